This design comes from an exercise in tuning for a short achievable clock period and few clock cycles on the open sky130 flow, not from production work. Function was checked by simulation only, so behaviour that the tests miss may differ from the original. Order is by start time. A run may have started before the one above it ended, and the first run may already hold edits. Some runs may be left out. An edit can pass the tests and still lose a function that they never use. Power is estimated from default activity; no workload was simulated.

--- design/flow/config.mk ---
export PLATFORM = sky130hd
export DESIGN_NAME = cue_core
export DESIGN_NICKNAME = cue_core
export VERILOG_FILES = /design/flow/design.v
export SDC_FILE = /design/flow/constraint.sdc
export NUM_CORES = 8
export LEC_CHECK = 0
export CAP_MARGIN = 30
export CORE_MARGIN = 2
export CORE_UTILIZATION = 40
export SLEW_MARGIN = 30
--- design/flow/run.sh ---
#!/bin/bash
# synth_recipe.tcl (not shown) runs the flow's synth.tcl, then flattens the netlist and writes it again
# the make line also repeats each setting of config.mk as NAME=value (left out here)
make -C /OpenROAD-flow-scripts/flow DESIGN_CONFIG=/design/flow/config.mk WORK_HOME=/design/flow/orfs CLKGATE_MAP_FILE= SYNTH_SCRIPT=/design/flow/synth_recipe.tcl finish
--- design/flow/design.v ---
module cue_core (
    input  wire        clk,
    input  wire        rst,           
    input  wire        start,         
    input  wire [13:0] entry,         
    input  wire [13:0] vbase,         
    input  wire [1:0]  level,         
    output wire        halted,
    output reg  [3:0]  stop,          
    output reg  [13:0] pc,            
    output reg  [31:0] retired,       
    output wire        imem_en,
    output wire [13:0] imem_addr,
    input  wire [39:0] imem_rdata,
    output wire        dmem_en,
    output wire        dmem_we,
    output wire [12:0] dmem_addr,
    output wire [39:0] dmem_wdata,
    input  wire [39:0] dmem_rdata
);
    localparam [1:0] S_HALT  = 2'd0;
    localparam [1:0] S_FETCH = 2'd1;
    localparam [1:0] S_EXEC  = 2'd2;
    localparam [1:0] S_LOAD  = 2'd3;
    localparam [3:0] STOP_RESET  = 4'd0;
    localparam [3:0] STOP_DONE   = 4'd1;
    localparam [3:0] STOP_DOUBLE = 4'd4;
    localparam [2:0] V_ILLEGAL = 3'd0;
    localparam [2:0] V_RANGE   = 3'd1;
    localparam [2:0] V_BREAK   = 3'd6;
    localparam [5:0] OP_NOP   = 6'h01, OP_HALT  = 6'h02, OP_TRAP  = 6'h03,
                     OP_ADD   = 6'h04, OP_SUB   = 6'h05, OP_AND   = 6'h06,
                     OP_OR    = 6'h07, OP_XOR   = 6'h08, OP_SHL   = 6'h09,
                     OP_SHR   = 6'h0A, OP_SAR   = 6'h0B, OP_MUL   = 6'h0C,
                     OP_MULHU = 6'h0D, OP_SEL   = 6'h0E,
                     OP_ADDI  = 6'h10, OP_ANDI  = 6'h11, OP_ORI   = 6'h12,
                     OP_XORI  = 6'h13, OP_SHLI  = 6'h14, OP_SHRI  = 6'h15,
                     OP_SARI  = 6'h16, OP_LI    = 6'h17, OP_LUI   = 6'h18,
                     OP_SUBI  = 6'h19, OP_BFX   = 6'h1A, OP_BFI   = 6'h1B,
                     OP_BCC   = 6'h20, OP_CALL  = 6'h21, OP_JALR  = 6'h22,
                     OP_LD    = 6'h24, OP_ST    = 6'h25,
                     OP_RDS   = 6'h30, OP_WRS   = 6'h31, OP_RETT  = 6'h32;
    reg  [1:0]  state;
    reg  [39:0] rf [1:31];            
    reg  [4:0]  flags;                
    reg         ie;
    reg  [13:0] epc;
    reg  [2:0]  ecause;
    reg  [31:0] edata;
    reg  [4:0]  eflags;
    reg  [4:0]  ld_rd;                
    wire fz = flags[0];
    wire fn = flags[1];
    wire fc = flags[2];
    wire fv = flags[3];
    wire fl = flags[4];
    assign halted = (state == S_HALT);
    wire [39:0] ir     = imem_rdata;
    wire [5:0]  op     = ir[39:34];
    wire [4:0]  rd     = ir[33:29];
    wire [4:0]  rs1    = ir[28:24];
    wire [4:0]  rs2    = ir[23:19];
    wire [18:0] imm19  = ir[18:0];
    wire [28:0] imm29  = ir[28:0];
    wire [39:0] simm   = {{21{imm19[18]}}, imm19};
    wire [39:0] zimm   = {21'd0, imm19};
    wire [39:0] a      = (rs1 == 5'd0) ? 40'd0 : rf[rs1];
    wire [39:0] b_reg  = (rs2 == 5'd0) ? 40'd0 : rf[rs2];
    wire [39:0] d_old  = (rd  == 5'd0) ? 40'd0 : rf[rd];
    wire [14:0] pc_next = {1'b0, pc} + 15'd1;
    wire        pc_ovf  = pc_next[14];
    wire [39:0] pc1_40  = {25'd0, pc_next};
    wire zr_r  = (ir[18:0] == 19'd0);
    wire zr_i  = (rs2 == 5'd0);
    wire zr_s  = (rd == 5'd0);
    wire zr_b  = (rs1 == 5'd0) && (rs2 == 5'd0);
    reg        known;       
    reg        form_ok;
    reg [1:0]  op_level;
    always @* begin
        known    = 1'b1;
        form_ok  = 1'b1;
        op_level = 2'd0;
        case (op)
            OP_NOP, OP_HALT, OP_ADD, OP_SUB, OP_AND, OP_OR, OP_XOR,
            OP_SHL, OP_SHR, OP_SAR:          form_ok = zr_r;
            OP_MUL, OP_MULHU:                begin form_ok = zr_r; op_level = 2'd1; end
            OP_SEL:                          begin form_ok = zr_r; op_level = 2'd2; end
            OP_TRAP:                         form_ok = zr_i && rd == 5'd0 && rs1 == 5'd0;
            OP_ADDI, OP_ANDI, OP_ORI, OP_XORI, OP_SUBI,
            OP_JALR, OP_LD:                  form_ok = zr_i;
            OP_SHLI, OP_SHRI, OP_SARI:       form_ok = zr_i && imm19[18:6] == 13'd0;
            OP_BFX, OP_BFI:                  begin form_ok = zr_i; op_level = 2'd2; end
            OP_LI, OP_LUI:                   form_ok = 1'b1;
            OP_ST:                           form_ok = zr_s;
            OP_BCC:                          form_ok = zr_b && rd < 5'd15;
            OP_CALL:                         form_ok = zr_b && rd == 5'd0;
            OP_RDS:                          form_ok = zr_i && rs1 == 5'd0 && imm19 <= 19'd12;
            OP_WRS:                          form_ok = zr_i && rd == 5'd0 &&
                                                       (imm19 <= 19'd4 || imm19 == 19'd12);
            OP_RETT:                         form_ok = (ir[33:0] == 34'd0);
            default:                         known = 1'b0;
        endcase
    end
    wire [5:0] bf_lsb = imm19[5:0];
    wire [5:0] bf_w   = imm19[11:6];
    wire [6:0] bf_end = {1'b0, bf_lsb} + {1'b0, bf_w};
    wire       bf_ok  = (bf_w != 6'd0) && (bf_w <= 6'd40) && (bf_end <= 7'd40);
    wire       is_bf  = (op == OP_BFX) || (op == OP_BFI);
    wire illegal = !known || !form_ok || (op_level > level) || (is_bf && !bf_ok);
    wire is_imm_alu = op[4];                           
    wire [39:0] b   = is_imm_alu ? ((op == OP_ADDI || op == OP_SUBI) ? simm : zimm) : b_reg;
    wire [40:0] add_full = {1'b0, a} + {1'b0, b};
    wire [40:0] sub_full = {1'b0, a} - {1'b0, b};
    wire [39:0] add_r    = add_full[39:0];
    wire [39:0] sub_r    = sub_full[39:0];
    wire        add_c    = add_full[40];
    wire        sub_c    = ~sub_full[40];          
    wire        add_v    = (~(a[39] ^ b[39])) & (a[39] ^ add_r[39]);
    wire        sub_v    = (a[39] ^ b[39]) & (a[39] ^ sub_r[39]);
    wire [5:0]  sh_k   = b[5:0];
    wire [40:0] shl_x  = {1'b0, a} << sh_k;
    wire [40:0] shr_x  = {a, 1'b0} >> sh_k;
    wire [40:0] sar_x  = $signed({a, 1'b0}) >>> sh_k;
    wire [79:0] prod   = a * b;
    wire [39:0] bf_mask  = (40'd1 << bf_w) - 40'd1;
    wire [39:0] bfx_r    = (a >> bf_lsb) & bf_mask;
    wire [39:0] bfi_r    = (d_old & ~(bf_mask << bf_lsb)) | ((a & bf_mask) << bf_lsb);
    reg [39:0] sreg_val;
    always @* begin
        case (imm19[3:0])
            4'd0:    sreg_val = {26'd0, epc};
            4'd1:    sreg_val = {37'd0, ecause};
            4'd2:    sreg_val = {8'd0, edata};
            4'd3:    sreg_val = {35'd0, eflags};
            4'd4:    sreg_val = {35'd0, flags};
            4'd12:   sreg_val = {39'd0, ie};
            default: sreg_val = 40'd0;
        endcase
    end
    reg cond_true;
    always @* begin
        case (rd[3:0])
            4'd0:    cond_true = 1'b1;
            4'd1:    cond_true = fz;
            4'd2:    cond_true = !fz;
            4'd3:    cond_true = fn != fv;
            4'd4:    cond_true = fn == fv;
            4'd5:    cond_true = !fz && (fn == fv);
            4'd6:    cond_true = fz || (fn != fv);
            4'd7:    cond_true = !fc;
            4'd8:    cond_true = fc;
            4'd9:    cond_true = fn;
            4'd10:   cond_true = !fn;
            4'd11:   cond_true = fv;
            4'd12:   cond_true = !fv;
            4'd13:   cond_true = fl;
            4'd14:   cond_true = !fl;
            default: cond_true = 1'b0;
        endcase
    end
    wire [39:0] br_target = pc1_40 + simm;
    wire        br_range  = (br_target[39:14] != 26'd0);
    wire [39:0] eff       = a + simm;
    wire        jalr_range = (eff[39:14] != 26'd0);
    wire        dm_range   = (eff[39:13] != 27'd0);
    reg        wr_en;        
    reg [4:0]  wr_addr;
    reg [39:0] wr_val;
    reg [4:0]  nflags;
    reg [13:0] npc;
    reg        trap;
    reg [2:0]  trap_v;
    reg [31:0] trap_d;
    reg        do_halt;
    reg        do_load;
    reg        do_store;
    reg        do_wrs;
    reg        do_rett;
    always @* begin
        wr_en    = 1'b0;
        wr_addr  = rd;
        wr_val   = 40'd0;
        nflags   = flags;
        npc      = pc_next[13:0];
        trap     = 1'b0;
        trap_v   = V_ILLEGAL;
        trap_d   = ir[31:0];
        do_halt  = 1'b0;
        do_load  = 1'b0;
        do_store = 1'b0;
        do_wrs   = 1'b0;
        do_rett  = 1'b0;
        if (illegal) begin
            trap   = 1'b1;
            trap_v = V_ILLEGAL;
            trap_d = ir[31:0];
        end else begin
            case (op)
                OP_TRAP: begin
                    trap   = 1'b1;
                    trap_v = V_BREAK;
                    trap_d = {13'd0, imm19};
                end
                OP_BCC: begin
                    if (cond_true) begin
                        if (br_range) begin
                            trap = 1'b1; trap_v = V_RANGE; trap_d = br_target[31:0];
                        end else
                            npc = br_target[13:0];
                    end else if (pc_ovf) begin
                        trap = 1'b1; trap_v = V_RANGE; trap_d = {17'd0, pc_next};
                    end
                end
                OP_CALL: begin
                    if (br_range) begin
                        trap = 1'b1; trap_v = V_RANGE; trap_d = br_target[31:0];
                    end else begin
                        npc     = br_target[13:0];
                        wr_en   = 1'b1;
                        wr_addr = 5'd31;
                        wr_val  = pc1_40;
                    end
                end
                OP_JALR: begin
                    if (jalr_range) begin
                        trap = 1'b1; trap_v = V_RANGE; trap_d = eff[31:0];
                    end else begin
                        npc    = eff[13:0];
                        wr_en  = 1'b1;
                        wr_val = pc1_40;
                    end
                end
                OP_RETT: begin
                    npc     = epc;
                    nflags  = eflags;
                    do_rett = 1'b1;
                end
                default: begin
                    if ((op == OP_LD || op == OP_ST) && dm_range) begin
                        trap = 1'b1; trap_v = V_RANGE; trap_d = eff[31:0];
                    end else if (pc_ovf) begin
                        trap = 1'b1; trap_v = V_RANGE; trap_d = {17'd0, pc_next};
                    end else begin
                        case (op)
                            OP_HALT: do_halt = 1'b1;
                            OP_ADD, OP_ADDI: begin
                                wr_en = 1'b1; wr_val = add_r;
                                nflags[3:0] = {add_v, add_c, add_r[39], add_r == 40'd0};
                            end
                            OP_SUB, OP_SUBI: begin
                                wr_en = 1'b1; wr_val = sub_r;
                                nflags[3:0] = {sub_v, sub_c, sub_r[39], sub_r == 40'd0};
                            end
                            OP_AND, OP_ANDI, OP_OR, OP_ORI, OP_XOR, OP_XORI,
                            OP_MUL, OP_MULHU, OP_BFX, OP_BFI: begin
                                wr_en = 1'b1;
                                case (op)
                                    OP_AND, OP_ANDI: wr_val = a & b;
                                    OP_OR,  OP_ORI:  wr_val = a | b;
                                    OP_XOR, OP_XORI: wr_val = a ^ b;
                                    OP_MUL:          wr_val = prod[39:0];
                                    OP_MULHU:        wr_val = prod[79:40];
                                    OP_BFX:          wr_val = bfx_r;
                                    default:         wr_val = bfi_r;
                                endcase
                                nflags[1:0] = {wr_val[39], wr_val == 40'd0};
                            end
                            OP_SHL, OP_SHLI, OP_SHR, OP_SHRI, OP_SAR, OP_SARI: begin
                                wr_en = 1'b1;
                                if (sh_k == 6'd0) begin
                                    wr_val = a;
                                end else begin
                                    case (op)
                                        OP_SHL, OP_SHLI: begin
                                            wr_val = shl_x[39:0]; nflags[2] = shl_x[40];
                                        end
                                        OP_SHR, OP_SHRI: begin
                                            wr_val = shr_x[40:1]; nflags[2] = shr_x[0];
                                        end
                                        default: begin
                                            wr_val = sar_x[40:1]; nflags[2] = sar_x[0];
                                        end
                                    endcase
                                end
                                nflags[1:0] = {wr_val[39], wr_val == 40'd0};
                            end
                            OP_SEL: begin
                                wr_en = 1'b1; wr_val = fz ? a : b;
                            end
                            OP_LI: begin
                                wr_en = 1'b1; wr_val = {{11{imm29[28]}}, imm29};
                            end
                            OP_LUI: begin
                                wr_en = 1'b1; wr_val = {imm29, 11'd0};
                            end
                            OP_LD:  do_load  = 1'b1;
                            OP_ST:  do_store = 1'b1;
                            OP_RDS: begin
                                wr_en = 1'b1; wr_val = sreg_val;
                            end
                            OP_WRS: begin
                                do_wrs = 1'b1;
                                if (imm19[3:0] == 4'd4) nflags = a[4:0];
                            end
                            default: ;    
                        endcase
                    end
                end
            endcase
        end
    end
    wire exec = (state == S_EXEC);
    assign imem_en    = (state == S_FETCH);
    assign imem_addr  = pc;
    assign dmem_en    = exec && (do_load || do_store);
    assign dmem_we    = exec && do_store;
    assign dmem_addr  = eff[12:0];
    assign dmem_wdata = b_reg;
    always @(posedge clk) begin
        if (exec && !trap && wr_en && wr_addr != 5'd0)
            rf[wr_addr] <= wr_val;
        if (state == S_LOAD && ld_rd != 5'd0)
            rf[ld_rd] <= dmem_rdata;
    end
    always @(posedge clk) begin
        if (rst) begin
            state   <= S_HALT;
            stop    <= STOP_RESET;
            pc      <= 14'd0;
            retired <= 32'd0;
            flags   <= 5'd0;
            ie      <= 1'b0;
            epc     <= 14'd0;
            ecause  <= 3'd0;
            edata   <= 32'd0;
            eflags  <= 5'd0;
            ld_rd   <= 5'd0;
        end else begin
            case (state)
                S_HALT: begin
                    if (start) begin
                        pc    <= entry;
                        flags <= 5'd0;
                        ie    <= 1'b1;
                        state <= S_FETCH;
                    end
                end
                S_FETCH: state <= S_EXEC;
                S_EXEC: begin
                    if (trap) begin
                        if (!ie) begin
                            stop  <= STOP_DOUBLE;
                            state <= S_HALT;
                        end else begin
                            epc    <= pc;
                            ecause <= trap_v;
                            edata  <= trap_d;
                            eflags <= flags;
                            ie     <= 1'b0;
                            pc     <= vbase + {11'd0, trap_v};
                            state  <= S_FETCH;
                        end
                    end else begin
                        retired <= retired + 32'd1;
                        flags   <= nflags;
                        pc      <= npc;
                        if (do_rett)
                            ie <= 1'b1;
                        if (do_wrs) begin
                            case (imm19[3:0])
                                4'd0:    epc    <= a[13:0];
                                4'd1:    ecause <= a[2:0];
                                4'd2:    edata  <= a[31:0];
                                4'd3:    eflags <= a[4:0];
                                4'd12:   ie     <= a[0];
                                default: ;
                            endcase
                        end
                        if (do_halt) begin
                            stop  <= STOP_DONE;
                            state <= S_HALT;
                        end else if (do_load) begin
                            ld_rd <= rd;
                            state <= S_LOAD;
                        end else
                            state <= S_FETCH;
                    end
                end
                default: state <= S_FETCH;    
            endcase
        end
    end
endmodule
--- design/flow/constraint.sdc ---
create_clock -name core_clock -period 20.0 [get_ports {clk}]
set_input_delay 4.0000 -clock core_clock [delete_from_list [all_inputs] [get_ports {clk}]]
set_output_delay 4.0000 -clock core_clock [all_outputs]
set_load 0.01 [all_outputs]
==> impl_metrics.ini, run 1 <==
[placed_design]
place.detailed.hpwl_mm = 663
placedCellCount = 20122
dpl_cell_area_mm2 = 0.164
port_buffers = 231
place_congestion = 1.16

[global_routing]
grt_pass1_vias = 138594
grtUsageMet3_pct = 18.8
grt_overflow = 0
grt_use_met2_pct = 62.5
grt_max_degree = 102
antenna_found_initial = 108
grt_usage_pct = 44.9
grt_util_met1_pct = 52.1
busiest_layer = met2
grt_pass1_wl_mm = 1200

[routing]
drt-pass1-iter-count = 9
drtIter0Drc = 24021
vias = 144929
drc = 0
drt-total-wl_mm = 895
wl_per_cell_um = 43.8
ant_nets = 0
vias_per_cell = 7.09

[worst_setup_path]
critPathCapture = rf[14][36]
critical_path.top_delay_family = adder cells
path_class = primary input to flip-flop
critPathMostFrequentCell = fa_1
cp.required_ps = 20530
slowest_delay_ps = 1020
cp.arrival_ps = 18990
cp_slowest_cell = or3_2
reg2reg_depth = 38
start_kind = primary input
critPathMaxFanout = 56
end_kind = flip-flop
r2r-start = rf[21][17]
crit_cells = 38
r2r-end = rf[14][36]
critPathBufInv = 7
cp-startpoint = imem_rdata[21]
reg2reg_slack_ps = 5590

[layout]
final_util_pct = 44.2
register_area_mm2 = 0.0395
layoutNonFillerInstCount = 20445
final_area_mm2 = 0.169
drive_above_1_share_pct = 14.6
fill_cells = 36595
layout.nets = 17318
multiInputGateArea_mm2 = 0.104
syn2layout_area_growth_pct = 9.98

[synthesis]
async_reset_ff_share_pct = 0
yosysSeqAreaShare_pct = 25.7
avgSynthCellArea_um2 = 10.0
ys_seq_elements = 1355
synth_edf_count = 1240
yosysWarningCount = 1
synth_flop_cell = edfxtp_1
synthCells = 15371
yosys.cell_types.count = 113
synth_area_mm2 = 0.154

[clocking]
postCtsHoldBufs = 0
cts_tree = done
cts_root_buffer = clkbuf_16
clk_pin_slew_worst_paths_ps = 60
h-tree-depth = 4
cts_num_sinks = 1355
clkLatencyLatePin_ps = 880
postCtsSetupRepairBufs = 0
clockBufferDepth = 4
ctsResizeCount = 0
cts_made_buffers = 140

[floorplan]
chipWidth_um = 624
die_area_mm2 = 0.389
initial_core_util_pct = 40.2
die_h_um = 624
coreArea_mm2 = 0.383
row_count = 227
ios = 234

[timing]
max_slew_margin_pct = 15.3
maxSlewViolCount = 0
fmax_mhz = 54.2
fin_skew_ps = 75.3
hold_viol_final = 0
period_share_pct = 92.3
timing.final.crit_period_ps = 18450
setup_viol = 0
rsz0062_at_grt = false
tns_ps = 0
tightestPinTransition_ps = 1260

[worst_hold_path]
min_path_type = flip-flop to flip-flop

[status]
status = timing/DRC/antenna clean

[run]
cap_violations = 0
## worst min-delay path by stage
stage | to | startpoint | slack, ps | cells past startpoint
detailed placement | edata[13] | edata[13] | 440 | 1
finish | edata[13] | edata[13] | 450 | 1
floorplan | edata[2] | edata[2] | 420 | 2
global placement | edata[13] | edata[13] | 430 | 1
CTS | edata[13] | edata[13] | 450 | 1
global route | edata[13] | edata[13] | 470 | 1
## state kept, by name, indices dropped and copies added, names as in the netlist
signal / count
rf: 1240
edata: 32
retired: 32
epc: 14
pc: 14
eflags: 5
flags: 5
ld_rd: 5
ecause: 3
state: 2
stop: 2
ie: 1
## cell usage after synthesis (all sizes together) (52+ instances only)
cell / instances / share of area (%)
nand2: 1780 / 4.3
inv: 1720 / 4.2
fa: 1449 / 19
nor2: 1259 / 3.1
edfxtp: 1240 / 24
clkbuf: 826 / 2.0
mux4: 811 / 12
a21oi: 707 / 2.3
o21ai: 702 / 2.3
mux2i: 648 / 4.2
ha: 518 / 4.2
buf: 409 / 1.4
nand3: 245 / 0.80
nor3: 221 / 0.73
a22oi: 175 / 0.85
a221oi: 166 / 0.98
a211oi: 160 / 0.79
xnor2: 150 / 0.85
o22ai: 148 / 0.60
a21o: 146 / 0.71
o211ai: 137 / 0.68
dfxtp: 115 / 1.5
mux2: 102 / 0.75
a31oi: 100 / 0.41
nand4: 95 / 0.39
o221ai: 75 / 0.43
o21a: 73 / 0.36
nor4: 71 / 0.32
xor2: 71 / 0.40
and3: 69 / 0.28
nor2b: 62 / 0.25
and2: 55 / 0.22
a22o: 54 / 0.31
nand2b: 52 / 0.21
## worst register-to-register path, delay by kind of cell (launching register included)
kind                     cells  cell delay, ps
adder cells (fa/ha/maj)      9            4450
XOR/XNOR                     1             160
multiplexers                 3            1140
AND/OR/NAND/NOR              7            2460
flip-flops                   1             380
AO/OA/AOI/OAI               12            3890
buffers and inverters        6            1590
## routing by layer
layer  vias up  wire (um)
met5         -        885
met4        80     104000
met3      4079     134000
met2     13042     360000
met1     73062     297000
li1      54666          -
## kinds of logic (layout without fill, tap and decap cells)
logic type	after synthesis	after routing	share of synthesized area, %
simple gates	4091	4091	11.5
compound gates	3193	3193	13.9
buf+inv	2982	2943	7.70
fa+ha+maj	1967	1967	23.1
mux	1561	1561	16.8
flops	1355	1355	25.7
xor+xnor	221	221	1.26
other cells	1	76	0.00244
## layout by cell type (no fill, tap or decap), drive strengths merged, types with 55 or more instances in the layout
| cell type | instances |
|---|---|
| a22oi | 175 |
| mux2i | 648 |
| and3 | 69 |
| clkdlybuf4s50 | 200 |
| nand2 | 1780 |
| and2 | 55 |
| diode | 74 |
| nor2b | 62 |
| mux4 | 811 |
| o21ai | 702 |
| dfxtp | 115 |
| clkbuf | 176 |
| o21a | 73 |
| inv | 1725 |
| nand4 | 95 |
| nor2 | 1259 |
| nand3 | 245 |
| clkinv | 69 |
| xnor2 | 150 |
| mux2 | 102 |
| o221ai | 75 |
| buf | 754 |
| nor4 | 71 |
| ha | 518 |
| nor3 | 221 |
| a211oi | 160 |
| a221oi | 166 |
| a21oi | 707 |
| o22ai | 148 |
| o211ai | 137 |
| fa | 1449 |
| a21o | 146 |
| a31oi | 100 |
| edfxtp | 1240 |
| xor2 | 71 |
## stage by stage
step	setup slack [ps]	hold slack, ps
2_1_floorplan	2600	420
3_3_place_gp	1570	433
3_5_place_dp	1590	441
4_1_cts	2340	454
5_1_grt	1620	469
6_report	1550	455
## final cells by class
class / count / share of cell area, %
repair buffers: 959 / 4.84
well taps: 5038 / 3.73
diodes: 74 / 0.109
multi-input cells: 11035 / 61.5
inverters: 1747 / 3.88
clock inverters: 66 / 0.369
clock buffers: 171 / 2.19
flip-flops and latches: 1355 / 23.4
Testbench counts, summed over its fixed seeds: cycles 99,739.
Power of run 1 is left out: the tool's default activity adds up to more than one toggle a clock period on the data nets, which glitch-free logic cannot reach.
==> inputs of run 2 (changes only) <==
==> design/flow/design.v (replaced) <==
module cue_core (
    input  wire        clk,
    input  wire        rst,           
    input  wire        start,         
    input  wire [13:0] entry,         
    input  wire [13:0] vbase,         
    input  wire [1:0]  level,         
    output wire        halted,
    output reg  [3:0]  stop,          
    output reg  [13:0] pc,            
    output reg  [31:0] retired,       
    output wire        imem_en,
    output wire [13:0] imem_addr,
    input  wire [39:0] imem_rdata,
    output wire        dmem_en,
    output wire        dmem_we,
    output wire [12:0] dmem_addr,
    output wire [39:0] dmem_wdata,
    input  wire [39:0] dmem_rdata
);
    localparam [3:0] STOP_RESET  = 4'd0;
    localparam [3:0] STOP_DONE   = 4'd1;
    localparam [3:0] STOP_DOUBLE = 4'd4;
    localparam [2:0] V_ILLEGAL = 3'd0;
    localparam [2:0] V_RANGE   = 3'd1;
    localparam [2:0] V_BREAK   = 3'd6;
    localparam [5:0] OP_NOP   = 6'h01, OP_HALT  = 6'h02, OP_TRAP  = 6'h03,
                     OP_ADD   = 6'h04, OP_SUB   = 6'h05, OP_AND   = 6'h06,
                     OP_OR    = 6'h07, OP_XOR   = 6'h08, OP_SHL   = 6'h09,
                     OP_SHR   = 6'h0A, OP_SAR   = 6'h0B, OP_MUL   = 6'h0C,
                     OP_MULHU = 6'h0D, OP_SEL   = 6'h0E,
                     OP_ADDI  = 6'h10, OP_ANDI  = 6'h11, OP_ORI   = 6'h12,
                     OP_XORI  = 6'h13, OP_SHLI  = 6'h14, OP_SHRI  = 6'h15,
                     OP_SARI  = 6'h16, OP_LI    = 6'h17, OP_LUI   = 6'h18,
                     OP_SUBI  = 6'h19, OP_BFX   = 6'h1A, OP_BFI   = 6'h1B,
                     OP_BCC   = 6'h20, OP_CALL  = 6'h21, OP_JALR  = 6'h22,
                     OP_LD    = 6'h24, OP_ST    = 6'h25,
                     OP_RDS   = 6'h30, OP_WRS   = 6'h31, OP_RETT  = 6'h32;
    localparam integer R_ADD = 0, R_SUB = 1, R_AND = 2, R_OR = 3, R_XOR = 4,
                       R_LEFT = 5, R_RIGHT = 6, R_BFI = 7, R_K = 8, R_SRD = 9;
    reg         halted_q;
    reg  [31:0] ret_p1;               
    reg  [39:0] rf [1:31];            
    reg  [4:0]  flags;                
    reg         ie;
    reg  [13:0] epc;
    reg  [2:0]  ecause;
    reg  [31:0] edata;
    reg  [4:0]  eflags;
    reg  [13:0] vbase_q;              
    reg  [1:0]  level_q;
    assign halted = halted_q;
    wire running = !halted_q;
    reg  [13:0] fpc;                  
    reg         fen;                  
    reg  [13:0] apc;                  
    reg         afl;                  
    reg         abt;                  
    reg  [13:0] atg;
    reg  [13:0] ras;                  
    localparam integer NB = 8;
    reg  [NB-1:0] b_v;
    reg  [13:0]   b_pc [0:NB-1];
    reg  [13:0]   b_tg [0:NB-1];
    reg  [2:0]    b_ptr;
    assign imem_en   = fen;
    assign imem_addr = fpc;
    reg  [39:0] q0_ir, q1_ir, q2_ir;
    reg  [13:0] q0_pc, q1_pc, q2_pc;
    reg  [13:0] q0_pn, q1_pn, q2_pn;  
    reg         q0_bt, q1_bt, q2_bt;  
    reg         q0_v,  q1_v,  q2_v;
    reg         x_v;
    reg  [13:0] x_pc, x_pn;
    reg  [14:0] x_pc1;                
    reg  [39:0] x_a, x_b, x_d, x_k;   
    reg  [5:0]  x_sh;                 
    reg         x_sar;                
    reg  [39:0] x_mask, x_imask;      
    reg  [9:0]  x_rsel;               
    reg  [4:0]  x_rd;
    reg         x_wen;                
    reg         x_fzn;                
    reg         x_addf, x_subf;       
    reg         x_shlc, x_shrc;       
    reg         x_wfall;              
    reg         x_mul, x_mulhu, x_ld, x_st, x_jalr, x_rett, x_halt, x_wrs;
    reg         x_etrap;              
    reg         x_emis;               
    reg  [2:0]  x_tv;
    reg  [31:0] x_td;
    reg         x_bccn;               
    reg         x_pcovf;              
    reg  [3:0]  x_sidx;               
    reg         l1_v, l2_v;
    reg  [4:0]  l1_rd, l2_rd;
    reg         l1_mul, l2_mul;
    reg         l1_fl, l2_fl;         
    reg  [39:0] m_a, m_b;
    reg         m1_hi;
    reg  [319:0] m_r;                 
    reg         m2_hi;
    reg         dm_en_q, dm_we_q;
    reg  [12:0] dm_addr_q;
    reg  [39:0] dm_wdata_q;
    assign dmem_en    = dm_en_q;
    assign dmem_we    = dm_we_q;
    assign dmem_addr  = dm_addr_q;
    assign dmem_wdata = dm_wdata_q;
    reg [80*40-1:0] t0;
    reg [80*27-1:0] t1;
    reg [80*18-1:0] t2;
    reg [80*12-1:0] t3;
    reg [80*8-1:0]  t4;
    reg [80*6-1:0]  t5;
    reg [80*4-1:0]  t6;
    reg [80*3-1:0]  t7;
    reg [80*2-1:0]  t8;
    reg [79:0]      cx, cy, cz, dx, dy, dz;
    integer         i;
    always @* begin
        for (i = 0; i < 40; i = i + 1)
            t0[80*i +: 80] = m_b[i] ? ({40'd0, m_a} << i) : 80'd0;
        for (i = 0; i < 13; i = i + 1) begin
            cx = t0[80*(3*i) +: 80]; cy = t0[80*(3*i+1) +: 80]; cz = t0[80*(3*i+2) +: 80];
            t1[80*(2*i) +: 80]   = cx ^ cy ^ cz;
            t1[80*(2*i+1) +: 80] = ((cx & cy) | (cx & cz) | (cy & cz)) << 1;
        end
        t1[80*26 +: 80] = t0[80*39 +: 80];
        for (i = 0; i < 9; i = i + 1) begin
            cx = t1[80*(3*i) +: 80]; cy = t1[80*(3*i+1) +: 80]; cz = t1[80*(3*i+2) +: 80];
            t2[80*(2*i) +: 80]   = cx ^ cy ^ cz;
            t2[80*(2*i+1) +: 80] = ((cx & cy) | (cx & cz) | (cy & cz)) << 1;
        end
        for (i = 0; i < 6; i = i + 1) begin
            cx = t2[80*(3*i) +: 80]; cy = t2[80*(3*i+1) +: 80]; cz = t2[80*(3*i+2) +: 80];
            t3[80*(2*i) +: 80]   = cx ^ cy ^ cz;
            t3[80*(2*i+1) +: 80] = ((cx & cy) | (cx & cz) | (cy & cz)) << 1;
        end
        for (i = 0; i < 4; i = i + 1) begin
            cx = t3[80*(3*i) +: 80]; cy = t3[80*(3*i+1) +: 80]; cz = t3[80*(3*i+2) +: 80];
            t4[80*(2*i) +: 80]   = cx ^ cy ^ cz;
            t4[80*(2*i+1) +: 80] = ((cx & cy) | (cx & cz) | (cy & cz)) << 1;
        end
        for (i = 0; i < 2; i = i + 1) begin
            cx = t4[80*(3*i) +: 80]; cy = t4[80*(3*i+1) +: 80]; cz = t4[80*(3*i+2) +: 80];
            t5[80*(2*i) +: 80]   = cx ^ cy ^ cz;
            t5[80*(2*i+1) +: 80] = ((cx & cy) | (cx & cz) | (cy & cz)) << 1;
        end
        t5[80*4 +: 160] = t4[80*6 +: 160];
        for (i = 0; i < 2; i = i + 1) begin
            cx = t5[80*(3*i) +: 80]; cy = t5[80*(3*i+1) +: 80]; cz = t5[80*(3*i+2) +: 80];
            t6[80*(2*i) +: 80]   = cx ^ cy ^ cz;
            t6[80*(2*i+1) +: 80] = ((cx & cy) | (cx & cz) | (cy & cz)) << 1;
        end
    end
    always @* begin
        dx = m_r[0 +: 80]; dy = m_r[80 +: 80]; dz = m_r[160 +: 80];
        t7[0 +: 80]   = dx ^ dy ^ dz;
        t7[80 +: 80]  = ((dx & dy) | (dx & dz) | (dy & dz)) << 1;
        t7[160 +: 80] = m_r[240 +: 80];
        dx = t7[0 +: 80]; dy = t7[80 +: 80]; dz = t7[160 +: 80];
        t8[0 +: 80]   = dx ^ dy ^ dz;
        t8[80 +: 80]  = ((dx & dy) | (dx & dz) | (dy & dz)) << 1;
    end
    wire [79:0] m_prod   = t8[0 +: 80] + t8[80 +: 80];
    wire [39:0] m_res    = m2_hi ? m_prod[79:40] : m_prod[39:0];
    wire [39:0] late_val = l2_mul ? m_res : dmem_rdata;
    wire [40:0] add_full = {1'b0, x_a} + {1'b0, x_b};
    wire [40:0] sub_full = {1'b0, x_a} - {1'b0, x_b};
    wire [39:0] add_r    = add_full[39:0];
    wire [39:0] sub_r    = sub_full[39:0];
    wire        add_c    = add_full[40];
    wire        sub_c    = ~sub_full[40];
    wire        add_v    = (~(x_a[39] ^ x_b[39])) & (x_a[39] ^ add_r[39]);
    wire        sub_v    = (x_a[39] ^ x_b[39]) & (x_a[39] ^ sub_r[39]);
    wire [39:0] and_r    = x_a & x_b;
    wire [39:0] or_r     = x_a | x_b;
    wire [39:0] xor_r    = x_a ^ x_b;
    wire [40:0] left_x   = {1'b0, x_a} << x_sh;
    wire [41:0] right_x  = $signed({x_sar & x_a[39], x_a, 1'b0}) >>> x_sh;
    wire [39:0] left_r   = left_x[39:0];
    wire [39:0] right_r  = right_x[40:1] & x_mask;           
    wire [39:0] bfi_r    = (x_d & ~x_imask) | (left_r & x_imask);
    reg [39:0] sreg_val;
    always @* begin
        case (x_sidx)
            4'd0:    sreg_val = {26'd0, epc};
            4'd1:    sreg_val = {37'd0, ecause};
            4'd2:    sreg_val = {8'd0, edata};
            4'd3:    sreg_val = {35'd0, eflags};
            4'd4:    sreg_val = {35'd0, flags};
            4'd12:   sreg_val = {39'd0, ie};
            default: sreg_val = 40'd0;
        endcase
    end
    wire [39:0] x_res =
        ({40{x_rsel[R_ADD]}}   & add_r) |
        ({40{x_rsel[R_SUB]}}   & sub_r) |
        ({40{x_rsel[R_AND]}}   & and_r) |
        ({40{x_rsel[R_OR]}}    & or_r) |
        ({40{x_rsel[R_XOR]}}   & xor_r) |
        ({40{x_rsel[R_LEFT]}}  & left_r) |
        ({40{x_rsel[R_RIGHT]}} & right_r) |
        ({40{x_rsel[R_BFI]}}   & bfi_r) |
        ({40{x_rsel[R_K]}}     & x_k) |
        ({40{x_rsel[R_SRD]}}   & sreg_val);
    wire        z_add = (xor_r == {or_r[38:0], 1'b0});
    wire        z_sub = (x_a == x_b);
    wire        x_z   = (x_rsel[R_ADD]   & z_add) |
                        (x_rsel[R_SUB]   & z_sub) |
                        (x_rsel[R_AND]   & (and_r == 40'd0)) |
                        (x_rsel[R_OR]    & (or_r == 40'd0)) |
                        (x_rsel[R_XOR]   & z_sub) |
                        (x_rsel[R_LEFT]  & (left_r == 40'd0)) |
                        (x_rsel[R_RIGHT] & (right_r == 40'd0)) |
                        (x_rsel[R_BFI]   & (bfi_r == 40'd0));
    wire [4:0]  x_fall = x_rett ? eflags : x_a[4:0];      
    wire [4:0]  x_nflags;
    assign x_nflags[0] = x_wfall ? x_fall[0] : x_fzn ? x_z : flags[0];
    assign x_nflags[1] = x_wfall ? x_fall[1] : x_fzn ? x_res[39] : flags[1];
    assign x_nflags[2] = x_wfall ? x_fall[2] : x_addf ? add_c : x_subf ? sub_c :
                         x_shlc ? left_x[40] : x_shrc ? right_x[0] : flags[2];
    assign x_nflags[3] = x_wfall ? x_fall[3] : x_addf ? add_v : x_subf ? sub_v : flags[3];
    assign x_nflags[4] = x_wfall ? x_fall[4] : flags[4];
    wire        x_wfl_i = x_v && (x_fzn || x_wfall);     
    wire [39:0] eff     = add_r;
    wire [13:0] lo13    = {1'b0, x_a[12:0]} + {1'b0, x_b[12:0]};
    wire [14:0] lo14    = {1'b0, x_a[13:0]} + {1'b0, x_b[13:0]};
    wire        dm_ok   = (xor_r[39:13] == {or_r[38:13], lo13[13]});
    wire        jalr_ok = (xor_r[39:14] == {or_r[38:14], lo14[14]});
    wire        ldst    = x_ld || x_st;
    wire        trap    = x_etrap || (ldst && (!dm_ok || x_pcovf)) || (x_jalr && !jalr_ok);
    wire [2:0]  trap_v  = x_etrap ? x_tv : V_RANGE;
    wire [31:0] trap_d  = x_etrap ? (x_bccn ? 32'd16384 : x_td) :
                          (ldst && dm_ok) ? 32'd16384 : eff[31:0];
    wire        flp      = l1_fl || l2_fl;                
    wire [13:0] tvec     = vbase_q + {11'd0, trap_v};
    wire        x_replay = x_v && trap && ie && flp;      
    wire        x_trap   = x_v && trap && ie && !flp;
    wire        x_double = x_v && trap && !ie;
    wire        x_commit = x_v && !trap;
    wire        x_hlt    = x_commit && x_halt;
    wire        x_mis    = trap ? (!x_etrap || x_emis) :
                           x_jalr ? (lo14[13:0] != x_pn) :
                           x_rett ? (epc != x_pn) : 1'b0;
    wire        x_redir  = x_replay || ((x_trap || (x_commit && !x_halt)) && x_mis);
    wire [13:0] x_rpc    = x_replay ? x_pc : trap ? tvec : x_jalr ? lo14[13:0] : epc;
    wire        x_stopq  = x_hlt || x_double;
    wire        x_flush  = x_redir || x_stopq;
    wire        x_wr     = x_v && x_wen && !x_etrap && !(x_jalr && !jalr_ok);
    wire        x_wfl    = x_commit && (x_fzn || x_wfall);
    wire        x_wen_i  = x_v && x_wen;                  
    wire [39:0] ir     = q0_ir;
    wire [5:0]  op     = ir[39:34];
    wire [4:0]  rd     = ir[33:29];
    wire [4:0]  rs1    = ir[28:24];
    wire [4:0]  rs2    = ir[23:19];
    wire [18:0] imm19  = ir[18:0];
    wire [28:0] imm29  = ir[28:0];
    wire [39:0] simm   = {{21{imm19[18]}}, imm19};
    wire [39:0] zimm   = {21'd0, imm19};
    wire [39:0] rf1 = rf[rs1];
    wire [39:0] rf2 = rf[rs2];
    wire [39:0] rfd = rf[rd];
    wire [39:0] rv1 = (rs1 == 5'd0) ? 40'd0 :
                      (x_wen_i && x_rd == rs1) ? x_res :
                      (l2_v && l2_rd == rs1) ? late_val : rf1;
    wire [39:0] rv2 = (rs2 == 5'd0) ? 40'd0 :
                      (x_wen_i && x_rd == rs2) ? x_res :
                      (l2_v && l2_rd == rs2) ? late_val : rf2;
    wire [39:0] rvd = (rd == 5'd0) ? 40'd0 :
                      (x_wen_i && x_rd == rd) ? x_res :
                      (l2_v && l2_rd == rd) ? late_val : rfd;
    wire [14:0] pc_next = {1'b0, q0_pc} + 15'd1;
    wire        pc_ovf  = pc_next[14];
    wire [39:0] pc1_40  = {25'd0, pc_next};
    wire zr_r  = (ir[18:0] == 19'd0);
    wire zr_i  = (rs2 == 5'd0);
    wire zr_s  = (rd == 5'd0);
    wire zr_b  = (rs1 == 5'd0) && (rs2 == 5'd0);
    reg        known;
    reg        form_ok;
    reg [1:0]  op_level;
    always @* begin
        known    = 1'b1;
        form_ok  = 1'b1;
        op_level = 2'd0;
        case (op)
            OP_NOP, OP_HALT, OP_ADD, OP_SUB, OP_AND, OP_OR, OP_XOR,
            OP_SHL, OP_SHR, OP_SAR:          form_ok = zr_r;
            OP_MUL, OP_MULHU:                begin form_ok = zr_r; op_level = 2'd1; end
            OP_SEL:                          begin form_ok = zr_r; op_level = 2'd2; end
            OP_TRAP:                         form_ok = zr_i && rd == 5'd0 && rs1 == 5'd0;
            OP_ADDI, OP_ANDI, OP_ORI, OP_XORI, OP_SUBI,
            OP_JALR, OP_LD:                  form_ok = zr_i;
            OP_SHLI, OP_SHRI, OP_SARI:       form_ok = zr_i && imm19[18:6] == 13'd0;
            OP_BFX, OP_BFI:                  begin form_ok = zr_i; op_level = 2'd2; end
            OP_LI, OP_LUI:                   form_ok = 1'b1;
            OP_ST:                           form_ok = zr_s;
            OP_BCC:                          form_ok = zr_b && rd < 5'd15;
            OP_CALL:                         form_ok = zr_b && rd == 5'd0;
            OP_RDS:                          form_ok = zr_i && rs1 == 5'd0 && imm19 <= 19'd12;
            OP_WRS:                          form_ok = zr_i && rd == 5'd0 &&
                                                       (imm19 <= 19'd4 || imm19 == 19'd12);
            OP_RETT:                         form_ok = (ir[33:0] == 34'd0);
            default:                         known = 1'b0;
        endcase
    end
    wire [5:0] bf_lsb = imm19[5:0];
    wire [5:0] bf_w   = imm19[11:6];
    wire [6:0] bf_end = {1'b0, bf_lsb} + {1'b0, bf_w};
    wire       bf_ok  = (bf_w != 6'd0) && (bf_w <= 6'd40) && (bf_end <= 7'd40);
    wire       is_bf  = (op == OP_BFX) || (op == OP_BFI);
    wire illegal = !known || !form_ok || (op_level > level_q) || (is_bf && !bf_ok);
    reg  use1, use2, used, rfl, late;
    always @* begin
        use1 = 1'b0; use2 = 1'b0; used = 1'b0; rfl = 1'b0; late = 1'b0;
        case (op)
            OP_ADD, OP_SUB, OP_AND, OP_OR, OP_XOR, OP_SHL, OP_SHR, OP_SAR,
            OP_ST:                           begin use1 = 1'b1; use2 = 1'b1; end
            OP_MUL, OP_MULHU:                begin use1 = 1'b1; use2 = 1'b1; late = 1'b1; end
            OP_SEL:                          begin use1 = 1'b1; use2 = 1'b1; rfl = 1'b1; end
            OP_ADDI, OP_ANDI, OP_ORI, OP_XORI, OP_SUBI, OP_SHLI, OP_SHRI,
            OP_SARI, OP_BFX, OP_JALR, OP_WRS: use1 = 1'b1;
            OP_LD:                           begin use1 = 1'b1; late = 1'b1; end
            OP_BFI:                          begin use1 = 1'b1; used = 1'b1; end
            OP_BCC:                          rfl = (rd != 5'd0);
            OP_RDS:                          rfl = (imm19[3:0] == 4'd4);
            default: ;
        endcase
    end
    wire xl   = x_v && (x_ld || x_mul);
    wire hit1 = (xl && x_rd == rs1) || (l1_v && l1_rd == rs1);
    wire hit2 = (xl && x_rd == rs2) || (l1_v && l1_rd == rs2);
    wire hitd = (xl && x_rd == rd)  || (l1_v && l1_rd == rd);
    wire d_is_bcc = (op == OP_BCC);
    wire flw  = (x_v && x_mul) || l1_fl || l2_fl;
    wire d_stall = q0_v && ((use1 && hit1 && rs1 != 5'd0) || (use2 && hit2 && rs2 != 5'd0) ||
                            (used && hitd && rd != 5'd0) || (rfl && flw));
    wire d_go = q0_v && !d_stall;
    wire [4:0] fax = x_wfl_i ? x_nflags : flags;
    reg cond_true;
    always @* begin
        case (rd[3:0])
            4'd0:    cond_true = 1'b1;
            4'd1:    cond_true = fax[0];
            4'd2:    cond_true = !fax[0];
            4'd3:    cond_true = fax[1] != fax[3];
            4'd4:    cond_true = fax[1] == fax[3];
            4'd5:    cond_true = !fax[0] && (fax[1] == fax[3]);
            4'd6:    cond_true = fax[0] || (fax[1] != fax[3]);
            4'd7:    cond_true = !fax[2];
            4'd8:    cond_true = fax[2];
            4'd9:    cond_true = fax[1];
            4'd10:   cond_true = !fax[1];
            4'd11:   cond_true = fax[3];
            4'd12:   cond_true = !fax[3];
            4'd13:   cond_true = fax[4];
            4'd14:   cond_true = !fax[4];
            default: cond_true = 1'b0;
        endcase
    end
    wire [39:0] br_target = pc1_40 + simm;
    wire        br_range  = (br_target[39:14] != 26'd0);
    wire        d_tk      = cond_true;
    wire        d_call    = (op == OP_CALL);
    wire        d_byx     = illegal || op == OP_JALR || op == OP_RETT || op == OP_TRAP;
    wire        d_tkn     = d_call || (d_is_bcc && d_tk);
    wire        mis_t     = (q0_pn != br_target[13:0]);
    wire        mis_n     = (q0_pn != pc_next[13:0]);
    wire        d_mis     = d_go && !d_byx && (d_tkn ? mis_t : mis_n);
    wire [13:0] d_tgt     = d_tkn ? br_target[13:0] : pc_next[13:0];
    wire        d_inst    = d_go && !illegal && d_tkn && !q0_bt;    
    reg [9:0]  c_rsel;
    reg        c_wen, c_fzn, c_addf, c_subf, c_shlc, c_shrc, c_wfall, c_sar;
    reg [39:0] c_b, c_k, c_mask;
    reg        c_etrap;
    reg [2:0]  c_tv;
    reg [31:0] c_td;
    reg [4:0]  c_rd;
    wire [39:0] bf_m = (40'd1 << bf_w) - 40'd1;
    always @* begin
        c_rsel  = 10'd0;
        c_wen   = 1'b0;
        c_fzn   = 1'b0;
        c_addf  = 1'b0; c_subf = 1'b0; c_shlc = 1'b0; c_shrc = 1'b0; c_wfall = 1'b0;
        c_sar   = 1'b0;
        c_mask  = {40{1'b1}};
        c_b     = rv2;
        c_k     = pc1_40;
        c_rd    = rd;
        c_etrap = 1'b0;
        c_tv    = V_ILLEGAL;
        c_td    = ir[31:0];
        if (op[4] && op != OP_BFX && op != OP_BFI)           
            c_b = (op == OP_ADDI || op == OP_SUBI) ? simm : zimm;
        if (op == OP_LD || op == OP_ST || op == OP_JALR)
            c_b = simm;
        if (illegal) begin
            c_etrap = 1'b1;
        end else begin
            case (op)
                OP_TRAP: begin
                    c_etrap = 1'b1; c_tv = V_BREAK; c_td = {13'd0, imm19};
                end
                OP_BCC: begin
                    c_etrap = cond_true ? br_range : pc_ovf;
                    c_tv = V_RANGE; c_td = br_target[31:0];
                end
                OP_CALL: begin
                    if (br_range) begin
                        c_etrap = 1'b1; c_tv = V_RANGE; c_td = br_target[31:0];
                    end else begin
                        c_wen = 1'b1; c_rd = 5'd31; c_rsel[R_K] = 1'b1;
                    end
                end
                OP_JALR: begin
                    c_wen = 1'b1; c_rsel[R_K] = 1'b1;
                end
                OP_RETT: c_wfall = 1'b1;
                OP_LD, OP_ST: ;                                  
                default: begin
                    if (pc_ovf) begin
                        c_etrap = 1'b1; c_tv = V_RANGE; c_td = {17'd0, pc_next};
                    end else begin
                        case (op)
                            OP_ADD, OP_ADDI: begin
                                c_wen = 1'b1; c_rsel[R_ADD] = 1'b1; c_fzn = 1'b1; c_addf = 1'b1;
                            end
                            OP_SUB, OP_SUBI: begin
                                c_wen = 1'b1; c_rsel[R_SUB] = 1'b1; c_fzn = 1'b1; c_subf = 1'b1;
                            end
                            OP_AND, OP_ANDI: begin c_wen = 1'b1; c_rsel[R_AND] = 1'b1; c_fzn = 1'b1; end
                            OP_OR,  OP_ORI:  begin c_wen = 1'b1; c_rsel[R_OR]  = 1'b1; c_fzn = 1'b1; end
                            OP_XOR, OP_XORI: begin c_wen = 1'b1; c_rsel[R_XOR] = 1'b1; c_fzn = 1'b1; end
                            OP_BFX: begin
                                c_wen = 1'b1; c_rsel[R_RIGHT] = 1'b1; c_fzn = 1'b1; c_mask = bf_m;
                            end
                            OP_BFI:  begin c_wen = 1'b1; c_rsel[R_BFI] = 1'b1; c_fzn = 1'b1; end
                            OP_SHL, OP_SHLI: begin
                                c_wen = 1'b1; c_fzn = 1'b1; c_rsel[R_LEFT] = 1'b1;
                                c_shlc = (c_b[5:0] != 6'd0);
                            end
                            OP_SHR, OP_SHRI, OP_SAR, OP_SARI: begin
                                c_wen = 1'b1; c_fzn = 1'b1; c_rsel[R_RIGHT] = 1'b1;
                                c_shrc = (c_b[5:0] != 6'd0);
                                c_sar  = (op == OP_SAR || op == OP_SARI);
                            end
                            OP_SEL: begin
                                c_wen = 1'b1; c_rsel[R_K] = 1'b1; c_k = fax[0] ? rv1 : rv2;
                            end
                            OP_LI: begin
                                c_wen = 1'b1; c_rsel[R_K] = 1'b1; c_k = {{11{imm29[28]}}, imm29};
                            end
                            OP_LUI: begin
                                c_wen = 1'b1; c_rsel[R_K] = 1'b1; c_k = {imm29, 11'd0};
                            end
                            OP_RDS: begin c_wen = 1'b1; c_rsel[R_SRD] = 1'b1; end
                            OP_WRS: if (imm19[3:0] == 4'd4) c_wfall = 1'b1;
                            default: ;    
                        endcase
                    end
                end
            endcase
        end
        if (c_rd == 5'd0)
            c_wen = 1'b0;
    end
    wire [39:0] w      = imem_rdata;
    wire [5:0]  w_op   = w[39:34];
    wire        w_bcc  = (w_op == OP_BCC);
    wire        w_call = (w_op == OP_CALL);
    wire        w_jalr = (w_op == OP_JALR);
    wire        w_rett = (w_op == OP_RETT);
    wire        w_trap = (w_op == OP_TRAP);
    wire        w_tkn  = w_call || (w_bcc && (w[33:29] == 5'd0 || w[18]));
    wire [13:0] w_tgt  = fpc + w[13:0];       
    wire [13:0] epc_p  = (q0_v && op == OP_WRS && imm19[3:0] == 4'd0) ? rv1[13:0] :
                         (x_v && x_wrs && x_sidx == 4'd0) ? x_a[13:0] : epc;
    wire        w_red  = !abt && (w_tkn || w_jalr || w_rett || w_trap);
    wire [13:0] w_pn   = abt    ? atg :
                         w_tkn  ? w_tgt :
                         w_jalr ? ras :
                         w_rett ? epc_p :
                         w_trap ? (vbase_q + 14'd6) : fpc;
    wire        arr   = afl && running;
    wire        pop   = d_go;
    wire [1:0]  occ   = {1'b0, q0_v} + {1'b0, q1_v} + {1'b0, q2_v};
    wire [1:0]  occ_n = occ - {1'b0, pop} + {1'b0, arr};
    wire        afl_n = fen && !(arr && w_red);
    wire        fen_n = ({1'b0, occ_n} + {2'd0, afl_n}) <= 3'd2;
    reg        f_hit;
    reg [13:0] f_tg;
    integer    j;
    always @* begin
        f_hit = 1'b0;
        f_tg  = 14'd0;
        for (j = 0; j < NB; j = j + 1)
            if (b_v[j] && b_pc[j] == fpc) begin
                f_hit = 1'b1;
                f_tg  = f_tg | b_tg[j];
            end
    end
    always @(posedge clk) begin
        if (rst) begin
            fen <= 1'b0;
            afl <= 1'b0;
        end else if (halted_q) begin
            afl <= 1'b0;
            if (start) begin
                fpc <= entry;
                fen <= 1'b1;
            end
        end else if (x_stopq) begin
            fen <= 1'b0;
            afl <= 1'b0;
        end else if (x_redir || d_mis) begin
            fpc <= x_redir ? x_rpc : d_tgt;
            fen <= 1'b1;
            afl <= 1'b0;
        end else begin
            if (arr && w_red)
                fpc <= w_pn;
            else if (fen)
                fpc <= f_hit ? f_tg : fpc + 14'd1;
            afl <= afl_n;
            fen <= fen_n;
        end
        if (fen) begin
            apc <= fpc;
            abt <= f_hit;
            atg <= f_tg;
        end
        if (arr && w_call)
            ras <= apc + 14'd1;
    end
    always @(posedge clk) begin
        if (rst)
            b_v <= {NB{1'b0}};
        else if (d_inst && running && !x_flush) begin
            b_v[b_ptr]  <= 1'b1;
            b_pc[b_ptr] <= q0_pc;
            b_tg[b_ptr] <= br_target[13:0];
            b_ptr       <= b_ptr + 3'd1;
        end
    end
    wire q_clr = rst || halted_q || x_flush || d_mis;
    always @(posedge clk) begin
        if (pop) begin
            if (q1_v) begin
                q0_ir <= q1_ir; q0_pc <= q1_pc; q0_pn <= q1_pn; q0_bt <= q1_bt;
            end else begin
                q0_ir <= w; q0_pc <= apc; q0_pn <= w_pn; q0_bt <= abt;
            end
            if (q2_v) begin
                q1_ir <= q2_ir; q1_pc <= q2_pc; q1_pn <= q2_pn; q1_bt <= q2_bt;
            end else begin
                q1_ir <= w; q1_pc <= apc; q1_pn <= w_pn; q1_bt <= abt;
            end
            q2_ir <= w; q2_pc <= apc; q2_pn <= w_pn; q2_bt <= abt;
        end else begin
            if (!q0_v) begin
                q0_ir <= w; q0_pc <= apc; q0_pn <= w_pn; q0_bt <= abt;
            end
            if (!q1_v) begin
                q1_ir <= w; q1_pc <= apc; q1_pn <= w_pn; q1_bt <= abt;
            end
            if (!q2_v) begin
                q2_ir <= w; q2_pc <= apc; q2_pn <= w_pn; q2_bt <= abt;
            end
        end
        if (q_clr) begin
            q0_v <= 1'b0; q1_v <= 1'b0; q2_v <= 1'b0;
        end else if (pop) begin
            q0_v <= q1_v || arr;
            q1_v <= q2_v || (q1_v && arr);
            q2_v <= q2_v && arr;
        end else begin
            q0_v <= q0_v || arr;
            q1_v <= q1_v || (q0_v && arr);
            q2_v <= q2_v || (q1_v && arr);
        end
    end
    always @(posedge clk) begin
        if (rst || halted_q || x_flush)
            x_v <= 1'b0;
        else
            x_v <= d_go;
        x_pc    <= q0_pc;
        x_pn    <= (op == OP_BCC) ? d_tgt : q0_pn;
        x_pc1   <= pc_next;
        x_a     <= rv1;
        x_b     <= c_b;
        x_d     <= (op == OP_ST) ? rv2 : rvd;
        x_k     <= c_k;
        x_sh    <= is_bf ? bf_lsb : c_b[5:0];
        x_sar   <= c_sar;
        x_mask  <= c_mask;
        x_imask <= bf_m << bf_lsb;
        x_rsel  <= c_rsel;
        x_rd    <= c_rd;
        x_wen   <= c_wen;
        x_fzn   <= c_fzn;
        x_addf  <= c_addf;
        x_subf  <= c_subf;
        x_shlc  <= c_shlc;
        x_shrc  <= c_shrc;
        x_wfall <= c_wfall;
        x_mul   <= !illegal && !pc_ovf && (op == OP_MUL || op == OP_MULHU);
        x_mulhu <= (op == OP_MULHU);
        x_ld    <= !illegal && op == OP_LD;
        x_st    <= !illegal && op == OP_ST;
        x_jalr  <= !illegal && op == OP_JALR;
        x_rett  <= !illegal && op == OP_RETT;
        x_halt  <= !illegal && !pc_ovf && op == OP_HALT;
        x_wrs   <= !illegal && !pc_ovf && op == OP_WRS;
        x_etrap <= c_etrap;
        x_emis  <= !(!illegal && op == OP_TRAP && q0_pn == vbase_q + 14'd6);
        x_tv    <= c_tv;
        x_td    <= c_td;
        x_bccn  <= !illegal && (op == OP_BCC) && !cond_true;
        x_pcovf <= pc_ovf;
        x_sidx  <= imm19[3:0];
    end
    always @(posedge clk) begin
        if (!rst && l2_v && !(x_wr && x_rd == l2_rd))
            rf[l2_rd] <= late_val;
        if (!rst && x_wr)
            rf[x_rd] <= x_res;
    end
    always @(posedge clk) begin
        m_a   <= x_a;
        m_b   <= x_b;
        m1_hi <= x_mulhu;
        m_r   <= t6;
        m2_hi <= m1_hi;
    end
    always @(posedge clk) begin
        if (rst) begin
            halted_q <= 1'b1;
            stop     <= STOP_RESET;
            pc       <= 14'd0;
            retired  <= 32'd0;
            ret_p1   <= 32'd1;
            flags    <= 5'd0;
            ie       <= 1'b0;
            epc      <= 14'd0;
            ecause   <= 3'd0;
            edata    <= 32'd0;
            eflags   <= 5'd0;
            l1_v <= 1'b0; l1_fl <= 1'b0;
            l2_v <= 1'b0; l2_fl <= 1'b0;
            dm_en_q  <= 1'b0;
            dm_we_q  <= 1'b0;
        end else begin
            l2_v   <= l1_v && !(x_wr && x_rd == l1_rd);
            l2_rd  <= l1_rd;
            l2_mul <= l1_mul;
            l2_fl  <= l1_fl && !x_wfl;
            l1_v   <= x_commit && (x_ld || x_mul) && (x_rd != 5'd0);
            l1_rd  <= x_rd;
            l1_mul <= x_mul;
            l1_fl  <= x_commit && x_mul;
            dm_en_q    <= x_commit && ldst;
            dm_we_q    <= x_commit && x_st;
            dm_addr_q  <= eff[12:0];
            dm_wdata_q <= x_d;
            if (halted_q) begin
                if (start) begin
                    pc       <= entry;
                    flags    <= 5'd0;
                    ie       <= 1'b1;
                    vbase_q  <= vbase;
                    level_q  <= level;
                    halted_q <= 1'b0;
                end else if (l2_fl)
                    flags[1:0] <= {m_res[39], m_res == 40'd0};
            end else begin
                if (l2_fl && !x_wfl)
                    flags[1:0] <= {m_res[39], m_res == 40'd0};
                if (x_double) begin
                    stop     <= STOP_DOUBLE;
                    pc       <= x_pc;
                    halted_q <= 1'b1;
                end else if (x_trap) begin
                    epc    <= x_pc;
                    ecause <= trap_v;
                    edata  <= trap_d;
                    eflags <= flags;
                    ie     <= 1'b0;
                end else if (x_commit) begin
                    retired <= ret_p1;
                    ret_p1  <= ret_p1 + 32'd1;
                    if (x_fzn || x_wfall)
                        flags <= x_nflags;
                    if (x_rett)
                        ie <= 1'b1;
                    if (x_wrs) begin
                        case (x_sidx)
                            4'd0:    epc    <= x_a[13:0];
                            4'd1:    ecause <= x_a[2:0];
                            4'd2:    edata  <= x_a[31:0];
                            4'd3:    eflags <= x_a[4:0];
                            4'd12:   ie     <= x_a[0];
                            default: ;
                        endcase
                    end
                    if (x_halt) begin
                        stop     <= STOP_DONE;
                        pc       <= x_pc1[13:0];
                        halted_q <= 1'b1;
                    end
                end
            end
        end
    end
endmodule
==> design/flow/flow/run.sh (new file) <==
#!/bin/bash
# Layout flow: the standard flow (standard.sh: ORFS synthesis through
# finish, unchanged scripts and SDC), with timing repair aimed below the
# clock period: repair_timing runs with a setup margin, so that it keeps
# improving paths that already meet the 20 ns clock.
set -euo pipefail
bash standard.sh SETUP_SLACK_MARGIN=14 TNS_END_PERCENT=0 finish > standard_flow.log 2>&1
==> design/flow/standard.sh (new file) <==
#!/bin/bash
# synth_recipe.tcl (not shown) runs the flow's synth.tcl, then flattens the netlist and writes it again
# the make line also repeats each setting of config.mk as NAME=value (left out here)
make -C /OpenROAD-flow-scripts/flow DESIGN_CONFIG=/design/flow/config.mk WORK_HOME=/design/flow/orfs CLKGATE_MAP_FILE= SYNTH_SCRIPT=/design/flow/synth_recipe.tcl "${@:-finish}"
removed: design/flow/run.sh
==> impl_metrics.ini, run 2 <==
[floorplan]
ios = 234
die_h_um = 724
initial_core_util_pct = 40.2
die_area_mm2 = 0.524
chipWidth_um = 724
row_count = 264
coreArea_mm2 = 0.517

[timing]
tns_ps = 0
fin_skew_ps = 120
fmax_mhz = 151
rsz0062_at_grt = true
fin_ws_ps = 13390
setup_viol = 0
timing.final.crit_period_ps = 6610
period_share_pct = 33.1
tightestPinTransition_ps = 1190
maxSlewViolCount = 0
max_slew_margin_pct = 18.6
hold-worst-slack_ps = 324
hold_viol_final = 0

[clocking]
cts_num_sinks = 2667
cts_root_buffer = clkbuf_16
clockBufferDepth = 4
h-tree-depth = 5
clk_pin_slew_worst_paths_ps = 60
cts_made_buffers = 322
clkLatencyLatePin_ps = 1030
cts_tree = done

[synthesis]
synth_top_area_share_pct = 24.2
yosys.area_share.simple_pct = 13.5
synthCells = 20524
yosysWarningCount = 1
yosys.cell_types.count = 101
synthMuxAreaShare_pct = 15.3
synth_xor_area_share_pct = 2.08
yosys.area_share.adder_pct = 16.8
synth_commonest_cells = 2823 x nand2_1, 1920 x inv_1, 1680 x o21ai_0
yosysSeqAreaShare_pct = 33.8
synth_area_leaders = edfxtp_1 24%, fa_1 14%, mux4_2 12%
ys_seq_elements = 2667
synthMostInstantiatedCell = nand2_1
synth_comb_area_leader = adder cells
synth_area_mm2 = 0.207
synth_compound_area_share_pct = 11.7
avgSynthCellArea_um2 = 10.1
synth_flop_cell = edfxtp_1
yosysTopAreaCell = edfxtp_1
async_reset_ff_share_pct = 0
synth_edf_count = 1674

[layout]
drive_above_1_share_pct = 15.4
final_common_cell = nand2_1
most-common-layout-cells = 2782 x nand2_1, 1917 x inv_1, 1674 x edfxtp_1, 1610 x o21ai_0, 1455 x fa_1
largest_register_ffs = 1240
final_area_mm2 = 0.233
syn2layout_area_growth_pct = 12.5
fill_cells = 48443
largestRegisters = rf x1240, m_r x238
max_flop_register = rf
layout.nets = 22106

[worst_setup_path]
start_kind = flip-flop
slowest_delay_ps = 490
cp.arrival_ps = 7330
cp_slowest_cell = dfxtp_4
cp.required_ps = 20710
critical_path.top_delay_family = compound AO/OA/AOI/OAI gates
critPathBufInv = 9
path_class = flip-flop to flip-flop
critPathMaxFanout = 7
end_kind = flip-flop

[power_and_ir_drop]
cellLeakagePower_nw = 90.4
powerDensity_mw_per_mm2 = 137
irDropWorstVdd_v = 0.000237

[worst_hold_path]
min_path_type = flip-flop to flip-flop

[routing]
drt-total-wl_mm = 929
ant_nets = 0
drt-pass1-iter-count = 9
vias = 173364
drtIter0Drc = 24648
vias_per_cell = 6.34
drc = 0
wl_per_cell_um = 34.0

[run]
cap_violations = 0

[global_routing]
grt_overflow = 0
grt_pass1_wl_mm = 1290
grt_usage_pct = 34.7
antenna_found_initial = 110
grt_pass1_vias = 168183
grt_max_degree = 121

[placed_design]
port_buffers = 231
dp_slack_ps = 10340
dpl_cell_area_mm2 = 0.219
place.detailed.hpwl_mm = 632
place_congestion = 1.05

[status]
status = timing/DRC/antenna clean
-- run 2: logic make-up (layout without fill, tap and decap cells) --
group                      Yosys count  in the layout
DFF                               2667           2667
and+or+nand+nor                   6065           6067
xor gates and xnor gates           492            492
muxes                             1722           1722
buffers and inverters             3705           3525
AOI/OAI and AO/OA                 3958           3958
adders and majority gates         1913           1913
other                                2             69
-- run 2: per-layer routing --
| layer | GRT usage [%] | wire (um) |
|---|---|---|
| met4 | 24.7 | 81700 |
| met1 | 43.3 | 331000 |
| met5 | 0.595 | 547 |
| met2 | 51.2 | 397000 |
| met3 | 10.4 | 118000 |
-- run 2: layout make-up --
class	instances	area, um2	area share, %
Sequential cell	2667	70300	30.1
Multi-Input combinational cell	14155	127000	54.3
Timing Repair Buffer	1005	9610	4.12
Clock buffer	431	8800	3.77
Tap cell	6916	8650	3.71
Clock inverter	160	1930	0.828
Inverter	1929	7260	3.11
Antenna cell	66	165	0.0708
-- run 2: power breakdown --
part / switching (W) / total [W] / internal, W
Clock: 0.00262 / 0.00611 / 0.00348
Combinational: 0.0117 / 0.0185 / 0.00678
Sequential: 0.000408 / 0.00746 / 0.00705
-- run 2: per-stage QoR --
step	std cells	util, %	total power (W)
5_1_grt	27280	45.2	0.0340
3_5_place_dp	26507	42.3	0.0249
6_report	27329	45.2	0.0320
4_1_cts	27210	44.9	0.0316
3_3_place_gp	26496	42.2	0.0247
2_1_floorplan	20525	-	0.0183
-- run 2: final timing paths --
check	cells past startpoint	endpoint	from	slack [ps]
hold / removal	0	m2_hi	m1_hi	320
hold reg to reg	0	m2_hi	m1_hi	320
setup reg to reg	25	b_tg[2][2]	x_sh[1]	13390
setup / recovery	25	b_tg[2][2]	x_sh[1]	13390
-- run 2: worst reg2reg max path: stages, from the launching register on --
cell,delay (ps)
dfxtp_4,490
buf_12,150
buf_12,130
buf_4,210
mux2_2,400
a32oi_1,380
a31oi_2,400
nor3_1,330
o21ai_0,130
nor4_1,480
nand3_1,300
o211ai_1,240
buf_4,180
o31ai_4,120
buf_12,190
a31o_4,250
o311ai_4,240
buf_6,180
nor2_4,60
o21ai_4,180
nand4_1,120
buf_6,180
buf_6,130
nor3_4,180
nor3b_4,450
clkbuf_16,260
-- run 2: timing repair --
item	in CTS	in global routing
setup buffers	97	44
endpoints found under the setup margin	2794	2311
cloned	15	3
hold buffers	0	0
pin swaps	46	40
hold endpoints to repair	0	0
resized for setup	367	132
Testbench counts for the RTL of run 2, summed over its fixed seeds: cycles 57,058.
==> inputs of run 3 (changes only) <==
--- a/design/flow/design.v
+++ b/design/flow/design.v
@@ -48,6 +48,7 @@
     reg  [31:0] edata;
     reg  [4:0]  eflags;
     reg  [13:0] vbase_q;              
+    reg  [13:0] vbase6_q;             
     reg  [1:0]  level_q;
     assign halted = halted_q;
     wire running = !halted_q;
@@ -77,6 +78,8 @@
     reg  [5:0]  x_sh;                 
     reg         x_sar;                
     reg  [39:0] x_mask, x_imask;      
+    reg  [39:0] x_zm, x_nm;           
+    reg         x_nd;                 
     reg  [9:0]  x_rsel;               
     reg  [4:0]  x_rd;
     reg         x_wen;                
@@ -207,18 +210,24 @@
         ({40{x_rsel[R_SRD]}}   & sreg_val);
     wire        z_add = (xor_r == {or_r[38:0], 1'b0});
     wire        z_sub = (x_a == x_b);
+    wire        z_sh  = ((x_a & x_zm) == 40'd0) && (!x_rsel[R_BFI] || ((x_d & ~x_imask) == 40'd0));
+    wire        n_sh  = ((x_a & x_nm) != 40'd0) || (x_nd && x_d[39]);
     wire        x_z   = (x_rsel[R_ADD]   & z_add) |
                         (x_rsel[R_SUB]   & z_sub) |
                         (x_rsel[R_AND]   & (and_r == 40'd0)) |
                         (x_rsel[R_OR]    & (or_r == 40'd0)) |
                         (x_rsel[R_XOR]   & z_sub) |
-                        (x_rsel[R_LEFT]  & (left_r == 40'd0)) |
-                        (x_rsel[R_RIGHT] & (right_r == 40'd0)) |
-                        (x_rsel[R_BFI]   & (bfi_r == 40'd0));
+                        ((x_rsel[R_LEFT] | x_rsel[R_RIGHT] | x_rsel[R_BFI]) & z_sh);
+    wire        x_n   = (x_rsel[R_ADD]   & add_r[39]) |
+                        (x_rsel[R_SUB]   & sub_r[39]) |
+                        (x_rsel[R_AND]   & and_r[39]) |
+                        (x_rsel[R_OR]    & or_r[39]) |
+                        (x_rsel[R_XOR]   & xor_r[39]) |
+                        ((x_rsel[R_LEFT] | x_rsel[R_RIGHT] | x_rsel[R_BFI]) & n_sh);
     wire [4:0]  x_fall = x_rett ? eflags : x_a[4:0];      
     wire [4:0]  x_nflags;
     assign x_nflags[0] = x_wfall ? x_fall[0] : x_fzn ? x_z : flags[0];
-    assign x_nflags[1] = x_wfall ? x_fall[1] : x_fzn ? x_res[39] : flags[1];
+    assign x_nflags[1] = x_wfall ? x_fall[1] : x_fzn ? x_n : flags[1];
     assign x_nflags[2] = x_wfall ? x_fall[2] : x_addf ? add_c : x_subf ? sub_c :
                          x_shlc ? left_x[40] : x_shrc ? right_x[0] : flags[2];
     assign x_nflags[3] = x_wfall ? x_fall[3] : x_addf ? add_v : x_subf ? sub_v : flags[3];
@@ -335,7 +344,7 @@
     wire hit2 = (xl && x_rd == rs2) || (l1_v && l1_rd == rs2);
     wire hitd = (xl && x_rd == rd)  || (l1_v && l1_rd == rd);
     wire d_is_bcc = (op == OP_BCC);
-    wire flw  = (x_v && x_mul) || l1_fl || l2_fl;
+    wire flw  = (x_v && x_mul) || ((l1_fl || l2_fl) && !(x_v && (x_fzn || x_wfall)));
     wire d_stall = q0_v && ((use1 && hit1 && rs1 != 5'd0) || (use2 && hit2 && rs2 != 5'd0) ||
                             (used && hitd && rd != 5'd0) || (rfl && flw));
     wire d_go = q0_v && !d_stall;
@@ -365,12 +374,15 @@
     wire        br_range  = (br_target[39:14] != 26'd0);
     wire        d_tk      = cond_true;
     wire        d_call    = (op == OP_CALL);
-    wire        d_byx     = illegal || op == OP_JALR || op == OP_RETT || op == OP_TRAP;
+    wire [13:0] epc_x     = (x_v && x_wrs && x_sidx == 4'd0) ? x_a[13:0] : epc;
+    wire        d_rett    = (op == OP_RETT);
+    wire        d_byx     = illegal || op == OP_JALR || op == OP_TRAP;
     wire        d_tkn     = d_call || (d_is_bcc && d_tk);
     wire        mis_t     = (q0_pn != br_target[13:0]);
     wire        mis_n     = (q0_pn != pc_next[13:0]);
-    wire        d_mis     = d_go && !d_byx && (d_tkn ? mis_t : mis_n);
-    wire [13:0] d_tgt     = d_tkn ? br_target[13:0] : pc_next[13:0];
+    wire        mis_r     = (q0_pn != epc_x);
+    wire        d_mis     = d_go && !d_byx && (d_rett ? mis_r : d_tkn ? mis_t : mis_n);
+    wire [13:0] d_tgt     = d_rett ? epc_x : d_tkn ? br_target[13:0] : pc_next[13:0];
     wire        d_inst    = d_go && !illegal && d_tkn && !q0_bt;    
     reg [9:0]  c_rsel;
     reg        c_wen, c_fzn, c_addf, c_subf, c_shlc, c_shrc, c_wfall, c_sar;
@@ -380,6 +392,33 @@
     reg [31:0] c_td;
     reg [4:0]  c_rd;
     wire [39:0] bf_m = (40'd1 << bf_w) - 40'd1;
+    wire [39:0] bf_fm = bf_m << bf_lsb;                      
+    wire [5:0]  sk    = c_b[5:0];
+    wire        sk40  = (sk >= 6'd40);
+    wire        d_shl = (op == OP_SHL || op == OP_SHLI);
+    wire        d_shr = (op == OP_SHR || op == OP_SHRI);
+    wire        d_sar = (op == OP_SAR || op == OP_SARI);
+    reg  [39:0] c_zm, c_nm;
+    always @* begin
+        c_zm = {40{1'b1}};
+        c_nm = 40'd0;
+        if (d_shl) begin
+            c_zm = sk40 ? 40'd0 : ({40{1'b1}} >> sk);
+            c_nm = sk40 ? 40'd0 : ({1'b1, 39'd0} >> sk);
+        end else if (d_shr) begin
+            c_zm = sk40 ? 40'd0 : ({40{1'b1}} << sk);
+            c_nm = (sk == 6'd0) ? {1'b1, 39'd0} : 40'd0;
+        end else if (d_sar) begin
+            c_zm = sk40 ? {1'b1, 39'd0} : ({40{1'b1}} << sk);
+            c_nm = {1'b1, 39'd0};
+        end else if (op == OP_BFX) begin
+            c_zm = bf_fm;
+            c_nm = (bf_w == 6'd40) ? {1'b1, 39'd0} : 40'd0;
+        end else if (op == OP_BFI) begin
+            c_zm = bf_m;
+            c_nm = bf_fm[39] ? ({1'b1, 39'd0} >> bf_lsb) : 40'd0;
+        end
+    end
     always @* begin
         c_rsel  = 10'd0;
         c_wen   = 1'b0;
@@ -468,28 +507,17 @@
             c_wen = 1'b0;
     end
     wire [39:0] w      = imem_rdata;
-    wire [5:0]  w_op   = w[39:34];
-    wire        w_bcc  = (w_op == OP_BCC);
-    wire        w_call = (w_op == OP_CALL);
-    wire        w_jalr = (w_op == OP_JALR);
-    wire        w_rett = (w_op == OP_RETT);
-    wire        w_trap = (w_op == OP_TRAP);
-    wire        w_tkn  = w_call || (w_bcc && (w[33:29] == 5'd0 || w[18]));
-    wire [13:0] w_tgt  = fpc + w[13:0];       
-    wire [13:0] epc_p  = (q0_v && op == OP_WRS && imm19[3:0] == 4'd0) ? rv1[13:0] :
-                         (x_v && x_wrs && x_sidx == 4'd0) ? x_a[13:0] : epc;
-    wire        w_red  = !abt && (w_tkn || w_jalr || w_rett || w_trap);
-    wire [13:0] w_pn   = abt    ? atg :
-                         w_tkn  ? w_tgt :
-                         w_jalr ? ras :
-                         w_rett ? epc_p :
-                         w_trap ? (vbase_q + 14'd6) : fpc;
+    wire        w_red, w_call;
+    wire [13:0] w_pn;
+    wire [13:0] epc_p  = epc_x;
+    cue_ipred ipred (
+        .w(w), .fpc(fpc), .abt(abt), .atg(atg), .ras(ras), .epc_p(epc_p), .vb6(vbase6_q),
+        .w_pn(w_pn), .w_red(w_red), .w_call(w_call));
     wire        arr   = afl && running;
     wire        pop   = d_go;
-    wire [1:0]  occ   = {1'b0, q0_v} + {1'b0, q1_v} + {1'b0, q2_v};
-    wire [1:0]  occ_n = occ - {1'b0, pop} + {1'b0, arr};
-    wire        afl_n = fen && !(arr && w_red);
-    wire        fen_n = ({1'b0, occ_n} + {2'd0, afl_n}) <= 3'd2;
+    wire        drop  = arr && q2_v && !pop;
+    wire        acc   = arr && !drop;               
+    wire        afl_n = fen && !drop && !(arr && w_red);
     reg        f_hit;
     reg [13:0] f_tg;
     integer    j;
@@ -502,46 +530,40 @@
                 f_tg  = f_tg | b_tg[j];
             end
     end
+    wire [13:0] f_seq  = f_hit ? f_tg : fpc + 14'd1;
+    wire [13:0] f_norm = drop ? apc : (arr && w_red) ? w_pn : f_seq;
     always @(posedge clk) begin
+        fpc <= halted_q ? entry : x_redir ? x_rpc : d_mis ? d_tgt : f_norm;
+        apc <= fpc;
+        abt <= f_hit;
+        atg <= f_tg;
         if (rst) begin
             fen <= 1'b0;
             afl <= 1'b0;
         end else if (halted_q) begin
+            fen <= start;
             afl <= 1'b0;
-            if (start) begin
-                fpc <= entry;
-                fen <= 1'b1;
-            end
         end else if (x_stopq) begin
             fen <= 1'b0;
             afl <= 1'b0;
-        end else if (x_redir || d_mis) begin
-            fpc <= x_redir ? x_rpc : d_tgt;
-            fen <= 1'b1;
-            afl <= 1'b0;
         end else begin
-            if (arr && w_red)
-                fpc <= w_pn;
-            else if (fen)
-                fpc <= f_hit ? f_tg : fpc + 14'd1;
-            afl <= afl_n;
-            fen <= fen_n;
-        end
-        if (fen) begin
-            apc <= fpc;
-            abt <= f_hit;
-            atg <= f_tg;
+            afl <= !(x_redir || d_mis) && afl_n;
         end
         if (arr && w_call)
             ras <= apc + 14'd1;
     end
+    reg        bi_v;
+    reg [13:0] bi_pc, bi_tg;
     always @(posedge clk) begin
+        bi_v  <= d_inst && running && !x_flush && !rst;
+        bi_pc <= q0_pc;
+        bi_tg <= br_target[13:0];
         if (rst)
             b_v <= {NB{1'b0}};
-        else if (d_inst && running && !x_flush) begin
+        else if (bi_v) begin
             b_v[b_ptr]  <= 1'b1;
-            b_pc[b_ptr] <= q0_pc;
-            b_tg[b_ptr] <= br_target[13:0];
+            b_pc[b_ptr] <= bi_pc;
+            b_tg[b_ptr] <= bi_tg;
             b_ptr       <= b_ptr + 3'd1;
         end
     end
@@ -573,13 +595,13 @@
         if (q_clr) begin
             q0_v <= 1'b0; q1_v <= 1'b0; q2_v <= 1'b0;
         end else if (pop) begin
-            q0_v <= q1_v || arr;
-            q1_v <= q2_v || (q1_v && arr);
-            q2_v <= q2_v && arr;
+            q0_v <= q1_v || acc;
+            q1_v <= q2_v || (q1_v && acc);
+            q2_v <= q2_v && acc;
         end else begin
-            q0_v <= q0_v || arr;
-            q1_v <= q1_v || (q0_v && arr);
-            q2_v <= q2_v || (q1_v && arr);
+            q0_v <= q0_v || acc;
+            q1_v <= q1_v || (q0_v && acc);
+            q2_v <= q2_v || (q1_v && acc);
         end
     end
     always @(posedge clk) begin
@@ -588,7 +610,7 @@
         else
             x_v <= d_go;
         x_pc    <= q0_pc;
-        x_pn    <= (op == OP_BCC) ? d_tgt : q0_pn;
+        x_pn    <= d_byx ? q0_pn : d_tgt;
         x_pc1   <= pc_next;
         x_a     <= rv1;
         x_b     <= c_b;
@@ -597,7 +619,10 @@
         x_sh    <= is_bf ? bf_lsb : c_b[5:0];
         x_sar   <= c_sar;
         x_mask  <= c_mask;
-        x_imask <= bf_m << bf_lsb;
+        x_imask <= bf_fm;
+        x_zm    <= c_zm;
+        x_nm    <= c_nm;
+        x_nd    <= (op == OP_BFI) && !bf_fm[39];
         x_rsel  <= c_rsel;
         x_rd    <= c_rd;
         x_wen   <= c_wen;
@@ -616,7 +641,7 @@
         x_halt  <= !illegal && !pc_ovf && op == OP_HALT;
         x_wrs   <= !illegal && !pc_ovf && op == OP_WRS;
         x_etrap <= c_etrap;
-        x_emis  <= !(!illegal && op == OP_TRAP && q0_pn == vbase_q + 14'd6);
+        x_emis  <= !(!illegal && op == OP_TRAP && q0_pn == vbase6_q);
         x_tv    <= c_tv;
         x_td    <= c_td;
         x_bccn  <= !illegal && (op == OP_BCC) && !cond_true;
@@ -630,6 +655,10 @@
             rf[x_rd] <= x_res;
     end
     always @(posedge clk) begin
+        dm_addr_q  <= eff[12:0];
+        dm_wdata_q <= x_d;
+    end
+    always @(posedge clk) begin
         m_a   <= x_a;
         m_b   <= x_b;
         m1_hi <= x_mulhu;
@@ -664,14 +693,13 @@
             l1_fl  <= x_commit && x_mul;
             dm_en_q    <= x_commit && ldst;
             dm_we_q    <= x_commit && x_st;
-            dm_addr_q  <= eff[12:0];
-            dm_wdata_q <= x_d;
             if (halted_q) begin
                 if (start) begin
                     pc       <= entry;
                     flags    <= 5'd0;
                     ie       <= 1'b1;
                     vbase_q  <= vbase;
+                    vbase6_q <= vbase + 14'd6;
                     level_q  <= level;
                     halted_q <= 1'b0;
                 end else if (l2_fl)
@@ -716,3 +744,30 @@
         end
     end
 endmodule
+module cue_ipred (
+    input  wire [39:0] w,             
+    input  wire [13:0] fpc,           
+    input  wire        abt,           
+    input  wire [13:0] atg,
+    input  wire [13:0] ras,
+    input  wire [13:0] epc_p,
+    input  wire [13:0] vb6,
+    output wire [13:0] w_pn,          
+    output wire        w_red,         
+    output wire        w_call
+);
+    wire [5:0]  w_op   = w[39:34];
+    wire        w_bcc  = (w_op == 6'h20);
+    wire        w_jalr = (w_op == 6'h22);
+    wire        w_rett = (w_op == 6'h32);
+    wire        w_trap = (w_op == 6'h03);
+    assign      w_call = (w_op == 6'h21);
+    wire        w_tkn  = w_call || (w_bcc && (w[33:29] == 5'd0 || w[18]));
+    wire [13:0] w_tgt  = fpc + w[13:0];
+    assign w_red = !abt && (w_tkn || w_jalr || w_rett || w_trap);
+    assign w_pn  = abt    ? atg :
+                   w_tkn  ? w_tgt :
+                   w_jalr ? ras :
+                   w_rett ? epc_p :
+                   w_trap ? vb6 : fpc;
+endmodule
==> design/flow/flow/run.sh (replaced) <==
#!/bin/bash
# Layout flow: the standard flow (standard.sh: ORFS synthesis through
# finish, unchanged scripts and SDC), with timing repair aimed below the
# clock period. repair_timing runs with a setup margin on all violating
# endpoints, so that it keeps improving paths that already meet the 20 ns
# clock, and may resize cells across footprints.
set -euo pipefail
bash standard.sh SETUP_SLACK_MARGIN=14.5 TNS_END_PERCENT=100 MATCH_CELL_FOOTPRINT=0 finish > standard_flow.log 2>&1
--- a/design/flow/config.mk
+++ b/design/flow/config.mk
@@ -7,5 +7,7 @@
 export LEC_CHECK = 0
 export CAP_MARGIN = 30
 export CORE_MARGIN = 2
-export CORE_UTILIZATION = 40
+export CORE_UTILIZATION = 60
 export SLEW_MARGIN = 30
+export SYNTH_HIERARCHICAL = 1
+export SYNTH_MINIMUM_KEEP_SIZE = 0
==> impl_metrics.ini, run 3 <==
[status]
status = failed layout checks
violatedChecks = capacitance limit, slew limit

[synthesis]
avgSynthCellArea_um2 = 10.2
synth_area_mm2 = 0.208
yosys.area_share.adder_pct = 16.7
yosys.area_share.simple_pct = 12.6
synth_flop_cell = edfxtp_1
synthMuxAreaShare_pct = 15.8
async_reset_ff_share_pct = 0
yosysSeqAreaShare_pct = 34.3
yosysWarningCount = 7
synth_edf_count = 1591
synth_commonest_cells = 2376 x nand2_1, 1938 x inv_1, 1632 x o21ai_0
yosysTopAreaCell = edfxtp_1
synth_compound_area_share_pct = 11.8
synth_top_area_share_pct = 22.9
synth_xor_area_share_pct = 2.04
synth_comb_area_leader = adder cells
ys_seq_elements = 2776
yosys.cell_types.count = 109
synthMostInstantiatedCell = nand2_1
synthCells = 20485
synth_area_leaders = edfxtp_1 23%, fa_1 14%, mux4_2 12%

[placed_design]
dp_slack_ps = 12410
dpl_cell_area_mm2 = 0.217
place_congestion = 1.10
place.detailed.hpwl_mm = 632
port_buffers = 231

[global_routing]
grt_usage_pct = 51.1
antenna_found_initial = 115
grt_max_degree = 119
grt_overflow = 0
grt_pass1_wl_mm = 1280
grt_pass1_vias = 171608

[floorplan]
chipWidth_um = 593
die_area_mm2 = 0.352
die_h_um = 593
coreArea_mm2 = 0.346
row_count = 216
initial_core_util_pct = 60.3
ios = 234

[timing]
rsz0062_at_grt = true
timing.final.crit_period_ps = 5900
fin_skew_ps = 151
tns_ps = 0
hold_viol_final = 0
fmax_mhz = 169
period_share_pct = 29.5
max_slew_margin_pct = -10.1
tightestPinTransition_ps = 1650
setup_viol = 0
fin_ws_ps = 14100
maxSlewViolCount = 8

[layout]
final_common_cell = nand2_1
final_area_mm2 = 0.236
register_area_mm2 = 0.0717
layout.nets = 22220
syn2layout_area_growth_pct = 13.2
max_flop_register = rf
largest_register_ffs = 1240
multiInputGateArea_mm2 = 0.129
most-common-layout-cells = 2307 x nand2_1, 1927 x inv_1, 1591 x edfxtp_1, 1520 x o21ai_0, 1451 x fa_1
largestRegisters = rf x1240, m_r x238
drive_above_1_share_pct = 18.2
fill_cells = 26129

[power_and_ir_drop]
power_frac_comb_pct = 61.8
p_seq_share_pct = 21.4
sw_frac_of_total_pct = 47.9
cellLeakagePower_nw = 93.9
p_clk_share_pct = 16.8
powerDensity_mw_per_mm2 = 156
irDropWorstVdd_v = 0.000315
switching_power_w = 0.0176
p_int_w = 0.0192

[worst_hold_path]
min_path_type = flip-flop to flip-flop

[clocking]
h-tree-depth = 5
cts_root_buffer = clkbuf_16
cts_made_buffers = 314
clk_pin_slew_worst_paths_ps = 70
cts_num_sinks = 2776
clkLatencyLatePin_ps = 1060
cts_tree = done
clockBufferDepth = 4

[worst_setup_path]
cp.required_ps = 20950
start_kind = flip-flop
end_kind = flip-flop
critPathMaxFanout = 12
cp.arrival_ps = 6850
path_class = flip-flop to flip-flop

[routing]
ant_nets = 0
drc = 0
drt-pass1-iter-count = 10
drtIter0Drc = 30597
vias_per_cell = 7.14
vias = 179739
wl_per_cell_um = 36.9
drt-total-wl_mm = 928

[run]
cap_violations = 1
run 3: cells by family (layout without fill, tap and decap cells):
| logic type | count (synthesis) | after routing |
|---|---|---|
| AO/OA/AOI/OAI | 4079 | 4082 |
| buffers and inverters | 3698 | 3653 |
| other | 2 | 145 |
| XOR/XNOR | 486 | 486 |
| multiplexers | 1878 | 1879 |
| flip-flops | 2776 | 2776 |
| adder cells (fa/ha/maj) | 1907 | 1907 |
| AND/OR/NAND/NOR | 5659 | 5675 |
run 3: timing repair:
| action | CTS | global route |
|---|---|---|
| hold buffers | 0 | 0 |
| gates resized for setup | 931 | 428 |
| endpoints found under the setup margin | 3052 | 1976 |
| gates cloned | 15 | 23 |
| setup buffers | 190 | 143 |
| pin swaps | 122 | 145 |
run 3: Yosys stat by module (local to each module, per instance):
module	area (um2)	cells inside	flops+latches
cue_core	207000	20294	2776
cue_ipred	1400	191	0
run 3: layout make-up:
| type | instances | area share [%] |
|---|---|---|
| Antenna cell | 142 | 0.151 |
| Sequential cell | 2776 | 30.4 |
| Multi-Input combinational cell | 14032 | 54.7 |
| Clock inverter | 161 | 0.850 |
| Inverter | 1949 | 3.13 |
| Tap cell | 4578 | 2.43 |
| Timing Repair Buffer | 1127 | 4.69 |
| Clock buffer | 416 | 3.68 |
run 3: routing by layer:
metal | GRT usage (%) | vias up | share of wire, %
li1 | - | 70896 | -
met1 | 63.1 | 87787 | 33
met2 | 70.6 | 16463 | 40
met3 | 22.5 | 4513 | 17
met4 | 38.1 | 80 | 9.6
met5 | 1.01 | - | 0.14
run 3: worst paths after layout:
kind	start	end	slack, ps	cells past startpoint
setup / recovery	x_a[8]	fpc[5]	14100	22
hold / removal	m1_hi	m2_hi	340	0
setup reg to reg	x_a[8]	fpc[5]	14100	22
hold reg to reg	m1_hi	m2_hi	340	0
run 3: power by group through the flow:
stage / logic, W / clock network [W] / registers, W
after global routing: 0.0243 / 0.00633 / 0.00789
after floorplan: 0.0115 / 0 / 0.00770
after global placement: 0.0190 / 0 / 0.00795
final: 0.0227 / 0.00617 / 0.00788
after CTS: 0.0208 / 0.00612 / 0.00784
after detailed placement: 0.0193 / 0 / 0.00796
run 3: critical path: stages, from the launching register on:
cell	delay, ps
dfxtp_1	300
buf_4	300
inv_1	130
ha_2	480
nor2_1	140
a221oi_4	340
nand4_1	270
o211ai_1	380
buf_4	180
o21ai_2	70
o31ai_4	380
nand3_2	170
and3b_2	270
a2111oi_4	360
o2111ai_4	270
o21ai_4	280
mux2_4	340
a221oi_2	240
buf_4	180
nand4_1	180
buf_6	220
or3_1	340
nand3_1	80
run 3: metrics by stage:
step	utilization [%]	hold slack [ps]	total power, W	std cells
floorplan	-	310	0.0192	20486
global placement	62.5	311	0.0270	24076
detailed placement	62.6	318	0.0272	24084
CTS	67.1	336	0.0348	24866
global route	68.2	350	0.0385	25102
finish	68.2	338	0.0368	25181
Testbench counts for the RTL of run 3, summed over its fixed seeds: cycles 56,774.
==> inputs of run 4 (changes only) <==
==> design/flow/flow/run.sh (replaced) <==
#!/bin/bash
# Layout flow: the standard flow (standard.sh: ORFS synthesis through
# finish, unchanged scripts and SDC), with timing repair aimed below the
# clock period. repair_timing runs with a setup margin on all violating
# endpoints, so that it keeps improving paths that already meet the 20 ns
# clock, and may resize cells across footprints; after global route the
# slew and capacitance limits are repaired once more (flow/post_grt.tcl).
set -euo pipefail
bash standard.sh SETUP_SLACK_MARGIN=14.5 TNS_END_PERCENT=100 MATCH_CELL_FOOTPRINT=0 \
  POST_GLOBAL_ROUTE_TCL="$PWD/flow/post_grt.tcl" finish > standard_flow.log 2>&1
==> design/flow/flow/post_grt.tcl (new file) <==
# Run after ORFS's global route step (POST_GLOBAL_ROUTE_TCL): the timing
# repair there, aimed below the clock period, can leave a few nets over the
# slew or capacitance limits, so repair them again, with room for the
# extracted parasitics, and route the changes.
puts "post global route: repair_design after repair_timing"
global_route -start_incremental
repair_design -slew_margin 50 -cap_margin 50 -verbose
detailed_placement
global_route -end_incremental
estimate_parasitics -global_routing
report_check_types -max_slew -max_capacitance -violators
write_guides $::env(RESULTS_DIR)/route.guide
==> impl_metrics.ini, run 4 <==
[power_and_ir_drop]
irDropWorstVdd_v = 0.000325
cellLeakagePower_nw = 94.2
powerDensity_mw_per_mm2 = 156

[timing]
timing.final.crit_period_ps = 5890
fin_ws_ps = 14110
max_slew_margin_pct = 39.5
tns_ps = 0
maxSlewViolCount = 0
setup_viol = 0
fin_skew_ps = 163
hold_viol_final = 0
fmax_mhz = 170
tightestPinTransition_ps = 907
period_share_pct = 29.4

[clocking]
postCtsSetupRepairBufs = 190
clockBufferDepth = 4
cts_tree = done
cts_root_buffer = clkbuf_16
h-tree-depth = 5
postCtsHoldBufs = 0
cts_num_sinks = 2776
ctsResizeCount = 931
clk_pin_slew_worst_paths_ps = 70
cts_made_buffers = 314
clkLatencyLatePin_ps = 1070

[routing]
wl_per_cell_um = 36.9
drt-total-wl_mm = 930
vias_per_cell = 7.14
drtIter0Drc = 29888
ant_nets = 0
drt-pass1-iter-count = 10
vias = 179943
drc = 0

[worst_setup_path]
r2r-start = x_a[8]
path_class = flip-flop to flip-flop
critical_path.top_delay_family = compound AO/OA/AOI/OAI gates
end_kind = flip-flop
cp.required_ps = 20950
start_kind = flip-flop
critPathBufInv = 5
critPathMostFrequentCell = buf_4
slowest_delay_ps = 470
cp.arrival_ps = 6830
reg2reg_depth = 22
crit_chain = buf_4 -> inv_1 -> ha_2 -> nor2_1 -> a221oi_4 -> nand4_1 -> o211ai_1 -> buf_4 -> o21ai_2 -> o31ai_4 -> nand3_2 -> and3b_2 -> a2111oi_4 -> o2111ai_4 -> o21ai_4 -> mux2_4 -> a221oi_2 -> buf_4 -> nand4_1 -> buf_6 -> or3_1 -> nand3_1
r2r-end = fpc[5]
cp_slowest_cell = ha_2
critPathMaxFanout = 12
reg2reg_slack_ps = 14110

[layout]
fill_cells = 25936
most-common-layout-cells = 2306 x nand2_1, 1926 x inv_1, 1591 x edfxtp_1, 1510 x o21ai_0, 1451 x fa_1
final_common_cell = nand2_1
largestRegisters = rf x1240, m_r x238
final_util_pct = 68.6
drive_above_1_share_pct = 18.9
syn2layout_area_growth_pct = 13.9
largest_register_ffs = 1240
layout.nets = 22252
max_flop_register = rf
layoutNonFillerInstCount = 25210

[synthesis]
synth_edf_count = 1591
yosys.area_share.simple_pct = 12.6
synth_area_mm2 = 0.208
synthMuxAreaShare_pct = 15.8
synthCells = 20485
synth_area_leaders = edfxtp_1 23%, fa_1 14%, mux4_2 12%
yosysWarningCount = 7
synthMostInstantiatedCell = nand2_1
yosysSeqAreaShare_pct = 34.3
synth_commonest_cells = 2376 x nand2_1, 1938 x inv_1, 1632 x o21ai_0
ys_seq_elements = 2776
yosysTopAreaCell = edfxtp_1
avgSynthCellArea_um2 = 10.2
yosys.area_share.adder_pct = 16.7
async_reset_ff_share_pct = 0
yosys.cell_types.count = 109
synth_compound_area_share_pct = 11.8
synth_xor_area_share_pct = 2.04
synth_flop_cell = edfxtp_1
synth_comb_area_leader = adder cells
synth_top_area_share_pct = 22.9

[run]
cap_violations = 0

[floorplan]
row_count = 216
chipWidth_um = 593
die_h_um = 593
die_area_mm2 = 0.352
coreArea_mm2 = 0.346
ios = 234
initial_core_util_pct = 60.3

[worst_hold_path]
hold_end = m2_hi
hp-start = m1_hi
min_path_type = flip-flop to flip-flop
min_path_cells = 0

[status]
status = timing/DRC/antenna clean

[global_routing]
grt_pass1_wl_mm = 1280
grt_max_degree = 119
grt_overflow = 0
grt_pass1_vias = 171608
grt_usage_pct = 51.1
antenna_found_initial = 115

[placed_design]
placedCellCount = 24084
port_buffers = 231
place.detailed.hpwl_mm = 632
place_congestion = 1.10
dp_slack_ps = 12410
## run 4: cell counts after synthesis
Identical to the previous run, type by type.
## run 4: logic make-up after synthesis
family / count (synthesis)
AND/OR/NAND/NOR: 5659
AO/OA/AOI/OAI: 4079
buffers and inverters: 3698
flip-flops: 2776
adder cells (fa/ha/maj): 1907
multiplexers: 1878
XOR/XNOR: 486
other: 2
## run 4: how the worst max path moves through the flow
stage / slack (ps) / end / cells past startpoint / from
4_1_cts: 14170 / fpc[10] / 16 / imem_rdata[0]
6_report: 14110 / fpc[5] / 22 / x_a[8]
3_5_place_dp: 12410 / rf[28][17] / 12 / x_a[32]
3_3_place_gp: 12420 / x_zm[4] / 13 / dmem_rdata[5]
2_1_floorplan: 13550 / fpc[10] / 15 / imem_rdata[0]
## run 4: through the flow
stage / area (um2) / power (W) / hold WS [ps]
final: 237000 / 0.0369 / 340
after detailed placement: 217000 / 0.0272 / 318
after floorplan: 210000 / 0.0192 / 310
after CTS: 232000 / 0.0348 / 336
after global placement: 216000 / 0.0270 / 311
## run 4: per-module statistics from Yosys, one instance, submodules excluded
module / copies in the design / cells / cell area (um2) / flip-flops and latches
cue_core: 1 / 20294 / 207000 / 2776
cue_ipred: 1 / 191 / 1400 / 0
## run 4: where the power goes
part	internal [W]	switching [W]	total, W	leakage (nW)
logic	0.00835	0.0145	0.0229	64.8
clock network	0.00349	0.00269	0.00618	5.19
registers	0.00740	0.000467	0.00787	24.3
## run 4: cell type report
class	instances	area (um2)	share of cell area [%]
clock inverters	161	2010	0.845
multi-input cells	14032	130000	54.6
repair buffers	1159	11700	4.95
inverters	1949	7380	3.11
flip-flops and latches	2776	71800	30.2
well taps	4578	5730	2.41
diodes	139	348	0.147
clock buffers	416	8680	3.66
## run 4: layer usage
metal | global-route usage [%] | wire (um) | up-vias | part of all wire [%]
met3 | 22.5 | 158000 | 4368 | 17
met2 | 70.6 | 378000 | 16441 | 41
met1 | 63.1 | 306000 | 88089 | 33
met4 | 38.1 | 87300 | 74 | 9.4
met5 | 1.01 | 1300 | - | 0.14
li1 | - | - | 70971 | -

[afterwards: timing with drivers on the ports]
The flow's constraints put no driver on any port. The routed layouts listed below were extracted and timed again, unchanged, in two steps.
Step 1 (the two cells are an assumption about what drives the block):
set clk [get_ports {clk}]
set_driving_cell -lib_cell sky130_fd_sc_hd__clkbuf_16 $clk
set_driving_cell -lib_cell sky130_fd_sc_hd__buf_2 [delete_from_list [all_inputs] $clk]
Step 2 adds t to the input delays and takes it off the output delays; t is the mean of the earliest and latest rising clock arrival at the registers after step 1. Input paths then give back, and output paths get back, about the clock's delay inside the block.
Slacks: ideal ports / drivers / drivers and shift; pairs: ideal ports / drivers.
| run | t, ns | setup WS [ns] | worst register clock-pin slew, ns | cell pins on the clock port's net |
|---|---|---|---|---|
| run 1 | 0.923 | 1.545 / 1.604 / 0.680 | 0.07 / 0.07 | 1 |
| run 2 | 1.105 | 13.385 / 13.385 / 12.405 | 0.07 / 0.07 | 1 |
| run 3 | 1.119 | 14.096 / 14.096 / 13.143 | 0.08 / 0.08 | 1 |
| run 4 | 1.118 | 14.113 / 14.113 / 13.115 | 0.08 / 0.08 | 1 |
For run 4, which loses most, drivers alone change the setup slack by 0.000 ns; drivers and shift together by -0.998 ns.
